This design comes from an exercise in tuning for small area on the open sky130 flow, not from production work. Only simulation tests tie the RTL to the original design; equivalence was not proved. The runs stand in the order in which they began. Some may have run side by side, so a run need not build on the results above it, and the first need not be the original design. The series may have gaps, and a smaller design here may also do less where the tests do not look. No activity file was given, so power comes from the tool's default toggle rates.

--- run.sh ---
#!/bin/bash
# synth_recipe.tcl (not shown) runs the flow's synth.tcl, then flattens the netlist and writes it again
# the make line also repeats each setting of config.mk as NAME=value (left out here)
make -C /OpenROAD-flow-scripts/flow DESIGN_CONFIG=/design/flow/config.mk WORK_HOME=/design/flow/orfs CLKGATE_MAP_FILE= SYNTH_SCRIPT=/design/flow/synth_recipe.tcl finish
--- config.mk ---
export PLATFORM = sky130hd
export DESIGN_NAME = pwm_top
export DESIGN_NICKNAME = pwm_top
export VERILOG_FILES = /design/flow/design.v
export SDC_FILE = /design/flow/constraint.sdc
export NUM_CORES = 4
export LEC_CHECK = 0
export CAP_MARGIN = 20
export CORE_MARGIN = 2
export CORE_UTILIZATION = 40
export PLACE_DENSITY = 0.6
export SLEW_MARGIN = 20
--- constraint.sdc ---
create_clock -name core_clock -period 6.0 [get_ports {clk}]
set_input_delay 1.2000 -clock core_clock [delete_from_list [all_inputs] [get_ports {clk}]]
set_output_delay 1.2000 -clock core_clock [all_outputs]
set_load 0.01 [all_outputs]
--- design.v ---
module pwm_chan (
    input  wire        clk,
    input  wire        rst,
    input  wire        cfg_we,
    input  wire        per_we,
    input  wire        cmp_we,
    input  wire [31:0] wdata,
    input  wire        en,         
    input  wire        en_start,   
    input  wire        hold,       
    output reg  [8:0]  cfg_buf,    
    output reg  [15:0] per_buf,
    output reg  [15:0] cmp_buf,
    output reg  [15:0] cmp_act,
    output wire        pol_act,
    output wire        ref_o,      
    output wire        upd_o       
);
    localparam [15:0] PER_RST = 16'd19999;
    reg        align_act;
    reg        umode_act;
    reg        pol_r;
    reg [3:0]  psc_act;
    reg [15:0] per_act;
    reg [11:0] psc_cnt;
    reg [15:0] cnt;
    reg        down;
    assign pol_act = pol_r;
    wire [3:0] psc_eff = (psc_act > 4'd12) ? 4'd12 : psc_act;
    wire [11:0] psc_mask = (12'd1 << psc_eff) - 12'd1;
    wire tick = en && (psc_cnt == psc_mask);
    wire [15:0] per_lo  = (per_act < 16'd2) ? 16'd2 : per_act;
    wire [15:0] per_eff = (!align_act && per_lo > 16'hFFFE) ? 16'hFFFE : per_lo;
    reg [15:0] cnt_nx;
    reg        down_nx;
    reg        wrap;
    reg        mid;
    always @(*) begin
        cnt_nx  = cnt;
        down_nx = down;
        wrap    = 1'b0;
        mid     = 1'b0;
        if (!align_act) begin
            down_nx = 1'b0;
            if (cnt >= per_eff) begin
                cnt_nx = 16'd0;
                wrap   = 1'b1;
            end else begin
                cnt_nx = cnt + 16'd1;
                mid    = (cnt_nx == ({1'b0, per_eff[15:1]} + {15'd0, per_eff[0]}));
            end
        end else begin
            if (!down) begin
                cnt_nx = cnt + 16'd1;
                if (cnt_nx >= per_eff) begin
                    down_nx = 1'b1;
                    mid     = 1'b1;
                end
            end else begin
                if (cnt <= 16'd1) begin
                    cnt_nx  = 16'd0;
                    down_nx = 1'b0;
                    wrap    = 1'b1;
                end else begin
                    cnt_nx = cnt - 16'd1;
                end
            end
        end
    end
    wire [16:0] thr = {1'b0, per_eff} - {1'b0, cmp_act};    
    reg ref_raw;
    always @(*) begin
        if (!align_act)
            ref_raw = (cnt < cmp_act);
        else if (thr[16])
            ref_raw = 1'b1;
        else if (!down)
            ref_raw = (cnt >= thr[15:0]);
        else
            ref_raw = (cnt > thr[15:0]);
    end
    assign ref_o = en && ref_raw;
    wire upd = en_start || (tick && (wrap || (umode_act && mid)));
    assign upd_o = upd;
    always @(posedge clk) begin
        if (rst) begin
            cfg_buf   <= 9'd0;
            per_buf   <= PER_RST;
            cmp_buf   <= 16'd0;
            align_act <= 1'b0;
            umode_act <= 1'b0;
            pol_r     <= 1'b0;
            psc_act   <= 4'd0;
            per_act   <= PER_RST;
            cmp_act   <= 16'd0;
            psc_cnt   <= 12'd0;
            cnt       <= 16'd0;
            down      <= 1'b0;
        end else begin
            if (cfg_we) cfg_buf <= {wdata[8:5], 2'b00, wdata[2:0]};
            if (per_we) per_buf <= wdata[15:0];
            if (cmp_we) cmp_buf <= wdata[15:0];
            if (upd && !hold) begin
                align_act <= cfg_buf[0];
                umode_act <= cfg_buf[1];
                pol_r     <= cfg_buf[2];
                psc_act   <= cfg_buf[8:5];
                per_act   <= per_buf;
                cmp_act   <= cmp_buf;
            end
            if (en_start || !en) begin
                psc_cnt <= 12'd0;
                cnt     <= 16'd0;
                down    <= 1'b0;
            end else if (tick) begin
                psc_cnt <= 12'd0;
                cnt     <= cnt_nx;
                down    <= down_nx;
            end else begin
                psc_cnt <= psc_cnt + 12'd1;
            end
        end
    end
endmodule
module pwm_top (
    input  wire        clk,
    input  wire        rst,
    input  wire        wr_en,
    input  wire [8:0]  addr,
    input  wire [31:0] wdata,
    output reg  [31:0] rdata,
    input  wire [5:0]  trip,
    output reg  [11:0] pwm
);
    localparam [9:0] DEAD_RST = 10'd200;
    reg  [11:0] out_en;
    reg         upd_hold;
    reg  [5:0]  trip_q;
    wire glob_we = wr_en && (addr[8:2] == 7'h10);           
    wire [11:0] en_start = glob_we ? (wdata[11:0] & ~out_en) : 12'd0;
    wire [8:0]  cfg_buf [0:11];
    wire [15:0] per_buf [0:11];
    wire [15:0] cmp_buf [0:11];
    wire [15:0] cmp_act [0:11];
    wire [11:0] pol_act;
    wire [11:0] ref_w;
    wire [11:0] upd_w;
    genvar n;
    generate
        for (n = 0; n < 12; n = n + 1) begin : ch
            wire sel = wr_en && addr[8] && (addr[7:4] == n[3:0]);
            pwm_chan u_chan (
                .clk      (clk),
                .rst      (rst),
                .cfg_we   (sel && addr[3:2] == 2'd0),
                .per_we   (sel && addr[3:2] == 2'd1),
                .cmp_we   (sel && addr[3:2] == 2'd2),
                .wdata    (wdata),
                .en       (out_en[n]),
                .en_start (en_start[n]),
                .hold     (upd_hold),
                .cfg_buf  (cfg_buf[n]),
                .per_buf  (per_buf[n]),
                .cmp_buf  (cmp_buf[n]),
                .cmp_act  (cmp_act[n]),
                .pol_act  (pol_act[n]),
                .ref_o    (ref_w[n]),
                .upd_o    (upd_w[n])
            );
        end
    endgenerate
    reg  [9:0] dead_buf [0:5];
    reg  [9:0] dead_act [0:5];
    reg  [5:0] pair_buf;
    reg  [5:0] pair_act;
    reg  [9:0] hi_run   [0:5];
    reg  [9:0] lo_run   [0:5];
    reg  [11:0] act;
    integer k;
    always @(*) begin
        for (k = 0; k < 6; k = k + 1) begin
            if (pair_act[k]) begin
                act[2*k]   =  ref_w[2*k] && (hi_run[k] >= dead_act[k]);
                act[2*k+1] = !ref_w[2*k] && (lo_run[k] >= dead_act[k]);
            end else begin
                act[2*k]   = ref_w[2*k];
                act[2*k+1] = ref_w[2*k+1];
            end
        end
    end
    reg [11:0] pwm_nx;
    integer m;
    always @(*) begin
        for (m = 0; m < 12; m = m + 1) begin
            if (trip[m/2] || !out_en[m])
                pwm_nx[m] = pol_act[m];
            else
                pwm_nx[m] = act[m] ^ pol_act[m];
        end
    end
    integer j;
    always @(posedge clk) begin
        if (rst) begin
            out_en   <= 12'd0;
            upd_hold <= 1'b0;
            trip_q   <= 6'd0;
            pair_buf <= 6'd0;
            pair_act <= 6'd0;
            pwm      <= 12'd0;
            for (j = 0; j < 6; j = j + 1) begin
                dead_buf[j] <= DEAD_RST;
                dead_act[j] <= DEAD_RST;
                hi_run[j]   <= 10'd0;
                lo_run[j]   <= 10'd0;
            end
        end else begin
            if (glob_we) begin
                out_en   <= wdata[11:0];
                upd_hold <= wdata[16];
            end
            trip_q <= trip;
            pwm    <= pwm_nx;
            for (j = 0; j < 6; j = j + 1) begin
                if (wr_en && addr[8:5] == 4'h4 && addr[4:2] == j[2:0]) begin    
                    dead_buf[j] <= wdata[9:0];
                    pair_buf[j] <= wdata[16];
                end
                if (upd_w[2*j] && !upd_hold) begin
                    dead_act[j] <= dead_buf[j];
                    pair_act[j] <= pair_buf[j];
                end
                hi_run[j] <= ref_w[2*j]  ? ((hi_run[j] == 10'h3FF) ? hi_run[j] : hi_run[j] + 10'd1) : 10'd0;
                lo_run[j] <= !ref_w[2*j] ? ((lo_run[j] == 10'h3FF) ? lo_run[j] : lo_run[j] + 10'd1) : 10'd0;
            end
        end
    end
    reg [31:0] rd_nx;
    integer r;
    always @(*) begin
        rd_nx = 32'd0;
        if (addr[8:2] == 7'h10)
            rd_nx = {15'd0, upd_hold, 4'd0, out_en};
        for (r = 0; r < 6; r = r + 1)
            if (addr[8:5] == 4'h4 && addr[4:2] == r[2:0])
                rd_nx = {15'd0, pair_buf[r], 6'd0, dead_buf[r]};
        for (r = 0; r < 12; r = r + 1)
            if (addr[8] && addr[7:4] == r[3:0]) begin
                case (addr[3:2])
                    2'd0: rd_nx = {23'd0, cfg_buf[r]};
                    2'd1: rd_nx = {16'd0, per_buf[r]};
                    2'd2: rd_nx = {16'd0, cmp_buf[r]};
                    2'd3: rd_nx = {cmp_act[r], 14'd0, trip_q[r/2], pwm[r]};
                endcase
            end
    end
    always @(posedge clk) begin
        if (rst) rdata <= 32'd0;
        else     rdata <= rd_nx;
    end
endmodule
==> out/metrics.yaml, run 1 <==
numPortBuffers: 76
grt_util_all_layers_pct: 28.3
start_kind: "flip-flop"
cp_slowest_cell: "dfxtp_1"
netlist.area_leader.share_pct: 28.4
cts_root_buf: "clkbuf_16"
cts_sinks: 1599
overflow: 0
gp_congestion: 1.03
endpoint_kind: "flip-flop"
outcome: "complete, no violations"
grt_pass1_wl_um: 628000
drt_wl_total_um: 421000
rows: 194
synth_edf_count: 0
cts_tree: "built"
grt_max_degree: 193
crit_fanout: 9
dieArea_sq_mm: 0.286
final-hold-violation-count: 0
drc: 0
timing.slew.headroom_pct: 12.1
synth.net_count: 15800
synthArstFlopShare_pct: 0
placed_cells: 17800
synthToLayoutAreaGrowth_pct: 10.0
cap_violations: 0
core_sq_mm: 0.280
hp-class: "flip-flop to flip-flop"
synthFlopType: "dfxtp_1"
ir_drop_v: 0.000221
power_density_mw_per_mm2: 191
avgSynthCellArea_sq_um: 7.71
timing.fmax_mhz: 178
ios: 94
synthCells: 14600
antenna_found_initial: 37
nets: 15500
netlist_area_sq_mm: 0.113
critical-path-max-stage-delay_ps: 500
start_util_pct: 40.3
vias: 107000
post-dp-hpwl_um: 313000
ant_nets: 0
crit_type: "flip-flop to flip-flop"
grt_pass1_vias: 97400
drt-wirelength-per-cell_um: 23.2
hold_buffers: 0
ys_warn_count: 10
setup_tns_ps: 0
fp.dieH_um: 535
synth_most_common_cell: "nand2_1"
rsz0062_at_grt: "yes"
hold_slack_ps: 465
critPathMostFrequentCell: "o21ai_0"
drive_above_1_share_pct: 6.14
synth_area_leaders: "dfxtp_1, ha_1, nand2_1, a21oi_1, mux2i_1"
cp_top_family: "compound AO/OA/AOI/OAI gates"
final_cells: 18100
num-fill-cells: 28200
required_ps: 6780
clk_pin_slew_ps: 60
synth_top_cell_by_area: "dfxtp_1"
numCtsBuffers: 192
via_per_inst: 5.89
htree_levels: 4
finalSetupViolations: 0
leakage_nw: 50.7
worstMarginPinSlew_ps: 1310
drt_iter0_drc: 11500
crit_arrival_ps: 6400
drv_slew: 0
synth_top_cells_by_count: "nand2_1, dfxtp_1, nor2_1"
ys_ff_latch: 1599
die-width_um: 535
clk_latency_ps: 910
drtPass1Iterations: 7
ys_types: 91
finalCriticalPeriod_ps: 5620
post-route-period-util_pct: 93.6
ctsLongestPathBuffers: 4
ys_seq_area_share_pct: 28.4
path_buf_inv: 2
finClkSkew_ps: 54.8
==> sequential cells by signal, indices dropped and copies added (netlist names), 32 cells and up <==
register	count
rdata	32
ch.u_chan.cfg_buf	84
ch.u_chan.psc_act	48
ch.u_chan.cmp_act	192
ch.u_chan.psc_cnt	144
lo_run	60
ch.u_chan.per_act	192
ch.u_chan.cnt	192
ch.u_chan.cmp_buf	192
hi_run	60
dead_act	60
ch.u_chan.per_buf	192
dead_buf	60
==> per-stage QoR <==
step / cell area, sq um / power, W / worst slack, ps / utilization, %
2_1_floorplan: 113000 / 0.0113 / 626 / -
3_3_place_gp: 117000 / 0.0117 / -105 / 42.0
3_5_place_dp: 117000 / 0.0117 / 17.4 / 42.0
4_1_cts: 124000 / 0.0237 / 4.55 / 44.2
5_1_grt: 124000 / 0.0242 / -62.3 / 44.3
6_report: 124000 / 0.0237 / 381 / 44.3
==> cells in the final DEF (no fill, tap or decap), drive strengths merged, types with 39 or more instances in the layout <==
cell / n
a2111oi: 45
a211oi: 113
a21o: 165
a21oi: 1093
a221oi: 107
a22o: 40
a22oi: 157
a31oi: 118
and2: 46
and3: 136
and4: 39
buf: 397
clkbuf: 266
clkdlybuf4s50: 55
dfxtp: 1599
ha: 1164
inv: 774
mux2i: 524
nand2: 1966
nand2b: 134
nand3: 553
nand4: 225
nor2: 1353
nor2b: 114
nor3: 389
nor4: 164
o2111ai: 39
o211ai: 111
o21a: 83
o21ai: 594
o22ai: 136
o31ai: 46
or2: 48
or3: 61
or4: 51
xnor2: 529
xor2: 349
==> worst min-delay path, stage by stage, from the launching register on <==
cell and delay (ps):
dfxtp_1 310, nand2_1 50, a21oi_1 50
==> layout make-up <==
cell class / instances / area [sq um] / share of cell area (%)
well taps: 3724 / 4660 / 3.76
flip-flops and latches: 1599 / 32000 / 25.8
inverters: 764 / 2880 / 2.32
multi-input cells: 11200 / 74200 / 59.9
clock buffers: 266 / 5410 / 4.37
diodes: 22 / 55.1 / 0.0444
repair buffers: 452 / 3710 / 2.99
clock inverters: 70 / 937 / 0.757
==> power by group <==
| group | switching (W) | internal [W] |
|---|---|---|
| Combinational | 0.000670 | 0.000178 |
| Clock | 0.00506 | 0.00708 |
| Sequential | 0.0000395 | 0.0106 |
| Total | 0.00577 | 0.0179 |
==> layer usage <==
| metal | up-vias | GRT usage [%] | routed length, um |
|---|---|---|---|
| met5 | - | 0 | 235 |
| met4 | 18 | 16.4 | 27700 |
| met3 | 1108 | 5.68 | 37000 |
| met2 | 4528 | 42.8 | 180000 |
| met1 | 50300 | 37.2 | 177000 |
| li1 | 50900 | - | - |
==> path summary, 6_finish.rpt <==
path / from / endpoint / slack [ps] / cells past startpoint
worst max register to register: ch[0].u_chan.per_act[6] / pwm[0] / 380 / 25
worst min register to register: dead_act[5][1] / dead_act[5][1] / 470 / 2
worst max-delay path: ch[0].u_chan.per_act[6] / pwm[0] / 380 / 25
worst min-delay path: dead_act[5][1] / dead_act[5][1] / 470 / 2
==> repair_timing <==
item / 4_1_cts / 5_1_grt
endpoints found under the setup margin: 2 / 118
resized for setup: 1 / 35
pin swaps: 0 / 6
setup buffers: 0 / 4
==> cells by family after synthesis <==
kind of cell	after synthesis	synth area share [%]
buffers and inverters	1770	5.96
adders and majority gates	1176	13.1
and+or+nand+nor	5407	22.0
muxes	574	5.42
xor gates and xnor gates	889	7.05
AOI/OAI and AO/OA	3191	18.0
DFF	1599	28.4
==> run 2, diff against run 1 <==
==> design.v (replaced) <==
module pwm_chan (
    input  wire        clk,
    input  wire        rst,
    input  wire        cfg_we,
    input  wire        per_we,
    input  wire        cmp_we,
    input  wire [15:0] wd0,        
    input  wire [15:0] wdp,        
    input  wire        en,         
    input  wire        en_start,   
    input  wire        hold,       
    output reg  [8:0]  cfg_buf,    
    output reg  [15:0] per_buf,
    output reg  [15:0] cmp_buf,
    output reg  [15:0] cmp_act,
    output wire        pol_act,
    output wire        ref_o,      
    output wire        upd_o       
);
    localparam [15:0] PER_RST = 16'd19999;
    reg        align_act;
    reg        umode_act;
    reg        pol_r;
    reg [3:0]  psc_eff;
    reg [15:0] per_eff;
    reg [11:0] psc_cnt;
    reg [15:0] cnt;
    reg        down;
    assign pol_act = pol_r;
    wire        per_small = (per_buf[15:1] == 15'd0);
    wire        per_full  = (&per_buf) && !cfg_buf[0];
    wire [15:0] per_ld    = {per_buf[15:2], per_buf[1] | per_small, per_buf[0] & !per_small & !per_full};
    wire        psc_big   = cfg_buf[8] & cfg_buf[7] & (cfg_buf[6] | cfg_buf[5]);    
    wire [3:0]  psc_ld    = psc_big ? 4'd12 : cfg_buf[8:5];
    reg [11:0] psc_hi;    
    reg [11:0] psc_inc;
    reg        pc;
    integer i;
    always @(*) begin
        pc = 1'b1;
        for (i = 0; i < 12; i = i + 1) begin
            psc_hi[i]  = (psc_eff <= i);
            psc_inc[i] = psc_cnt[i] ^ pc;
            pc = pc & psc_cnt[i];
        end
    end
    wire tick = en && (&(psc_cnt | psc_hi));
    wire        cdn = align_act && down;
    reg  [15:0] cnt_step;
    reg         cs;
    integer b;
    always @(*) begin
        cs = 1'b1;
        for (b = 0; b < 16; b = b + 1) begin
            cnt_step[b] = cnt[b] ^ cs;
            cs = cs & (cnt[b] ^ cdn);
        end
    end
    wire [16:0] dpx = {1'b0, per_eff} - {1'b0, cnt};
    wire [15:0] dp  = dpx[15:0];
    wire        dc  = !dpx[16];
    wire dp_neg  = !dc;                        
    wire dp_le1  = dp_neg || (dp[15:1] == 15'd0);
    wire top_e   = dp_le1 && (dp_neg || !dp[0]);    
    wire top_c   = dp_le1 && !cs;                   
    wire mid_e  = ((per_eff[0] ? cnt : cnt_step) == {1'b0, per_eff[15:1]});    
    wire low_c  = (cnt[15:1] == 15'd0);
    wire wrap   = align_act ? (down && low_c) : top_e;
    wire mid    = align_act ? (!down && top_c) : (!top_e && mid_e);
    wire [15:0] cnt_nx  = wrap ? 16'd0 : cnt_step;
    wire        down_nx = align_act && (down ? !low_c : top_c);
    wire ref_e = (cnt < cmp_act);
    wire ref_c = dp_neg || ({cmp_act, !down} > {dp, 1'b0});    
    assign ref_o = en && (align_act ? ref_c : ref_e);
    wire upd = en_start || (tick && (wrap || (umode_act && mid)));
    assign upd_o = upd;
    always @(posedge clk) begin
        if (rst) begin
            align_act <= 1'b0;
            umode_act <= 1'b0;
            pol_r     <= 1'b0;
            psc_eff   <= 4'd0;
            per_eff   <= PER_RST;
            cmp_act   <= 16'd0;
        end else begin
            if (upd && !hold) begin
                align_act <= cfg_buf[0];
                umode_act <= cfg_buf[1];
                pol_r     <= cfg_buf[2];
                psc_eff   <= psc_ld;
                per_eff   <= per_ld;
                cmp_act   <= cmp_buf;
            end
        end
        if (cfg_we) cfg_buf <= {wd0[8:5], 2'b00, wd0[2:0]};
        if (per_we) per_buf <= wdp;
        if (cmp_we) cmp_buf <= wd0;
        if (en_start || !en) begin
            psc_cnt <= 12'd0;
            cnt     <= 16'd0;
            down    <= 1'b0;
        end else if (tick) begin
            psc_cnt <= 12'd0;
            cnt     <= cnt_nx;
            down    <= down_nx;
        end else begin
            psc_cnt <= psc_inc;
        end
    end
endmodule
module pwm_top (
    input  wire        clk,
    input  wire        rst,
    input  wire        wr_en,
    input  wire [8:0]  addr,
    input  wire [31:0] wdata,
    output reg  [31:0] rdata,
    input  wire [5:0]  trip,
    output reg  [11:0] pwm
);
    localparam [9:0]  DEAD_RST = 10'd200;
    localparam [15:0] PER_RST  = 16'd19999;
    function [9:0] inc10;                 
        input [9:0] a;
        integer i;
        reg c;
        begin
            c = 1'b1;
            for (i = 0; i < 10; i = i + 1) begin
                inc10[i] = a[i] ^ c;
                c = c & a[i];
            end
        end
    endfunction
    reg  [11:0] out_en;
    reg         upd_hold;
    reg  [5:0]  trip_q;
    wire glob_we = wr_en && (addr[8:2] == 7'h10);           
    wire [16:0] wd0 = wdata[16:0] & {17{!rst}};
    wire [15:0] wdp = rst ? PER_RST : wdata[15:0];
    wire [9:0]  wdd = rst ? DEAD_RST : wdata[9:0];
    wire [11:0] en_start = glob_we ? (wdata[11:0] & ~out_en) : 12'd0;
    wire [8:0]  cfg_buf [0:11];
    wire [15:0] per_buf [0:11];
    wire [15:0] cmp_buf [0:11];
    wire [15:0] cmp_act [0:11];
    wire [11:0] pol_act;
    wire [11:0] ref_w;
    wire [11:0] upd_w;
    genvar n;
    generate
        for (n = 0; n < 12; n = n + 1) begin : ch
            wire sel = wr_en && addr[8] && (addr[7:4] == n[3:0]);
            wire [1:0] a = addr[3:2];
            pwm_chan u_chan (
                .clk      (clk),
                .rst      (rst),
                .cfg_we   ((sel && a == 2'd0) || rst),
                .per_we   ((sel && a == 2'd1) || rst),
                .cmp_we   ((sel && a == 2'd2) || rst),
                .wd0      (wd0[15:0]),
                .wdp      (wdp),
                .en       (out_en[n]),
                .en_start (en_start[n]),
                .hold     (upd_hold),
                .cfg_buf  (cfg_buf[n]),
                .per_buf  (per_buf[n]),
                .cmp_buf  (cmp_buf[n]),
                .cmp_act  (cmp_act[n]),
                .pol_act  (pol_act[n]),
                .ref_o    (ref_w[n]),
                .upd_o    (upd_w[n])
            );
        end
    endgenerate
    reg  [9:0] dead_buf [0:5];
    reg  [9:0] dead_act [0:5];
    reg  [5:0] pair_buf;
    reg  [5:0] pair_act;
    reg  [9:0] run      [0:5];    
    reg  [5:0] run_lvl;           
    reg  [11:0] act;
    reg [5:0] dead_ok, dead_zero;
    integer k;
    always @(*) begin
        for (k = 0; k < 6; k = k + 1) begin
            dead_ok[k]   = (run[k] >= dead_act[k]);
            dead_zero[k] = (dead_act[k] == 10'd0);
        end
        for (k = 0; k < 6; k = k + 1) begin
            if (pair_act[k]) begin
                act[2*k]   =  ref_w[2*k] && (run_lvl[k]  ? dead_ok[k] : dead_zero[k]);
                act[2*k+1] = !ref_w[2*k] && (!run_lvl[k] ? dead_ok[k] : dead_zero[k]);
            end else begin
                act[2*k]   = ref_w[2*k];
                act[2*k+1] = ref_w[2*k+1];
            end
        end
    end
    reg [11:0] pwm_nx;
    integer m;
    always @(*) begin
        for (m = 0; m < 12; m = m + 1) begin
            if (trip[m/2] || !out_en[m])
                pwm_nx[m] = pol_act[m];
            else
                pwm_nx[m] = act[m] ^ pol_act[m];
        end
    end
    integer j;
    always @(posedge clk) begin
        if (glob_we || rst) begin
            out_en   <= wd0[11:0];
            upd_hold <= wd0[16];
        end
        for (j = 0; j < 6; j = j + 1)
            if ((wr_en && addr[8:5] == 4'h4 && addr[4:2] == j[2:0]) || rst) begin    
                dead_buf[j] <= wdd;
                pair_buf[j] <= wd0[16];
            end
        if (rst) begin
            trip_q   <= 6'd0;
            pair_act <= 6'd0;
            run_lvl  <= 6'd0;
            pwm      <= 12'd0;
            for (j = 0; j < 6; j = j + 1) begin
                dead_act[j] <= DEAD_RST;
                run[j]      <= 10'd0;
            end
        end else begin
            trip_q <= trip;
            pwm    <= pwm_nx;
            for (j = 0; j < 6; j = j + 1) begin
                if (upd_w[2*j] && !upd_hold) begin
                    dead_act[j] <= dead_buf[j];
                    pair_act[j] <= pair_buf[j];
                end
                run_lvl[j] <= ref_w[2*j];
                if (ref_w[2*j] != run_lvl[j]) run[j] <= 10'd1;
                else if (run[j] != 10'h3FF)   run[j] <= inc10(run[j]);
            end
        end
    end
    reg [8:0]  cfg_s;
    reg [15:0] per_s, cmp_s, act_s;
    reg [1:0]  lvl_s;
    reg [9:0]  dead_s;
    reg        pair_s;
    reg [31:0] rd_nx;
    integer r;
    always @(*) begin
        cfg_s  = 9'd0;
        per_s  = 16'd0;
        cmp_s  = 16'd0;
        act_s  = 16'd0;
        lvl_s  = 2'd0;
        dead_s = 10'd0;
        pair_s = 1'b0;
        for (r = 0; r < 12; r = r + 1)
            if (addr[7:4] == r[3:0]) begin
                cfg_s = cfg_s | cfg_buf[r];
                per_s = per_s | per_buf[r];
                cmp_s = cmp_s | cmp_buf[r];
                act_s = act_s | cmp_act[r];
                lvl_s = lvl_s | {trip_q[r/2], pwm[r]};
            end
        for (r = 0; r < 6; r = r + 1)
            if (addr[4:2] == r[2:0]) begin
                dead_s = dead_s | dead_buf[r];
                pair_s = pair_s | pair_buf[r];
            end
        rd_nx = 32'd0;
        if (addr[8]) begin
            case (addr[3:2])
                2'd0: rd_nx = {23'd0, cfg_s};
                2'd1: rd_nx = {16'd0, per_s};
                2'd2: rd_nx = {16'd0, cmp_s};
                2'd3: rd_nx = {act_s, 14'd0, lvl_s};
            endcase
        end else if (addr[7:2] == 6'h10)
            rd_nx = {15'd0, upd_hold, 4'd0, out_en};
        else if (addr[7:5] == 3'h4)
            rd_nx = {15'd0, pair_s, 6'd0, dead_s};
    end
    always @(posedge clk) begin
        if (rst) rdata <= 32'd0;
        else     rdata <= rd_nx;
    end
endmodule
==> flow/run.sh (new file) <==
#!/bin/bash
# Standard ORFS layout, with one change to synthesis: an area-oriented ABC script
# (flow/abc.script) and ripple-carry arithmetic instead of the Kogge-Stone adder map
# and full/half-adder cell extraction. Every later step is the standard flow.
set -euo pipefail
here=$(pwd)
rm -rf "$here/scripts_own"
cp -r "$FLOW_HOME/scripts" "$here/scripts_own"
cp "$here/flow/abc.script" "$here/scripts_own/abc_speed.script"
export SCRIPTS_DIR="$here/scripts_own"
bash standard.sh ADDER_MAP_FILE= SYNTH_OPERATIONS_ARGS=-noshare finish > "$here/make_finish.log" 2>&1
==> flow/abc.script (new file) <==
strash
&get -n
&fraig -x
&put
scorr
dc2
strash
&get -n
&dch -f
&nf -D 4000
&put
==> standard.sh (new file) <==
#!/bin/bash
# synth_recipe.tcl (not shown) runs the flow's synth.tcl, then flattens the netlist and writes it again
# the make line also repeats each setting of config.mk as NAME=value (left out here)
make -C /OpenROAD-flow-scripts/flow DESIGN_CONFIG=/design/flow/config.mk WORK_HOME=/design/flow/orfs CLKGATE_MAP_FILE= SYNTH_SCRIPT=/design/flow/synth_recipe.tcl "${@:-finish}"
removed: run.sh
==> out/metrics.yaml, run 2 <==
clk_latency_ps: 870  # -40 ps
core_sq_mm: 0.195  # -30%
cp_slowest_cell: "dfxtp_4"
synth_area_leaders: "dfxtp_1, edfxtp_1, xnor2_1, mux2i_1, nor2_1"
leakage_nw: 31.4  # -38%
endpoint_kind: "flip-flop"
placed_cells: 11400  # -36%
via_per_inst: 6.14  # +4.2%
hp-class: "flip-flop to flip-flop"
avgSynthCellArea_sq_um: 9.36  # +21%
post-dp-hpwl_um: 262000  # -16%
antenna_found_initial: 36  # -2.7%
rows: 162  # -16%
post-route-period-util_pct: 95.5  # +1.9 points
htree_levels: 4  # unchanged
grt_pass1_wl_um: 483000  # -23%
ir_drop_v: 0.000276  # +25%
synth_top_cell_by_area: "dfxtp_1"
ant_nets: 0  # unchanged
start_kind: "flip-flop"
netlist.area_leader.share_pct: 25.5  # -2.9 points
drt_wl_total_um: 343000  # -19%
synthArstFlopShare_pct: 0  # unchanged
critical-path-max-stage-delay_ps: 550  # +50 ps
outcome: "complete, no violations"
die-width_um: 447  # -16%
path_cells: "nor2b_1, maj3_1, maj3_1, maj3_2, o221ai_2, a311oi_2, o311ai_2, a311oi_2, o311ai_2, a31oi_1, maj3_1, a41o_1, o21a_1, o22ai_1, nand3_1, a21o_1, a21oi_4, buf_12, o21ai_0, o211ai_1"
cts_root_buf: "clkbuf_16"
drt_iter0_drc: 9119  # -21%
synthMuxAreaShare_pct: 4.36  # -1.1 points
worstMarginPinSlew_ps: 1220  # -86.6 ps
synthFlopType: "dfxtp_1"
finClkSkew_ps: 59.7  # +4.84 ps
timing.slew.headroom_pct: 18.4  # +6.3 points
critPathMostFrequentCell: "maj3_1"
hold_buffers: 0  # unchanged
drtPass1Iterations: 10  # +3
ys_types: 72  # -21%
ys_warn_count: 8  # -2
numCtsBuffers: 172  # -10%
drt-wirelength-per-cell_um: 29.3  # +26%
final-hold-violation-count: 0  # unchanged
ys_seq_area_share_pct: 46.4  # +18 points
final_cells: 11700  # -35%
ys_ff_latch: 1545  # -3.4%
cap_violations: 0  # unchanged
synth_most_common_cell: "dfxtp_1"
synth_edf_count: 547  # +547
gp_congestion: 1.07  # +3.9%
ctsLongestPathBuffers: 3  # -1
synth_xor_area_share_pct: 9.02  # +2.0 points
synth-simple-area-share_pct: 17.6  # -4.4 points
synth_comb_area_leader: "compound AO/OA/AOI/OAI gates"
finalCriticalPeriod_ps: 5730  # +114 ps
start_util_pct: 40.2  # about the same
crit_arrival_ps: 6510  # +110 ps
required_ps: 6780  # about the same
grt_util_all_layers_pct: 33.5  # +5.2 points
synth_top_cells_by_count: "dfxtp_1, nor2_1, nand2_1"
clk_pin_slew_ps: 60  # about the same
grt_max_degree: 116  # -40%
crit_type: "flip-flop to flip-flop"
drc: 0  # unchanged
crit_fanout: 44  # +35
finalSetupViolations: 0  # unchanged
netlist_area_sq_mm: 0.0784  # -30%
synth-adder-area-share_pct: 1.93  # -11 points
timing.fmax_mhz: 174  # -2.0%
fp.dieH_um: 447  # -16%
grt_pass1_vias: 66100  # -32%
dieArea_sq_mm: 0.200  # -30%
synth_compound_area_share_pct: 18.6  # +0.59 points
drive_above_1_share_pct: 7.42  # +1.3 points
synthCells: 8377  # -43%
ios: 94  # unchanged
synth.net_count: 8427  # -47%
final_util_pct: 47.2  # +2.9 points
cts_sinks: 1545  # -3.4%
cts_tree: "built"
mostFrequentLayoutCells: "dfxtp_1, nor2_1, nand2_1"
nets: 8971  # -42%
drv_slew: 0  # unchanged
layout_commonest_cell: "dfxtp_1"
synthToLayoutAreaGrowth_pct: 17.2
reg2reg_slack_ps: 270  # -110 ps
power_density_mw_per_mm2: 281  # +47%
numPortBuffers: 76  # unchanged
vias: 71900  # -33%
overflow: 0  # unchanged
-- run 2: cell types whose count changed in the layout (fill, tap and decap cells not counted), moves of 239 or more --
cell,before,now
nand2_1,1963,773
clkinv_1,0,451
nor3_1,384,145
ha_1,1164,0
dfxtp_1,1596,989
inv_1,763,0
nor2_1,1349,842
edfxtp_1,0,547
a21oi_1,1089,512
nand3_1,553,158
-- run 2: kinds of logic (layout without fill, tap and decap cells) --
logic type	Yosys count	count (layout)
compound gates	2233	2235
xor+xnor	787	787
fa+ha+maj	151	151
buf+inv	432	1123
flops	1545	1545
mux	341	341
other cells	0	14
simple gates	2888	2888
-- run 2: layer usage --
metal	vias to the layer above	track usage (%)	share of wire (%)
met5	-	0	0.034
met4	18	18.6	6.4
met3	772	8.12	10
met2	3591	50.9	43
met1	35100	43.6	40
li1	32400	-	-
-- run 2: timing repair --
action | 4_1_cts | 5_1_grt
resized for setup | 2 | 45
hold endpoints to repair | 0 | 0
endpoints found under the setup margin | 30 | 396
cloned | 1 | 2
pin swaps | 2 | 21
setup buffers | 2 | 8
-- run 2: worst paths after layout --
path	startpoint	endpoint	cells past startpoint
setup / recovery	ch[6].u_chan.per_eff[0]	ch[6].u_chan.per_eff[1]	20
hold / removal	ch[8].u_chan.pol_r	pwm[8]	1
setup reg to reg	ch[6].u_chan.per_eff[0]	ch[6].u_chan.per_eff[1]	20
hold reg to reg	ch[8].u_chan.pol_r	pwm[8]	1
-- run 2: layout make-up --
| cell class | count | area [sq um] |
|---|---|---|
| Tap cell | 2624 | 3280 |
| Timing Repair Buffer | 368 | 3440 |
| Inverter | 432 | 1630 |
| Fill cell | 18500 | 103000 |
| Multi-Input combinational cell | 6402 | 41000 |
| Sequential cell | 1545 | 36400 |
| Clock inverter | 108 | 1440 |
| Clock buffer | 215 | 4640 |
| Antenna cell | 14 | 35.0 |
-- run 2: power breakdown --
group	switching, W	internal (W)	leakage, nW
Sequential	0.000766	0.0113	13.4
Combinational	0.00151	0.000754	15.1
Clock	0.00477	0.00667	2.92
Total	0.00705	0.0188	31.4
-- run 2: worst max-delay path: cells and delay by family, from the launching register on --
| family | cells | cell delay (ps) |
|---|---|---|
| DFF | 1 | 550 |
| adders and majority gates | 4 | 1610 |
| AOI/OAI and AO/OA | 13 | 2860 |
| buffers and inverters | 1 | 300 |
| and+or+nand+nor | 2 | 220 |
-- run 2: per-stage QoR --
step | hold WS [ps] | setup TNS [ps] | cell area (sq um) | total power, W | setup slack, ps
finish | 451 | 0 | 91900 | 0.0258 | 268
global route | 486 | -346 | 91900 | 0.0264 | -76.5
CTS | 455 | 0 | 91500 | 0.0258 | 38.2
detailed placement | 445 | -4120 | 85400 | 0.0145 | -203
global placement | 434 | -1610 | 85400 | 0.0144 | -115
floorplan | 420 | 0 | 78700 | 0.0131 | 7.56
==> run 3, diff against run 2 <==
--- a/flow/run.sh
+++ b/flow/run.sh
@@ -1,6 +1,6 @@
 #!/bin/bash
-# Standard ORFS layout, with one change to synthesis: an area-oriented ABC script
-# (flow/abc.script) and ripple-carry arithmetic instead of the Kogge-Stone adder map
+# Standard ORFS layout, with one change to synthesis: a delay-constrained, area-recovering
+# ABC script (flow/abc.script) and Brent-Kung arithmetic instead of the Kogge-Stone adder map
 # and full/half-adder cell extraction. Every later step is the standard flow.
 set -euo pipefail
 here=$(pwd)
--- a/config.mk
+++ b/config.mk
@@ -7,6 +7,9 @@
 export LEC_CHECK = 0
 export CAP_MARGIN = 20
 export CORE_MARGIN = 2
-export CORE_UTILIZATION = 40
-export PLACE_DENSITY = 0.6
+export CORE_UTILIZATION = 55
+export CTS_CLUSTER_DIAMETER = 150
+export CTS_CLUSTER_SIZE = 20
+export PLACE_DENSITY = 0.7
+export SETUP_SLACK_MARGIN = 0.3
 export SLEW_MARGIN = 20
==> out/metrics.yaml, run 3 <==
synth_most_common_cell: "dfxtp_1"
post-route-period-util_pct: 92.6  # -2.9 points
ys_types: 72  # unchanged
crit_fanout: 4  # -91%
highest_layer: "met5"
placed_cells: 10600  # -6.9%
outcome: "complete, no violations"
ios: 94  # unchanged
finClkSkew_ps: 57.0  # -2.69 ps
route.met2.wl_um: 139000  # -6.4%
grt_max_degree: 129  # +11%
finalSetupViolations: 0  # unchanged
drv_slew: 0  # unchanged
synthToLayoutAreaGrowth_pct: 11.8
ctsLongestPathBuffers: 3  # unchanged
num-fill-cells: 12000  # -35%
vias: 72600  # +1.0%
drive_above_1_share_pct: 5.90  # -1.5 points
cap_violations: 0  # unchanged
drtPass1Iterations: 13  # +3
synth_area_leaders: "dfxtp_1, edfxtp_1, xnor2_1, mux2i_1, nor2_1"
synth_top_cell_by_area: "dfxtp_1"
worstMarginPinSlew_ps: 1340  # +126 ps
drt_wl_total_um: 327000  # -4.7%
nets: 8868  # -1.1%
endpoint_kind: "flip-flop"
ys_ff_latch: 1545  # unchanged
crit_type: "flip-flop to flip-flop"
timing.fmax_mhz: 180  # +3.1%
crit_arrival_ps: 6170  # -340 ps
antenna_found_initial: 41  # +14%
m1WireLength_um: 125000  # -10%
numCtsBuffers: 87  # -49%
timing.slew.headroom_pct: 10.4  # -8.0 points
setup_tns_ps: 0  # unchanged
layout_commonest_cell: "dfxtp_1"
power_density_mw_per_mm2: 238  # -15%
leakage_nw: 29.7  # -5.2%
final_cells: 10800  # -7.8%
ant_nets: 0  # unchanged
dieArea_sq_mm: 0.146  # -27%
fp.dieH_um: 382  # -15%
synth.net_count: 8427  # unchanged
synthArstFlopShare_pct: 0  # unchanged
cts_tree: "built"
grt_util_all_layers_pct: 43.1  # +9.6 points
synthFlopType: "dfxtp_1"
rows: 138  # -15%
hp-class: "flip-flop to flip-flop"
start_util_pct: 55.4  # +15 points
netlist.area_leader.share_pct: 25.5  # unchanged
netlist_area_sq_mm: 0.0784  # unchanged
finalCriticalPeriod_ps: 5560  # -174 ps
grt_pass1_wl_um: 459000  # -5.0%
clk_latency_ps: 780  # -90 ps
gp_congestion: 1.09  # +1.9%
post-dp-hpwl_um: 246000  # -6.2%
cts_sinks: 1545  # unchanged
htree_levels: 3  # -1
mostFrequentLayoutCells: "dfxtp_1, nor2_1, nand2_1"
drt-wirelength-per-cell_um: 30.3  # +3.4%
ir_drop_v: 0.000258  # -6.5%
die-width_um: 382  # -15%
clk_pin_slew_ps: 90  # +30 ps
overflow: 0  # unchanged
via_per_inst: 6.73  # +9.6%
rsz0062_at_grt: "yes"
required_ps: 6610  # -170 ps
synthCells: 8377  # unchanged
ys_warn_count: 8  # unchanged
synth_edf_count: 547  # unchanged
cts_root_buf: "clkbuf_16"
drt_iter0_drc: 11400  # +25%
avgSynthCellArea_sq_um: 9.36  # unchanged
drc: 0  # unchanged
synth_top_cells_by_count: "dfxtp_1, nor2_1, nand2_1"
grt_pass1_vias: 65000  # -1.6%
final-hold-violation-count: 0  # unchanged
start_kind: "flip-flop"
ys_seq_area_share_pct: 46.4  # unchanged
core_sq_mm: 0.142  # -27%
dr_wl_met3_um: 41300  # +20%
numPortBuffers: 76  # unchanged
[run 3: changes by cell type in the layout (fill, tap and decap cells not counted), moves of 6 or more]
cell | previous run | this run
clkbuf_16 | 177 | 93
buf_4 | 250 | 221
clkbuf_1 | 30 | 57
bufinv_16 | 26 | 0
clkinv_2 | 23 | 0
clkinv_1 | 451 | 430
maj3_1 | 140 | 122
maj3_2 | 11 | 29
clkinvlp_4 | 11 | 0
clkbuf_8 | 9 | 0
clkinv_4 | 8 | 0
inv_6 | 8 | 2
[run 3: where the power goes]
part           switching, W  internal (W)  total [W]
clock network       0.00380       0.00279    0.00659
logic               0.00146      0.000728    0.00219
registers          0.000795        0.0113     0.0121
[run 3: logic make-up (layout without fill, tap and decap cells)]
| kind of cell | after synthesis | in the layout | share of synthesized area (%) |
|---|---|---|---|
| buffers and inverters | 432 | 934 | 2.07 |
| flip-flops | 1545 | 1545 | 46.4 |
| multiplexers | 341 | 341 | 4.36 |
| other | 0 | 18 | 0 |
| XOR/XNOR | 787 | 787 | 9.02 |
| AO/OA/AOI/OAI | 2233 | 2235 | 18.6 |
| AND/OR/NAND/NOR | 2888 | 2888 | 17.6 |
| adder cells (fa/ha/maj) | 151 | 151 | 1.93 |
[run 3: path summary, 6_finish.rpt]
| check | endpoint | cells after the start | slack (ps) | startpoint |
|---|---|---|---|---|
| worst min register to register | ch[9].u_chan.umode_act | 2 | 470 | ch[9].u_chan.umode_act |
| worst min-delay path | ch[9].u_chan.umode_act | 2 | 470 | ch[9].u_chan.umode_act |
| worst max register to register | ch[7].u_chan.psc_eff[0] | 21 | 440 | ch[7].u_chan.cnt[0] |
| worst max-delay path | ch[7].u_chan.psc_eff[0] | 21 | 440 | ch[7].u_chan.cnt[0] |
[run 3: final cells by class]
type,count,area [sq um],area share [%]
Multi-Input combinational cell,6402,41200,47.0
Sequential cell,1545,36400,41.6
Timing Repair Buffer,350,3460,3.94
Clock buffer,144,2390,2.73
Tap cell,1890,2360,2.70
Inverter,432,1630,1.86
Clock inverter,8,148,0.168
Antenna cell,18,45.0,0.0514
[run 3: critical path: stages (launching register included)]
cell	delay, ps
dfxtp_1	330
nor2b_1	150
maj3_2	340
maj3_2	340
maj3_2	340
maj3_2	350
maj3_2	350
o211ai_1	270
a311o_1	260
a311o_1	260
a311o_1	240
a31oi_2	150
xnor2_2	270
nor4b_4	70
buf_4	160
a2111oi_4	350
o211ai_1	160
a21boi_2	220
buf_4	160
o21bai_2	140
a21oi_1	420
a211oi_1	100
[run 3: per-layer routing]
layer	up-vias	GRT usage [%]
li1	32200	-
met5	-	0
met1	35000	56.8
met4	26	23.7
met3	931	11.8
met2	4500	64.1
[run 3: per-stage QoR]
step / hold slack (ps) / utilization [%] / cell area (sq um) / power, W / setup slack [ps]
detailed placement: 451 / 59.4 / 84100 / 0.0144 / 120
floorplan: 420 / - / 78800 / 0.0131 / 50.4
global route: 491 / 61.9 / 87600 / 0.0213 / 216
finish: 472 / 61.9 / 87700 / 0.0209 / 442
global placement: 440 / 59.4 / 84100 / 0.0143 / 221
CTS: 467 / 61.3 / 86800 / 0.0207 / 293
[run 3: repair_timing]
item | CTS | global route
setup buffers | 10 | 29
pin swaps | 9 | 37
endpoints found under the setup margin | 117 | 576
hold buffers | 0 | 0
gates cloned | 1 | 8
gates resized for setup | 8 | 69
==> run 4, diff against run 3 <==
--- a/design.v
+++ b/design.v
@@ -69,9 +69,9 @@
     wire mid    = align_act ? (!down && top_c) : (!top_e && mid_e);
     wire [15:0] cnt_nx  = wrap ? 16'd0 : cnt_step;
     wire        down_nx = align_act && (down ? !low_c : top_c);
-    wire ref_e = (cnt < cmp_act);
-    wire ref_c = dp_neg || ({cmp_act, !down} > {dp, 1'b0});    
-    assign ref_o = en && (align_act ? ref_c : ref_e);
+    wire [15:0] rop = align_act ? dp : cnt;
+    wire rcmp = ({cmp_act, align_act & !down} > {rop, 1'b0});
+    assign ref_o = en && ((align_act && dp_neg) || rcmp);
     wire upd = en_start || (tick && (wrap || (umode_act && mid)));
     assign upd_o = upd;
     always @(posedge clk) begin
--- a/config.mk
+++ b/config.mk
@@ -7,9 +7,9 @@
 export LEC_CHECK = 0
 export CAP_MARGIN = 20
 export CORE_MARGIN = 2
-export CORE_UTILIZATION = 55
+export CORE_UTILIZATION = 70
 export CTS_CLUSTER_DIAMETER = 150
 export CTS_CLUSTER_SIZE = 20
-export PLACE_DENSITY = 0.7
+export PLACE_DENSITY = 0.85
 export SETUP_SLACK_MARGIN = 0.3
 export SLEW_MARGIN = 20
==> out/metrics.yaml, run 4 <==
outcome: "complete, no violations"
reg2reg_from: "ch[7].u_chan.cnt[0]"
final_area_sq_mm: 0.0871  # -0.63%
timing.slew.headroom_pct: 3.57  # -6.8 points
ant_nets: 0  # unchanged
synth_edf_count: 547  # unchanged
drtPass1Iterations: 15  # +2
final-hold-violation-count: 0  # unchanged
grt_pass1_vias: 66300  # +2.0%
core_sq_mm: 0.111  # -22%
post-dp-hpwl_um: 215000  # -12%
setup.worst_path.start: "ch[7].u_chan.cnt[0]"
finClkSkew_ps: 32.9  # -24.1 ps
p_sw_share_pct: 29.5  # +0.54 points
cp.depth: 21  # unchanged
antenna_found_initial: 33  # -20%
intPower_w: 0.0153  # +3.4%
drt_iter0_drc: 13400  # +17%
reg2reg_slack_ps: 450  # about the same
netlist_area_sq_mm: 0.0780  # -0.52%
ir_drop_v: 0.000318  # +23%
drt_wl_total_um: 300000  # -8.4%
power_density_mw_per_mm2: 250  # +4.8%
reg2reg_depth: 21  # unchanged
synthFlopType: "dfxtp_1"
pwr-share-clk_pct: 29.8  # -1.7 points
crit_fanout: 7  # +3
ios: 94  # unchanged
synth_area_leaders: "dfxtp_1, edfxtp_1, mux2i_1, xnor2_1, o21ai_0"
finalCriticalPeriod_ps: 5550  # -6.12 ps
worstMarginPinSlew_ps: 1450  # +102 ps
critPathMostFrequentCell: "maj3_1"
ys_ff_latch: 1545  # unchanged
p_switching_w: 0.00642  # +6.1%
grt_max_degree: 143  # +11%
path_cells: "nor2b_1, maj3_1, maj3_1, maj3_1, maj3_1, maj3_2, o221ai_4, a311oi_4, o311ai_4, and2_0, xnor2_1, and4b_2, a41oi_2, and4_1, o21ai_1, a21boi_2, o21bai_4, buf_4, buf_12, mux2i_1, nor2_1"
crit_arrival_ps: 6150  # -20 ps
required_ps: 6600  # about the same
dieArea_sq_mm: 0.114  # -22%
synth_top_cells_by_count: "dfxtp_1, nor2_1, nand2_1"
drt-wirelength-per-cell_um: 28.9  # -4.6%
via_per_inst: 7.17  # +6.4%
synthArstFlopShare_pct: 0  # unchanged
grt_util_all_layers_pct: 50.7  # +7.6 points
ys_warn_count: 8  # unchanged
reg2reg_to: "ch[7].u_chan.per_eff[13]"
seqPwrFrac_pct: 56.0  # -2.0 points
drv_slew: 0  # unchanged
cts_sinks: 1545  # unchanged
grt_pass1_wl_um: 427000  # -6.9%
synth_most_common_cell: "dfxtp_1"
ys_seq_area_share_pct: 46.7  # +0.24 points
place_area_sq_mm: 0.0833  # -1.0%
numPortBuffers: 76  # unchanged
setup_tns_ps: 0  # unchanged
hp-class: "flip-flop to flip-flop"
fp.dieH_um: 338  # -11%
layout_commonest_cell: "dfxtp_1"
synthCells: 8323  # -0.64%
ctsLongestPathBuffers: 3  # unchanged
clk_pin_slew_ps: 90  # about the same
clk_latency_ps: 750  # -30 ps
num-fill-cells: 7362  # -39%
hold_buffers: 0  # unchanged
cp_top_family: "adder cells"
finalSetupViolations: 0  # unchanged
cap_violations: 0  # unchanged
rsz0062_at_grt: "yes"
cp_slowest_cell: "maj3_1"
numCtsBuffers: 87  # unchanged
endpoint_kind: "flip-flop"
crit_type: "flip-flop to flip-flop"
die-width_um: 338  # -11%
cts_root_buf: "clkbuf_16"
post-route-period-util_pct: 92.5  # -0.10 points
ys_types: 75  # +4.2%
path_buf_inv: 2  # unchanged
holdPathStages: 2  # unchanged
min_from: "ch[4].u_chan.umode_act"
vias: 74300  # +2.2%
final_util_pct: 78.8  # +17 points
htree_levels: 3  # unchanged
holdPathEnd: "ch[4].u_chan.umode_act"
p_total_w: 0.0218  # +4.2%
start_util_pct: 70.6  # +15 points
cts_tree: "built"
start_kind: "flip-flop"
nets: 8834  # -0.38%
leakage_nw: 29.5  # -0.69%
gp_congestion: 1.16  # +6.4%
synthToLayoutAreaGrowth_pct: 11.7
drive_above_1_share_pct: 6.67  # +0.77 points
netlist.area_leader.share_pct: 25.6  # +0.13 points
synth.net_count: 8373  # -0.64%
overflow: 0  # unchanged
mostFrequentLayoutCells: "dfxtp_1, nor2_1, nand2_1"
synth_top_cell_by_area: "dfxtp_1"
critical-path-max-stage-delay_ps: 410  # about the same
comb_power_share_pct: 14.2  # +3.7 points
avgSynthCellArea_sq_um: 9.37  # +0.12%
drc: 0  # unchanged
timing.fmax_mhz: 180  # +0.11%
rows: 122  # -12%
run 4: layout make-up:
class,count,area [sq um],area share (%)
antenna,29,72.6,0.0833
clock buffer,145,2420,2.77
sequential,1545,36500,41.8
clock inverter,7,98.8,0.113
inverter,316,1190,1.37
timing repair buffer,371,3620,4.15
tap,1488,1860,2.14
multi-input combinational,6463,41400,47.5
run 4: how the worst max path moves through the flow:
stage	to	slack (ps)
after CTS	dead_act[3][7]	300
after global placement	ch[1].u_chan.per_eff[13]	320
after detailed placement	ch[1].u_chan.per_eff[3]	90
after global routing	ch[9].u_chan.cmp_act[13]	240
after floorplan	ch[8].u_chan.per_eff[0]	60
final	ch[7].u_chan.per_eff[13]	450
run 4: worst register-to-register path: stages (launching register included):
cell and delay (ps):
dfxtp_2 360, nor2b_1 160, maj3_1 400, maj3_1 410, maj3_1 400, maj3_1 410
maj3_2 380, o221ai_4 220, a311oi_4 160, o311ai_4 320, and2_0 200, xnor2_1 190
and4b_2 330, a41oi_2 140, and4_1 190, o21ai_1 160, a21boi_2 100, o21bai_4 290
buf_4 190, buf_12 130, mux2i_1 200, nor2_1 60
run 4: routing by layer:
| metal | global-route usage [%] | routed length (um) |
|---|---|---|
| met5 | 2.77 | 483 |
| met4 | 38.1 | 29000 |
| met3 | 23.4 | 48700 |
| met2 | 71.3 | 121000 |
| met1 | 60.3 | 101000 |
run 4: power groups by stage:
stage	registers (W)	clock network, W	logic, W
final	0.0122	0.00647	0.00309
after global routing	0.0122	0.00668	0.00325
after CTS	0.0121	0.00636	0.00290
after floorplan	0.0120	0	0.00179
after detailed placement	0.0123	0	0.00288
after global placement	0.0123	0	0.00280
run 4: stage by stage:
stage | setup WS (ps) | instances | hold slack, ps
final | 448 | 10400 | 453
after global routing | 243 | 10300 | 482
after CTS | 304 | 10300 | 449
after detailed placement | 87.7 | 10100 | 437
after global placement | 320 | 10100 | 435
after floorplan | 60.2 | 8323 | 421
run 4: timing repair:
action                                  CTS  global route
gates resized for setup                   8            97
endpoints found under the hold margin     0             0
setup buffers                            10            44
endpoints found under the setup margin  242           592
gates cloned                              0             7
pin swaps                                 8            58
run 4: logic make-up after synthesis:
logic type,Yosys count,share of synthesized area (%)
buffers and inverters,316,1.52
and+or+nand+nor,2927,17.9
xor gates and xnor gates,760,8.54
AOI/OAI and AO/OA,2291,19.1
DFF,1545,46.7
muxes,407,5.23
adders and majority gates,77,0.988
==> run 5, diff against run 4 <==
--- a/design.v
+++ b/design.v
@@ -1,6 +1,6 @@
 module pwm_chan (
     input  wire        clk,
-    input  wire        rst,
+    input  wire        rst_q,      
     input  wire        cfg_we,
     input  wire        per_we,
     input  wire        cmp_we,
@@ -56,41 +56,29 @@
             cs = cs & (cnt[b] ^ cdn);
         end
     end
-    wire [16:0] dpx = {1'b0, per_eff} - {1'b0, cnt};
-    wire [15:0] dp  = dpx[15:0];
-    wire        dc  = !dpx[16];
-    wire dp_neg  = !dc;                        
-    wire dp_le1  = dp_neg || (dp[15:1] == 15'd0);
-    wire top_e   = dp_le1 && (dp_neg || !dp[0]);    
-    wire top_c   = dp_le1 && !cs;                   
-    wire mid_e  = ((per_eff[0] ? cnt : cnt_step) == {1'b0, per_eff[15:1]});    
+    wire [16:0] dx     = {1'b0, per_eff} + {1'b1, ~cnt} + {16'd0, cdn};
+    wire        dx_neg = dx[16];
+    wire top_e  = dx_neg;                                    
+    wire top_c  = (dx_neg || (dx[15:0] == 16'd0)) && !cs;    
+    wire mid_e  = (dx[15:0] == {1'b0, per_eff[15:1]});      
     wire low_c  = (cnt[15:1] == 15'd0);
     wire wrap   = align_act ? (down && low_c) : top_e;
     wire mid    = align_act ? (!down && top_c) : (!top_e && mid_e);
     wire [15:0] cnt_nx  = wrap ? 16'd0 : cnt_step;
     wire        down_nx = align_act && (down ? !low_c : top_c);
-    wire [15:0] rop = align_act ? dp : cnt;
-    wire rcmp = ({cmp_act, align_act & !down} > {rop, 1'b0});
-    assign ref_o = en && ((align_act && dp_neg) || rcmp);
+    wire [15:0] rop = align_act ? dx[15:0] : cnt;
+    wire rcmp = (cmp_act > rop);
+    assign ref_o = en && ((align_act && dx_neg) || rcmp);
     wire upd = en_start || (tick && (wrap || (umode_act && mid)));
     assign upd_o = upd;
     always @(posedge clk) begin
-        if (rst) begin
-            align_act <= 1'b0;
-            umode_act <= 1'b0;
-            pol_r     <= 1'b0;
-            psc_eff   <= 4'd0;
-            per_eff   <= PER_RST;
-            cmp_act   <= 16'd0;
-        end else begin
-            if (upd && !hold) begin
-                align_act <= cfg_buf[0];
-                umode_act <= cfg_buf[1];
-                pol_r     <= cfg_buf[2];
-                psc_eff   <= psc_ld;
-                per_eff   <= per_ld;
-                cmp_act   <= cmp_buf;
-            end
+        if ((upd && !hold) || rst_q) begin
+            align_act <= cfg_buf[0];
+            umode_act <= cfg_buf[1];
+            pol_r     <= cfg_buf[2];
+            psc_eff   <= psc_ld;
+            per_eff   <= per_ld;
+            cmp_act   <= cmp_buf;
         end
         if (cfg_we) cfg_buf <= {wd0[8:5], 2'b00, wd0[2:0]};
         if (per_we) per_buf <= wdp;
@@ -135,6 +123,7 @@
     reg  [11:0] out_en;
     reg         upd_hold;
     reg  [5:0]  trip_q;
+    reg         rst_q;
     wire glob_we = wr_en && (addr[8:2] == 7'h10);           
     wire [16:0] wd0 = wdata[16:0] & {17{!rst}};
     wire [15:0] wdp = rst ? PER_RST : wdata[15:0];
@@ -154,7 +143,7 @@
             wire [1:0] a = addr[3:2];
             pwm_chan u_chan (
                 .clk      (clk),
-                .rst      (rst),
+                .rst_q    (rst_q),
                 .cfg_we   ((sel && a == 2'd0) || rst),
                 .per_we   ((sel && a == 2'd1) || rst),
                 .cmp_we   ((sel && a == 2'd2) || rst),
@@ -218,27 +207,17 @@
                 dead_buf[j] <= wdd;
                 pair_buf[j] <= wd0[16];
             end
-        if (rst) begin
-            trip_q   <= 6'd0;
-            pair_act <= 6'd0;
-            run_lvl  <= 6'd0;
-            pwm      <= 12'd0;
-            for (j = 0; j < 6; j = j + 1) begin
-                dead_act[j] <= DEAD_RST;
-                run[j]      <= 10'd0;
-            end
-        end else begin
-            trip_q <= trip;
-            pwm    <= pwm_nx;
-            for (j = 0; j < 6; j = j + 1) begin
-                if (upd_w[2*j] && !upd_hold) begin
-                    dead_act[j] <= dead_buf[j];
-                    pair_act[j] <= pair_buf[j];
-                end
-                run_lvl[j] <= ref_w[2*j];
-                if (ref_w[2*j] != run_lvl[j]) run[j] <= 10'd1;
-                else if (run[j] != 10'h3FF)   run[j] <= inc10(run[j]);
-            end
+        rst_q  <= rst;
+        trip_q <= trip;
+        pwm    <= pwm_nx & {12{!(rst || rst_q)}};
+        for (j = 0; j < 6; j = j + 1) begin
+            if ((upd_w[2*j] && !upd_hold) || rst_q) begin
+                dead_act[j] <= dead_buf[j];
+                pair_act[j] <= pair_buf[j];
+            end
+            run_lvl[j] <= ref_w[2*j];
+            if ((ref_w[2*j] != run_lvl[j]) || rst_q) run[j] <= 10'd1;
+            else if (run[j] != 10'h3FF)               run[j] <= inc10(run[j]);
         end
     end
     reg [8:0]  cfg_s;
@@ -275,7 +254,7 @@
                 2'd0: rd_nx = {23'd0, cfg_s};
                 2'd1: rd_nx = {16'd0, per_s};
                 2'd2: rd_nx = {16'd0, cmp_s};
-                2'd3: rd_nx = {act_s, 14'd0, lvl_s};
+                2'd3: rd_nx = {act_s & {16{!rst_q}}, 14'd0, lvl_s[1] & !rst_q, lvl_s[0]};
             endcase
         end else if (addr[7:2] == 6'h10)
             rd_nx = {15'd0, upd_hold, 4'd0, out_en};
--- a/config.mk
+++ b/config.mk
@@ -7,9 +7,9 @@
 export LEC_CHECK = 0
 export CAP_MARGIN = 20
 export CORE_MARGIN = 2
-export CORE_UTILIZATION = 70
+export CORE_UTILIZATION = 60
 export CTS_CLUSTER_DIAMETER = 150
 export CTS_CLUSTER_SIZE = 20
-export PLACE_DENSITY = 0.85
+export PLACE_DENSITY = 0.75
 export SETUP_SLACK_MARGIN = 0.3
 export SLEW_MARGIN = 20
==> out/metrics.yaml, run 5 <==
outcome: "complete, no violations"
intPower_w: 0.0161  # +4.7%
path_cells: "xnor2_2, a21oi_4, maj3_2, maj3_2, maj3_2, maj3_2, maj3_2, o211ai_1, a311o_1, a311oi_2, o311ai_2, and3_1, nor2_2, or3_1, nor4_1, o21a_1, nand3b_1, a21oi_1, a211oi_2, o21bai_4, buf_4, buf_12"
synth_area_leaders: "edfxtp_1, dfxtp_1, xnor2_1, nor2_1, xor2_1"
core_sq_mm: 0.123  # +12%
synthMuxAreaShare_pct: 0.711  # -4.5 points
ys_seq_area_share_pct: 56.0  # +9.3 points
synth_comb_area_leader: "simple AND/OR/NAND/NOR gates"
cp_slowest_cell: "edfxtp_1"
synthCells: 6834  # -18%
fp.dieH_um: 357  # +5.6%
pwr-share-clk_pct: 28.8  # -1.0 points
avgSynthCellArea_sq_um: 10.9  # +17%
clk_pin_slew_ps: 100  # about the same
synth_compound_area_share_pct: 15.2  # -3.9 points
ir_drop_v: 0.000291  # -8.3%
cts_sinks: 1546  # +0.065%
ios: 94  # unchanged
reg2reg_from: "ch[3].u_chan.per_eff[0]"
finClkSkew_ps: 57.4  # +24.5 ps
ys_ff_latch: 1546  # +0.065%
numCtsBuffers: 87  # unchanged
start_util_pct: 60.4  # -10 points
mostFrequentLayoutCells: "edfxtp_1, nor2_1, nand2_1"
synth_top_cells_by_count: "edfxtp_1, nor2_1, nand2_1"
ctsLongestPathBuffers: 3  # unchanged
antenna_found_initial: 37  # +12%
rows: 129  # +5.7%
hp-class: "flip-flop to flip-flop"
vias: 62800  # -15%
grt_pass1_wl_um: 398000  # -7.0%
crit_arrival_ps: 6230  # +80 ps
netlist.area_leader.share_pct: 43.5  # +18 points
synthToLayoutAreaGrowth_pct: 13.0
ys_types: 73  # -2.7%
synth_most_common_cell: "edfxtp_1"
layout_commonest_cell: "edfxtp_1"
synth.net_count: 6884  # -18%
ys_warn_count: 8  # unchanged
hold_slack_ps: 450  # -2.84 ps
drv_slew: 0  # unchanged
crit_fanout: 18  # +11
synthFlopType: "edfxtp_1"
final_util_pct: 68.3  # -11 points
gp_congestion: 1.11  # -4.0%
setup.worst_path.start: "ch[3].u_chan.per_eff[0]"
final_area_sq_mm: 0.0843  # -3.2%
crit_type: "flip-flop to flip-flop"
drt-wirelength-per-cell_um: 31.8  # +10%
ant_nets: 0  # unchanged
critical-path-max-stage-delay_ps: 460  # +50 ps
reg2reg_depth: 22  # +4.8%
netlist_area_sq_mm: 0.0746  # -4.3%
synth_xor_area_share_pct: 8.25  # -0.28 points
timing.fmax_mhz: 174  # -3.7%
p_switching_w: 0.00643  # about the same
finalCriticalPeriod_ps: 5760  # +211 ps
via_per_inst: 6.97  # -2.8%
post-route-period-util_pct: 96.1  # +3.5 points
drtPass1Iterations: 12  # -3
rsz0062_at_grt: "yes"
critPathMostFrequentCell: "maj3_2"
synth-simple-area-share_pct: 17.3  # -0.61 points
dieArea_sq_mm: 0.127  # +11%
start_kind: "flip-flop"
reg2reg_slack_ps: 240  # -210 ps
reg2reg_to: "ch[3].u_chan.cmp_act[14]"
cts_root_buf: "clkbuf_16"
drt_iter0_drc: 10700  # -20%
timing.slew.headroom_pct: 14.6  # +11 points
die-width_um: 357  # +5.6%
drt_wl_total_um: 287000  # -4.3%
required_ps: 6470  # -130 ps
comb_power_share_pct: 12.7  # -1.5 points
htree_levels: 3  # unchanged
num-fill-cells: 9218  # +25%
synth_edf_count: 1081  # +98%
post-dp-hpwl_um: 212000  # -1.4%
clk_latency_ps: 780  # +30 ps
synth-adder-area-share_pct: 1.19  # +0.21 points
synthArstFlopShare_pct: 0  # unchanged
final-hold-violation-count: 0  # unchanged
leakage_nw: 29.6  # +0.28%
crit_end: "ch[3].u_chan.cmp_act[14]"
drc: 0  # unchanged
endpoint_kind: "flip-flop"
nets: 7337  # -17%
grt_util_all_layers_pct: 43.7  # -7.0 points
worstMarginPinSlew_ps: 1280  # -165 ps
grt_max_degree: 58  # -59%
seqPwrFrac_pct: 58.5  # +2.5 points
drive_above_1_share_pct: 8.87  # +2.2 points
numPortBuffers: 76  # unchanged
grt_pass1_vias: 56500  # -15%
p_sw_share_pct: 28.6  # -0.93 points
power_density_mw_per_mm2: 267  # +6.7%
finalSetupViolations: 0  # unchanged
place_area_sq_mm: 0.0796  # -4.4%
cap_violations: 0  # unchanged
overflow: 0  # unchanged
cts_tree: "built"
synth_top_cell_by_area: "edfxtp_1"
hold_buffers: 0  # unchanged
==> run 5: changes by cell type in the layout (fill, tap and decap cells not counted), sizes merged, moves of 257 or more <==
cell    previous run  this run
o21ai            707       359
dfxtp            998       465
nand2            823       490
edfxtp           547      1081
nor2             855       598
mux2i            405        44
==> run 5: layout make-up <==
type                       count  area, sq um  area share (%)
tap                         1637         2050            2.43
sequential                  1546        41800            49.5
clock buffer                 154         2430            2.88
clock inverter                 8          158           0.187
multi-input combinational   5022        33200            39.3
antenna                       15         37.5          0.0445
inverter                     244          916            1.09
timing repair buffer         386         3810            4.52
==> run 5: how the worst min path moves through the flow <==
stage	start	endpoint	slack (ps)	depth (start not counted)
2_1_floorplan	run[2][0]	run[2][0]	410	1
3_3_place_gp	ch[1].u_chan.cmp_buf[11]	ch[1].u_chan.cmp_act[11]	430	0
3_5_place_dp	ch[0].u_chan.cmp_buf[3]	ch[0].u_chan.cmp_act[3]	430	0
4_1_cts	ch[8].u_chan.cmp_buf[6]	ch[8].u_chan.cmp_act[6]	450	0
5_1_grt	dead_buf[0][4]	dead_act[0][4]	460	0
6_report	ch[1].u_chan.cmp_buf[9]	ch[1].u_chan.cmp_act[9]	450	0
==> run 5: per-stage QoR <==
stage          TNS [ps]  setup WS (ps)  cells  total power, W
5_1_grt               0           17.7   9001          0.0229
3_3_place_gp          0           19.7   8717          0.0158
3_5_place_dp      -4100           -129   8717          0.0158
4_1_cts               0            287   8915          0.0221
6_report              0            237   9012          0.0225
2_1_floorplan    -91660           -525   6834          0.0144
==> run 5: power groups by stage <==
| stage | clock [W] | sequential [W] | combinational [W] |
|---|---|---|---|
| detailed placement | 0 | 0.0133 | 0.00253 |
| finish | 0.00647 | 0.0132 | 0.00286 |
| global route | 0.00678 | 0.0132 | 0.00300 |
| floorplan | 0 | 0.0128 | 0.00161 |
| global placement | 0 | 0.0133 | 0.00247 |
| CTS | 0.00640 | 0.0131 | 0.00261 |
==> run 5: logic make-up (layout without fill, tap and decap cells) <==
family | Yosys count | after routing
simple gates | 2525 | 2527
compound gates | 1651 | 1651
flops | 1546 | 1546
xor+xnor | 703 | 703
buf+inv | 268 | 792
fa+ha+maj | 89 | 89
mux | 52 | 52
other cells | 0 | 15
==> run 5: per-layer routing <==
layer	routed length, um	up-vias	global-route usage (%)
met5	264	-	0
met4	21400	36	25.9
met3	42800	974	16.4
met2	121000	4439	63.7
met1	102000	30300	55.7
li1	-	27000	-
==> run 5: what timing repair did <==
action	CTS	global route
gates resized for setup	63	110
gates cloned	6	18
endpoints found under the setup margin	392	592
pin swaps	41	91
setup buffers	30	59
hold endpoints to repair	0	0
==> run 5: worst max-delay path: cells and delay by family, from the launching register on <==
kind	cells	cell delay [ps]
flip-flops	1	460
adder cells (fa/ha/maj)	5	1630
XOR/XNOR	1	250
buffers and inverters	2	330
AO/OA/AOI/OAI	9	1830
AND/OR/NAND/NOR	5	930
==> run 6, diff against run 5 <==
--- a/design.v
+++ b/design.v
@@ -24,7 +24,8 @@
     reg [3:0]  psc_eff;
     reg [15:0] per_eff;
     reg [11:0] psc_cnt;
-    reg [15:0] cnt;
+    reg [15:0] ncnt;    
+    wire [15:0] cnt = ~ncnt;
     reg        down;
     assign pol_act = pol_r;
     wire        per_small = (per_buf[15:1] == 15'd0);
@@ -56,7 +57,7 @@
             cs = cs & (cnt[b] ^ cdn);
         end
     end
-    wire [16:0] dx     = {1'b0, per_eff} + {1'b1, ~cnt} + {16'd0, cdn};
+    wire [16:0] dx     = {1'b0, per_eff} + {1'b1, ncnt} + {16'd0, cdn};
     wire        dx_neg = dx[16];
     wire top_e  = dx_neg;                                    
     wire top_c  = (dx_neg || (dx[15:0] == 16'd0)) && !cs;    
@@ -64,7 +65,7 @@
     wire low_c  = (cnt[15:1] == 15'd0);
     wire wrap   = align_act ? (down && low_c) : top_e;
     wire mid    = align_act ? (!down && top_c) : (!top_e && mid_e);
-    wire [15:0] cnt_nx  = wrap ? 16'd0 : cnt_step;
+    wire [15:0] ncnt_nx = wrap ? 16'hFFFF : ~cnt_step;
     wire        down_nx = align_act && (down ? !low_c : top_c);
     wire [15:0] rop = align_act ? dx[15:0] : cnt;
     wire rcmp = (cmp_act > rop);
@@ -85,11 +86,11 @@
         if (cmp_we) cmp_buf <= wd0;
         if (en_start || !en) begin
             psc_cnt <= 12'd0;
-            cnt     <= 16'd0;
+            ncnt    <= 16'hFFFF;
             down    <= 1'b0;
         end else if (tick) begin
             psc_cnt <= 12'd0;
-            cnt     <= cnt_nx;
+            ncnt    <= ncnt_nx;
             down    <= down_nx;
         end else begin
             psc_cnt <= psc_inc;
==> out/metrics.yaml, run 6 <==
ys_ff_latch: 1546  # unchanged
avgSynthCellArea_sq_um: 10.9  # +0.17%
drv_slew: 0  # unchanged
required_ps: 6480  # about the same
ant_nets: 0  # unchanged
grt_max_degree: 51  # -12%
hp-class: "flip-flop to flip-flop"
synthFlopType: "edfxtp_1"
cap_violations: 0  # unchanged
overflow: 0  # unchanged
cts_tree: "built"
core_sq_mm: 0.122  # -1.2%
critPathMostFrequentCell: "maj3_2"
crit_arrival_ps: 6340  # +110 ps
drt-wirelength-per-cell_um: 31.6  # -0.64%
setup_tns_ps: 0  # unchanged
synth_top_cell_by_area: "edfxtp_1"
hold_buffers: 0  # unchanged
setup.worst_path.start: "ch[1].u_chan.align_act"
drc: 0  # unchanged
path_buf_inv: 3  # +1
grt_pass1_vias: 56200  # -0.43%
post-route-period-util_pct: 97.6  # +1.6 points
grt_pass1_wl_um: 390000  # -1.9%
synthCells: 6769  # -0.95%
synthToLayoutAreaGrowth_pct: 13.8
reg2reg_slack_ps: 140  # -90 ps
drt_iter0_drc: 10900  # +2.1%
vias: 62600  # -0.28%
synth_most_common_cell: "edfxtp_1"
final-hold-violation-count: 0  # unchanged
synth_edf_count: 1081  # unchanged
timing.fmax_mhz: 171  # -1.6%
timing.slew.headroom_pct: 4.90  # -9.7 points
gp_congestion: 1.07  # -4.2%
synth_top_cells_by_count: "edfxtp_1, nor2_1, dfxtp_1"
htree_levels: 3  # unchanged
cp_slowest_cell: "edfxtp_1"
place_area_sq_mm: 0.0790  # -0.69%
num-fill-cells: 8970  # -2.7%
cp_top_family: "adder cells"
clk_pin_slew_ps: 100  # about the same
netlist.area_leader.share_pct: 43.8  # +0.34 points
grt_util_all_layers_pct: 43.1  # -0.65 points
synth_area_leaders: "edfxtp_1, dfxtp_1, xnor2_1, nor2_1, xor2_1"
ys_seq_area_share_pct: 56.4  # +0.44 points
clk_latency_ps: 790  # about the same
ios: 94  # unchanged
finalSetupViolations: 0  # unchanged
drive_above_1_share_pct: 9.44  # +0.57 points
via_per_inst: 7.00  # +0.45%
reg2reg_depth: 23  # +4.5%
ir_drop_v: 0.000360  # +24%
ys_types: 69  # -5.5%
mostFrequentLayoutCells: "edfxtp_1, nor2_1, dfxtp_1"
rows: 128  # -0.78%
drt_wl_total_um: 283000  # -1.4%
layout_commonest_cell: "edfxtp_1"
worstMarginPinSlew_ps: 1430  # +146 ps
start_kind: "flip-flop"
met3_usage_pct: 17.4  # +1.0 points
post-dp-hpwl_um: 206000  # -3.1%
crit_type: "flip-flop to flip-flop"
synthArstFlopShare_pct: 0  # unchanged
outcome: "complete, no violations"
antenna_found_initial: 30  # -19%
reg2reg_from: "ch[1].u_chan.align_act"
power_density_mw_per_mm2: 268  # +0.59%
reg2reg_to: "ch[1].u_chan.per_eff[5]"
leakage_nw: 28.0  # -5.2%
final_cells: 8947  # -0.72%
finClkSkew_ps: 41.8  # -15.7 ps
netlist_area_sq_mm: 0.0740  # -0.78%
die-width_um: 355  # -0.39%
numPortBuffers: 76  # unchanged
rsz0062_at_grt: "yes"
cts_root_buf: "clkbuf_16"
placed_cells: 8613  # -1.2%
dieArea_sq_mm: 0.126  # -0.77%
synth.net_count: 6819  # -0.94%
busiest_layer: "met2"
path_cells: "and2_4, maj3_2, maj3_2, maj3_2, maj3_2, maj3_2, maj3_2, a211oi_4, buf_4, o311ai_4, a311oi_2, o31ai_2, maj3_2, maj3_2, xnor2_2, and4_1, o21ai_2, o21ai_1, nand2_1, a31oi_1, or2_4, buf_12, buf_16"
critical-path-max-stage-delay_ps: 390  # -70 ps
finalCriticalPeriod_ps: 5860  # +93.2 ps
cp.depth: 23  # +4.5%
start_util_pct: 60.7  # +0.23 points
cts_sinks: 1546  # unchanged
drtPass1Iterations: 14  # +2
met1_usage_pct: 53.9  # -1.9 points
crit_fanout: 6  # -12
endpoint_kind: "flip-flop"
p_total_w: 0.0226  # +0.48%
grt_util_met2_pct: 61.8  # -1.9 points
crit_end: "ch[1].u_chan.per_eff[5]"
ys_warn_count: 8  # unchanged
numCtsBuffers: 87  # unchanged
ctsLongestPathBuffers: 3  # unchanged
fp.dieH_um: 355  # -0.39%
final_area_sq_mm: 0.0842  # -0.11%
nets: 7284  # -0.72%
[run 6: cell types whose count changed in the layout (fill, tap and decap cells not counted), sizes merged, moves of 62 or more]
| cell | before | now |
|---|---|---|
| o21ai | 359 | 248 |
| nand2b | 178 | 69 |
| nor2b | 152 | 84 |
| and3 | 264 | 152 |
| nand3 | 117 | 283 |
| clkinv | 251 | 189 |
| nor2 | 598 | 737 |
[run 6: how the worst min path moves through the flow]
stage | from | to | cells after the start
floorplan | run[1][0] | run[1][0] | 1
global placement | run[2][0] | run[2][0] | 1
detailed placement | ch[7].u_chan.cmp_buf[14] | ch[7].u_chan.cmp_act[14] | 0
CTS | ch[8].u_chan.cmp_buf[3] | ch[8].u_chan.cmp_act[3] | 0
global route | ch[10].u_chan.cmp_buf[9] | ch[10].u_chan.cmp_act[9] | 0
finish | ch[8].u_chan.cmp_buf[3] | ch[8].u_chan.cmp_act[3] | 0
[run 6: kinds of logic after synthesis]
kind of cell,count (synthesis),share of synthesized area [%]
AOI/OAI and AO/OA,1552,14.5
buffers and inverters,207,1.05
muxes,69,0.999
DFF,1546,56.4
adders and majority gates,102,1.38
xor gates and xnor gates,712,8.42
and+or+nand+nor,2581,17.2
[run 6: stage by stage]
stage          utilization [%]  hold WS (ps)  setup slack [ps]
2_1_floorplan                -           409              -358
3_3_place_gp              64.7           429              43.6
3_5_place_dp              64.8           433             -44.2
4_1_cts                   67.5           449               231
5_1_grt                   69.0           458             -16.8
6_report                  69.0           441               143
[run 6: routing by layer]
layer  vias up  wire length [um]
met5         -               335
met4        26             23700
met3      1082             42900
met2      4509            117000
met1     30200             98800
li1      26800                 -
[run 6: final cells by class]
type	instances	area, sq um	area share (%)
Sequential cell	1546	41800	49.6
Inverter	183	688	0.817
Tap cell	1625	2030	2.41
Antenna cell	16	40.0	0.0475
Clock buffer	153	2420	2.88
Multi-Input combinational cell	5016	32900	39.1
Timing Repair Buffer	400	4190	4.97
Clock inverter	8	161	0.192
[run 6: power by group]
part | switching, W | leakage (nW) | internal [W]
Combinational | 0.00180 | 12.5 | 0.00111
Sequential | 0.000999 | 14.3 | 0.0122
Clock | 0.00371 | 1.22 | 0.00280
Total | 0.00651 | 28.0 | 0.0161
[run 6: repair_timing]
item                                   CTS  global route
resized for setup                       39           118
setup endpoints to repair              244           595
pin swaps                               23           111
setup buffers                           38            87
gates cloned                            10            20
endpoints found under the hold margin    0             0
==> run 7, diff against run 6 <==
--- a/config.mk
+++ b/config.mk
@@ -11,5 +11,5 @@
 export CTS_CLUSTER_DIAMETER = 150
 export CTS_CLUSTER_SIZE = 20
 export PLACE_DENSITY = 0.75
-export SETUP_SLACK_MARGIN = 0.3
+export SETUP_SLACK_MARGIN = 0.2
 export SLEW_MARGIN = 20
==> out/metrics.yaml, run 7 <==
outcome: "complete, no violations"
drt_iter0_drc: 12100  # +11%
ys_warn_count: 8  # unchanged
layout_commonest_cell: "edfxtp_1"
drt_wl_total_um: 287000  # +1.4%
nets: 7283  # -0.014%
critPathMostFrequentCell: "maj3_2"
min_from: "ch[10].u_chan.cmp_buf[5]"
ios: 94  # unchanged
synth_top_cells_by_count: "edfxtp_1, nor2_1, dfxtp_1"
grt_util_all_layers_pct: 43.6  # +0.52 points
synthFlopType: "edfxtp_1"
reg2reg_slack_ps: 100  # -40 ps
leakage_nw: 28.0  # -0.27%
ir_drop_v: 0.000275  # -24%
crit_fanout: 5  # -1
netlist.area_leader.share_pct: 43.8  # unchanged
drc: 0  # unchanged
start_util_pct: 60.7  # unchanged
grt_max_degree: 58  # +14%
reg2reg_to: "ch[3].u_chan.per_eff[8]"
cap_violations: 0  # unchanged
die-width_um: 355  # unchanged
reg2reg_from: "ch[3].u_chan.align_act"
cp_slowest_cell: "o41a_1"
drive_above_1_share_pct: 9.20  # -0.25 points
netlist_area_sq_mm: 0.0740  # unchanged
final-hold-violation-count: 0  # unchanged
grt_pass1_wl_um: 395000  # +1.2%
reg2reg_depth: 21  # -8.7%
clk_latency_ps: 780  # about the same
ys_types: 69  # unchanged
rsz0062_at_grt: "yes"
ys_ff_latch: 1546  # unchanged
timing.fmax_mhz: 169  # -0.74%
required_ps: 6470  # about the same
core_sq_mm: 0.122  # unchanged
cts_sinks: 1546  # unchanged
dieArea_sq_mm: 0.126  # unchanged
via_per_inst: 7.03  # +0.45%
hp-class: "flip-flop to flip-flop"
htree_levels: 3  # unchanged
finalCriticalPeriod_ps: 5900  # +43.4 ps
ys_seq_area_share_pct: 56.4  # unchanged
finalSetupViolations: 0  # unchanged
synthToLayoutAreaGrowth_pct: 13.6
fp.dieH_um: 355  # unchanged
finClkSkew_ps: 40.0  # -1.71 ps
crit_type: "flip-flop to flip-flop"
worstMarginPinSlew_ps: 1400  # -26.4 ps
hold_buffers: 0  # unchanged
final_util_pct: 68.9  # -0.099 points
cts_tree: "built"
numCtsBuffers: 87  # unchanged
mostFrequentLayoutCells: "edfxtp_1, nor2_1, dfxtp_1"
synth_top_cell_by_area: "edfxtp_1"
final_cells: 8944  # -0.034%
power_density_mw_per_mm2: 269  # +0.18%
clk_pin_slew_ps: 90  # about the same
rows: 128  # unchanged
ctsLongestPathBuffers: 3  # unchanged
overflow: 0  # unchanged
timing.slew.headroom_pct: 6.65  # +1.8 points
numPortBuffers: 76  # unchanged
drt-wirelength-per-cell_um: 32.1  # +1.4%
endpoint_kind: "flip-flop"
avgSynthCellArea_sq_um: 10.9  # unchanged
holdPathStages: 0  # unchanged
antenna_found_initial: 33  # +10%
num-fill-cells: 9038  # +0.76%
post-dp-hpwl_um: 207000  # +0.73%
ant_nets: 0  # unchanged
placed_cells: 8636  # +0.27%
synthCells: 6769  # unchanged
synth_edf_count: 1081  # unchanged
critical-path-max-stage-delay_ps: 440  # +50 ps
synthArstFlopShare_pct: 0  # unchanged
start_kind: "flip-flop"
hold_slack_ps: 444  # +3.29 ps
drtPass1Iterations: 17  # +3
synth_area_leaders: "edfxtp_1, dfxtp_1, xnor2_1, nor2_1, xor2_1"
post-route-period-util_pct: 98.3  # +0.72 points
path_cells: "and2_4, maj3_2, maj3_2, maj3_2, maj3_2, maj3_2, maj3_2, a211oi_4, o311ai_4, a311oi_2, o31ai_4, o21ai_2, xor2_2, xnor2_1, nand2_1, o41a_1, o31ai_4, a31oi_2, o21bai_4, buf_12, clkbuf_16"
holdPathEnd: "ch[10].u_chan.cmp_act[5]"
cts_root_buf: "clkbuf_16"
drv_slew: 0  # unchanged
vias: 62900  # +0.42%
synth_most_common_cell: "edfxtp_1"
gp_congestion: 1.10  # +2.8%
grt_pass1_vias: 55900  # -0.49%
synth.net_count: 6819  # unchanged
crit_arrival_ps: 6370  # +30 ps
## run 7: cell counts after synthesis
Identical to the previous run, type by type.
## run 7: critical path, delay by kind of cell (launching register included)
family | cells | cell delay, ps
AOI/OAI and AO/OA | 9 | 2260
adders and majority gates | 6 | 1980
DFF | 1 | 410
buffers and inverters | 2 | 360
xor gates and xnor gates | 2 | 350
and+or+nand+nor | 2 | 220
## run 7: final cells by class
type / count / area (sq um) / area share [%]
tap: 1625 / 2030 / 2.42
sequential: 1546 / 41800 / 49.7
multi-input combinational: 5021 / 32900 / 39.1
inverter: 183 / 687 / 0.817
timing repair buffer: 394 / 4080 / 4.85
clock inverter: 8 / 158 / 0.187
antenna: 14 / 35.0 / 0.0416
clock buffer: 153 / 2420 / 2.88
## run 7: metrics by stage
stage	total power, W	TNS, ps	worst slack, ps	instance area, sq um
final	0.0226	0	100	84100
after global routing	0.0230	-2350	-71.3	84100
after CTS	0.0221	0	160	82100
after detailed placement	0.0159	0	38.3	79200
after global placement	0.0158	0	99.0	79200
after floorplan	0.0144	-17730	-358	74700
## run 7: how the worst max path moves through the flow
stage / start / to / slack [ps] / cells past startpoint
floorplan: ch[11].u_chan.align_act / ch[11].u_chan.align_act / -360 / 19
global placement: ch[6].u_chan.align_act / ch[6].u_chan.cmp_act[11] / 100 / 18
detailed placement: ch[6].u_chan.align_act / ch[6].u_chan.cmp_act[11] / 40 / 18
CTS: ch[3].u_chan.down / ch[3].u_chan.per_eff[4] / 160 / 20
global route: ch[9].u_chan.align_act / ch[9].u_chan.per_eff[1] / -70 / 21
finish: ch[3].u_chan.align_act / ch[3].u_chan.per_eff[8] / 100 / 21
## run 7: logic make-up (layout without fill, tap and decap cells)
group           count (synthesis)  count (layout)  synth area share [%]
compound gates               1552            1552                  14.5
xor+xnor                      712             712                  8.42
fa+ha+maj                     102             102                  1.38
buf+inv                       207             738                  1.05
flops                        1546            1546                  56.4
mux                            69              69                 0.999
other cells                     0              14                     0
simple gates                 2581            2586                  17.2
## run 7: routing by layer
metal / global-route usage, % / vias to the layer above / share of wire (%)
li1: - / 26800 / -
met1: 56.4 / 30100 / 35
met2: 61.8 / 4831 / 41
met3: 16.0 / 1063 / 15
met4: 28.3 / 26 / 8.6
met5: 0 / - / 0.069
## run 7: power by group
group	internal (W)	switching (W)
registers	0.0122	0.000999
clock network	0.00281	0.00372
logic	0.00109	0.00181
total	0.0161	0.00653
## run 7: timing repair
item	4_1_cts	5_1_grt
setup endpoints to repair	223	573
cloned	6	35
gates resized for setup	21	125
setup buffers	16	74
pin swaps	11	109
==> run 8, diff against run 7 <==
--- a/config.mk
+++ b/config.mk
@@ -13,3 +13,4 @@
 export PLACE_DENSITY = 0.75
 export SETUP_SLACK_MARGIN = 0.2
 export SLEW_MARGIN = 20
+export TNS_END_PERCENT = 0
==> out/metrics.yaml, run 8 <==
synthMuxAreaShare_pct: 0.999  # unchanged
synthArstFlopShare_pct: 0  # unchanged
reg2reg_depth: 23  # +9.5%
finalCriticalPeriod_ps: 5860  # -38.9 ps
final_cells: 9043  # +1.1%
placed_cells: 8787  # +1.7%
post-route-period-util_pct: 97.7  # -0.65 points
synthCells: 6769  # unchanged
rsz0062_at_grt: "yes"
fp.dieH_um: 355  # unchanged
cap_violations: 0  # unchanged
seqPwrFrac_pct: 58.3  # about the same
comb_power_share_pct: 12.9  # about the same
ys_warn_count: 8  # unchanged
drc: 0  # unchanged
finClkSkew_ps: 32.3  # -7.74 ps
clk_pin_slew_ps: 80  # about the same
outcome: "complete, no violations"
final_util_pct: 69.2  # +0.30 points
synth_xor_area_share_pct: 8.42  # unchanged
synth_top_cells_by_count: "edfxtp_1, nor2_1, dfxtp_1"
synth_compound_area_share_pct: 14.5  # unchanged
drt_iter0_drc: 10900  # -10%
ir_drop_v: 0.000288  # +4.7%
synth.net_count: 6819  # unchanged
timing.slew.headroom_pct: 9.02  # +2.4 points
synth-adder-area-share_pct: 1.38  # unchanged
layout_commonest_cell: "edfxtp_1"
drt_wl_total_um: 286000  # -0.43%
hp-class: "flip-flop to flip-flop"
intPower_w: 0.0161  # +0.27%
numCtsBuffers: 87  # unchanged
reg2reg_to: "ch[3].u_chan.psc_eff[3]"
setup_slack_ps: 139  # +38.9 ps
synthFlopType: "edfxtp_1"
post-dp-hpwl_um: 211000  # +1.8%
grt_util_all_layers_pct: 44.2  # +0.61 points
ys_seq_area_share_pct: 56.4  # unchanged
crit_fanout: 6  # +1
numPortBuffers: 76  # unchanged
rows: 128  # unchanged
pwr-share-clk_pct: 28.8  # about the same
synth_most_common_cell: "edfxtp_1"
cts_root_buf: "clkbuf_16"
endpoint_kind: "flip-flop"
die-width_um: 355  # unchanged
ios: 94  # unchanged
ys_ff_latch: 1546  # unchanged
p_sw_share_pct: 28.8  # -0.13 points
holdPathStages: 1  # +1
drt-wirelength-per-cell_um: 31.6  # -1.5%
vias: 63100  # +0.28%
drive_above_1_share_pct: 9.93  # +0.73 points
finalSetupViolations: 0  # unchanged
nets: 7380  # +1.3%
ys_types: 69  # unchanged
ctsLongestPathBuffers: 3  # unchanged
synth_area_leaders: "edfxtp_1, dfxtp_1, xnor2_1, nor2_1, xor2_1"
clk_latency_ps: 770  # about the same
worstMarginPinSlew_ps: 1360  # -35.6 ps
drv_slew: 0  # unchanged
via_per_inst: 6.97  # -0.82%
grt_pass1_wl_um: 400000  # +1.4%
synth_comb_area_leader: "simple AND/OR/NAND/NOR gates"
avgSynthCellArea_sq_um: 10.9  # unchanged
leakage_nw: 28.3  # +1.3%
synth-simple-area-share_pct: 17.2  # unchanged
synth_top_cell_by_area: "edfxtp_1"
crit_type: "flip-flop to flip-flop"
required_ps: 6490  # +20 ps
start_kind: "flip-flop"
overflow: 0  # unchanged
reg2reg_slack_ps: 140  # +40 ps
netlist.area_leader.share_pct: 43.8  # unchanged
synth_edf_count: 1081  # unchanged
core_sq_mm: 0.122  # unchanged
p_switching_w: 0.00650  # -0.37%
antenna_found_initial: 36  # +9.1%
timing.fmax_mhz: 171  # +0.66%
power_density_mw_per_mm2: 268  # -0.34%
netlist_area_sq_mm: 0.0740  # unchanged
crit_arrival_ps: 6350  # -20 ps
dieArea_sq_mm: 0.126  # unchanged
min_from: "run[2][0]"
final-hold-violation-count: 0  # unchanged
reg2reg_from: "ch[3].u_chan.align_act"
post-place-ws_ps: -190  # -228 ps
ant_nets: 0  # unchanged
cts_tree: "built"
drtPass1Iterations: 12  # -5
start_util_pct: 60.7  # unchanged
cts_sinks: 1546  # unchanged
synthToLayoutAreaGrowth_pct: 14.1
grt_max_degree: 58  # unchanged
hold_buffers: 0  # unchanged
htree_levels: 3  # unchanged
gp_congestion: 1.09  # -0.74%
mostFrequentLayoutCells: "edfxtp_1, nor2_1, dfxtp_1"
holdPathEnd: "run[2][0]"
setup_tns_ps: 0  # unchanged
grt_pass1_vias: 56800  # +1.5%
## run 8: changes by cell type in the layout (fill, tap and decap cells not counted), sizes merged
cell,previous run,this run
buf,297,413
clkbuf,175,159
or2,96,91
diode,14,17
bufbuf,0,1
clkinv,186,185
inv,5,6
## run 8: worst max-delay path by stage
stage	from	to	slack, ps
after global placement	ch[1].u_chan.align_act	ch[1].u_chan.pol_r	-170
final	ch[3].u_chan.align_act	ch[3].u_chan.psc_eff[3]	140
after floorplan	ch[11].u_chan.align_act	ch[11].u_chan.align_act	-600
after global routing	ch[3].u_chan.align_act	ch[3].u_chan.per_eff[15]	-30
after detailed placement	ch[1].u_chan.align_act	ch[1].u_chan.pol_r	-190
after CTS	ch[7].u_chan.align_act	ch[7].u_chan.cmp_act[0]	100
## run 8: stage by stage
| step | power (W) | hold WS [ps] | area, sq um |
|---|---|---|---|
| 6_report | 0.0226 | 445 | 84500 |
| 5_1_grt | 0.0230 | 451 | 84400 |
| 4_1_cts | 0.0222 | 437 | 83400 |
| 3_5_place_dp | 0.0159 | 430 | 80000 |
| 3_3_place_gp | 0.0159 | 425 | 80000 |
| 2_1_floorplan | 0.0144 | 409 | 74300 |
## run 8: final cells by class
cell class	instances	area, sq um
clock inverters	8	151
fillers	9047	37600
diodes	17	42.5
flip-flops and latches	1546	41800
repair buffers	496	4690
clock buffers	152	2420
inverters	183	687
multi-input cells	5016	32700
well taps	1625	2030
## run 8: cell families (layout without fill, tap and decap cells)
logic type,Yosys count,count (layout)
compound gates,1552,1552
xor+xnor,712,712
fa+ha+maj,102,102
buf+inv,207,839
flops,1546,1546
mux,69,69
other cells,0,17
simple gates,2581,2581
## run 8: worst max-delay path: stages (launching register included)
cell,delay [ps]
edfxtp_1,430
and2_4,190
maj3_2,310
maj3_2,310
maj3_2,310
maj3_2,310
maj3_2,310
maj3_2,360
a211oi_4,300
o311ai_4,130
a311oi_2,360
o31ai_2,110
o21ai_1,200
buf_4,160
xor2_2,180
xnor2_1,140
nand2_1,70
o41a_1,400
o31ai_4,310
a31oi_2,80
o21bai_4,220
buf_6,130
buf_6,120
clkbuf_16,150
## run 8: power by group through the flow
| stage | registers (W) | clock network, W | logic, W |
|---|---|---|---|
| final | 0.0132 | 0.00651 | 0.00292 |
| after global routing | 0.0132 | 0.00681 | 0.00305 |
| after CTS | 0.0131 | 0.00645 | 0.00270 |
| after detailed placement | 0.0133 | 0 | 0.00260 |
| after global placement | 0.0133 | 0 | 0.00255 |
| after floorplan | 0.0128 | 0 | 0.00157 |
## run 8: repair_timing
item                       4_1_cts  5_1_grt
setup buffers                   38       22
gates cloned                     9        6
gates resized for setup         68      152
setup endpoints to repair      522      606
pin swaps                       43      110
## run 8: routing by layer
metal  vias up  part of all wire [%]  global-route usage [%]
met1     30300                    36                    56.8
met2      4671                    41                    64.0
met5         -                 0.071                       0
met3      1000                    15                    16.5
met4        18                   7.9                    26.1
li1      27000                     -                       -
==> run 9, diff against run 8 <==
--- a/config.mk
+++ b/config.mk
@@ -11,6 +11,6 @@
 export CTS_CLUSTER_DIAMETER = 150
 export CTS_CLUSTER_SIZE = 20
 export PLACE_DENSITY = 0.75
-export SETUP_SLACK_MARGIN = 0.2
+export SETUP_SLACK_MARGIN = 0.3
 export SLEW_MARGIN = 20
 export TNS_END_PERCENT = 0
==> out/metrics.yaml, run 9 <==
drtPass1Iterations: 13  # +1
synth_area_leaders: "edfxtp_1, dfxtp_1, xnor2_1, nor2_1, xor2_1"
antenna_found_initial: 33  # -8.3%
required_ps: 6480  # about the same
power_density_mw_per_mm2: 267  # -0.37%
grt_pass1_wl_um: 402000  # +0.53%
core_sq_mm: 0.122  # unchanged
hp-class: "flip-flop to flip-flop"
min_from: "run[2][0]"
netlist.area_leader.share_pct: 43.8  # unchanged
reg2reg_depth: 22  # -4.3%
leakage_nw: 28.6  # +0.94%
crit_fanout: 7  # +1
clk_pin_slew_ps: 90  # about the same
cts_sinks: 1546  # unchanged
cts_root_buf: "clkbuf_16"
ys_ff_latch: 1546  # unchanged
final-hold-violation-count: 0  # unchanged
synthArstFlopShare_pct: 0  # unchanged
timing.fmax_mhz: 171  # +0.41%
vias: 63300  # +0.42%
synth.net_count: 6819  # unchanged
endpoint_kind: "flip-flop"
drv_slew: 0  # unchanged
drt_wl_total_um: 288000  # +0.77%
hold_slack_ps: 444  # -0.132 ps
die-width_um: 355  # unchanged
clk_latency_ps: 780  # about the same
layout_commonest_cell: "edfxtp_1"
holdPathStages: 1  # unchanged
cts_tree: "built"
numCtsBuffers: 87  # unchanged
rows: 128  # unchanged
fp.dieH_um: 355  # unchanged
grt_max_degree: 58  # unchanged
synth_most_common_cell: "edfxtp_1"
critical-path-max-stage-delay_ps: 400  # -30 ps
synth_top_cells_by_count: "edfxtp_1, nor2_1, dfxtp_1"
mostFrequentLayoutCells: "edfxtp_1, nor2_1, dfxtp_1"
outcome: "complete, no violations"
finalCriticalPeriod_ps: 5840  # -24.0 ps
grt_pass1_vias: 57200  # +0.72%
finClkSkew_ps: 30.1  # -2.17 ps
avgSynthCellArea_sq_um: 10.9  # unchanged
setup_tns_ps: 0  # unchanged
path_buf_inv: 3  # -1
ir_drop_v: 0.000285  # -1.2%
cap_violations: 0  # unchanged
synthFlopType: "edfxtp_1"
ctsLongestPathBuffers: 3  # unchanged
netlist_area_sq_mm: 0.0740  # unchanged
finalSetupViolations: 0  # unchanged
start_util_pct: 60.7  # unchanged
post-dp-hpwl_um: 211000  # unchanged
drive_above_1_share_pct: 11.0  # +1.0 points
reg2reg_from: "ch[11].u_chan.align_act"
via_per_inst: 6.98  # +0.11%
nets: 7406  # +0.35%
rsz0062_at_grt: "yes"
drt-wirelength-per-cell_um: 31.7  # +0.46%
synthToLayoutAreaGrowth_pct: 15.0
ys_seq_area_share_pct: 56.4  # unchanged
htree_levels: 3  # unchanged
gp_congestion: 1.09  # unchanged
path_cells: "and2_4, maj3_2, maj3_2, maj3_2, maj3_2, maj3_2, maj3_2, a211oi_4, o311ai_4, a311oi_2, o31ai_2, maj3_2, maj3_2, maj3_2, o41ai_2, o21ai_1, o21ai_1, a31oi_2, o21bai_4, buf_6, buf_12, buf_16"
drt_iter0_drc: 11500  # +6.2%
start_kind: "flip-flop"
worstMarginPinSlew_ps: 1410  # +46.8 ps
setup.worst_path.start: "ch[11].u_chan.align_act"
reg2reg_to: "ch[11].u_chan.per_eff[10]"
numPortBuffers: 76  # unchanged
timing.slew.headroom_pct: 5.91  # -3.1 points
crit_type: "flip-flop to flip-flop"
crit_arrival_ps: 6320  # -30 ps
dieArea_sq_mm: 0.126  # unchanged
hold_buffers: 0  # unchanged
synthCells: 6769  # unchanged
overflow: 0  # unchanged
grt_util_all_layers_pct: 44.5  # +0.27 points
ys_warn_count: 8  # unchanged
reg2reg_slack_ps: 160  # +20 ps
ys_types: 69  # unchanged
cp_slowest_cell: "edfxtp_1"
synth_top_cell_by_area: "edfxtp_1"
holdPathEnd: "run[2][0]"
critPathMostFrequentCell: "maj3_2"
cp_top_family: "adder cells"
synth_edf_count: 1081  # unchanged
post-route-period-util_pct: 97.3  # -0.40 points
ios: 94  # unchanged
drc: 0  # unchanged
ant_nets: 0  # unchanged
==> run 9: cell counts after synthesis <==
Identical to the previous run, type by type.
==> run 9: worst register-to-register path, stage by stage (launching register included) <==
cell and delay, ps:
edfxtp_1 400, and2_4 180, maj3_2 310, maj3_2 330, maj3_2 330, maj3_2 340
maj3_2 330, maj3_2 350, a211oi_4 290, o311ai_4 120, a311oi_2 280, o31ai_2 120
maj3_2 340, maj3_2 350, maj3_2 350, o41ai_2 70, o21ai_1 140, o21ai_1 180
a31oi_2 140, o21bai_4 220, buf_6 170, buf_12 110, buf_16 130
==> run 9: timing repair <==
action / CTS / global route
setup buffers: 68 / 16
pin swaps: 80 / 162
hold endpoints to repair: 0 / 0
setup endpoints to repair: 545 / 606
gates cloned: 14 / 2
gates resized for setup: 112 / 209
==> run 9: metrics by stage <==
step	util (%)	setup WS, ps	total power [W]	instances	cell area [sq um]
after detailed placement	65.6	-190	0.0159	8787	80000
after global placement	65.6	-173	0.0159	8786	80000
after global routing	69.8	-0.384	0.0231	9053	85100
after CTS	68.8	232	0.0223	9029	83900
after floorplan	-	-602	0.0144	6769	74300
final	69.8	163	0.0227	9071	85200
==> run 9: area by class of cell <==
cell class                      instances  area, sq um
Sequential cell                      1546        41800
Fill cell                            8949        36900
Multi-Input combinational cell       5017        33000
Timing Repair Buffer                  521         5050
Clock buffer                          152         2420
Tap cell                             1625         2030
Inverter                              183          687
Clock inverter                          8          151
Antenna cell                           19         47.5
==> run 9: per-layer routing <==
metal	up-vias	global-route usage (%)	routed length, um
met2	4794	64.4	120000
met3	1021	16.6	43300
li1	27100	-	-
met4	22	26.6	22700
met5	-	1.09	350
met1	30400	56.9	102000
==> run 9: logic make-up after synthesis <==
group           synth area share, %
mux                           0.999
simple gates                   17.2
flops                          56.4
fa+ha+maj                      1.38
xor+xnor                       8.42
compound gates                 14.5
buf+inv                        1.05
==> run 9: how the worst max path moves through the flow <==
| stage | depth (start not counted) | to | slack [ps] |
|---|---|---|---|
| 6_report | 22 | ch[11].u_chan.per_eff[10] | 160 |
| 5_1_grt | 22 | ch[11].u_chan.cmp_act[3] | -0.4 |
| 4_1_cts | 21 | run[0][3] | 230 |
| 3_5_place_dp | 21 | ch[1].u_chan.pol_r | -190 |
| 3_3_place_gp | 21 | ch[1].u_chan.pol_r | -170 |
| 2_1_floorplan | 19 | ch[11].u_chan.align_act | -600 |
==> run 9: power by group <==
| group | total [W] | switching (W) | internal, W |
|---|---|---|---|
| sequential | 0.0132 | 0.00102 | 0.0122 |
| clock | 0.00653 | 0.00373 | 0.00281 |
| combinational | 0.00299 | 0.00182 | 0.00117 |

==> port drivers added, routing unchanged <==
The flow's constraints put no driver on any port. The routed layouts listed below were extracted and timed again, unchanged, in two steps. Step 1 sets driving cells, clkbuf_16 on the clock port and buf_2 on the other inputs (assumed; they add their load-dependent delay and slew). Step 2 also shifts input and output timing later by t, the mid clock arrival at the registers, as if the neighbouring blocks saw the same clock. Three values: no drivers, after step 1, after step 2; two values: the first two.
run	t, ns	slack for setup (ns)	worst hold slack (ns)	worst setup path at the end	clock arrival spread, ns
run 1	0.987	0.381 / 0.381 / 0.381	0.465 / 0.465 / 0.465	register to register	0.063 / 0.063
run 2	0.945	0.268 / 0.268 / 0.238	0.451 / 0.451 / 0.451	input to register	0.068 / 0.067
run 3	0.840	0.442 / 0.442 / 0.438	0.472 / 0.472 / 0.472	input to register	0.060 / 0.060
run 4	0.822	0.448 / 0.448 / 0.270	0.453 / 0.453 / 0.453	input to register	0.035 / 0.036
run 5	0.829	0.237 / 0.237 / 0.163	0.450 / 0.450 / 0.450	input to register	0.057 / 0.057
run 6	0.849	0.143 / 0.143 / 0.143	0.441 / 0.441 / 0.441	register to register	0.043 / 0.042
run 7	0.849	0.100 / 0.100 / 0.100	0.444 / 0.444 / 0.444	register to register	0.045 / 0.045
run 8	0.843	0.139 / 0.139 / -0.080	0.445 / 0.445 / 0.445	input to register	0.033 / 0.034
run 9	0.844	0.163 / 0.163 / -0.076	0.444 / 0.444 / 0.444	input to register	0.030 / 0.030
Met with ideal ports but missed after step 2: setup timing in run 8 and run 9. For run 9, which loses most, drivers alone change the setup slack by 0.000 ns; drivers and shift together by -0.239 ns.
